This design comes from an exercise in tuning for small area, a short achievable clock period and few clock cycles on the open sky130 flow, not from production work. The RTL was checked by simulation tests, not by an equivalence proof against the original design. Runs are listed by start time; runs that overlapped did not see each other's results, and the first one shown may already differ from the original design. The series may have gaps, and a smaller design here may also do less where the tests do not look.

`flow/run.sh`:
```
#!/bin/bash
# synth_recipe.tcl (not shown) runs the flow's synth.tcl, then flattens the netlist and writes it again
# the make line also repeats each setting of config.mk as NAME=value (left out here)
make -C /OpenROAD-flow-scripts/flow DESIGN_CONFIG=/design/flow/config.mk WORK_HOME=/design/flow/orfs CLKGATE_MAP_FILE= SYNTH_SCRIPT=/design/flow/synth_recipe.tcl finish
```
`flow/config.mk`:
```
export PLATFORM = sky130hd
export DESIGN_NAME = vigen_kdf
export DESIGN_NICKNAME = vigen_kdf
export VERILOG_FILES = /design/flow/design.v
export SDC_FILE = /design/flow/constraint.sdc
export NUM_CORES = 4
export LEC_CHECK = 0
export CAP_MARGIN = 20
export CORE_MARGIN = 2
export CORE_UTILIZATION = 30
export SLEW_MARGIN = 20
```
`flow/constraint.sdc`:
```
create_clock -name core_clock -period 10.0 [get_ports {clk}]
set_input_delay 2.0000 -clock core_clock [delete_from_list [all_inputs] [get_ports {clk}]]
set_output_delay 2.0000 -clock core_clock [all_outputs]
set_load 0.01 [all_outputs]
```
`flow/design.v`:
```
module aes_sbox (
  input  wire [7:0] a,
  output wire [7:0] y
);
  function [3:0] gf16_mul(input [3:0] p, input [3:0] q);
    reg [6:0] r;
    begin
      r = ({3'b0, p} & {7{q[0]}}) ^ ({2'b0, p, 1'b0} & {7{q[1]}}) ^
          ({1'b0, p, 2'b0} & {7{q[2]}}) ^ ({p, 3'b0} & {7{q[3]}});
      if (r[6]) r = r ^ 7'b1001100;
      if (r[5]) r = r ^ 7'b0100110;
      if (r[4]) r = r ^ 7'b0010011;
      gf16_mul = r[3:0];
    end
  endfunction
  function [3:0] gf16_inv(input [3:0] p);
    case (p)
      4'h0: gf16_inv = 4'h0;  4'h1: gf16_inv = 4'h1;
      4'h2: gf16_inv = 4'h9;  4'h3: gf16_inv = 4'he;
      4'h4: gf16_inv = 4'hd;  4'h5: gf16_inv = 4'hb;
      4'h6: gf16_inv = 4'h7;  4'h7: gf16_inv = 4'h6;
      4'h8: gf16_inv = 4'hf;  4'h9: gf16_inv = 4'h2;
      4'ha: gf16_inv = 4'hc;  4'hb: gf16_inv = 4'h5;
      4'hc: gf16_inv = 4'ha;  4'hd: gf16_inv = 4'h4;
      4'he: gf16_inv = 4'h3;  default: gf16_inv = 4'h8;
    endcase
  endfunction
  wire [7:0] t;
  assign t[0] = a[0] ^ a[5] ^ a[7];
  assign t[1] = a[2];
  assign t[2] = a[2] ^ a[3] ^ a[4] ^ a[5] ^ a[6] ^ a[7];
  assign t[3] = a[3] ^ a[4];
  assign t[4] = a[4] ^ a[5] ^ a[6];
  assign t[5] = a[1] ^ a[4] ^ a[6] ^ a[7];
  assign t[6] = a[2] ^ a[3] ^ a[5] ^ a[7];
  assign t[7] = a[5] ^ a[7];
  wire [3:0] h = t[7:4];
  wire [3:0] l = t[3:0];
  wire [3:0] d  = gf16_mul(gf16_mul(h, h), 4'h8) ^ gf16_mul(h, l) ^ gf16_mul(l, l);
  wire [3:0] di = gf16_inv(d);
  wire [7:0] v  = {gf16_mul(h, di), gf16_mul(h ^ l, di)};
  wire [7:0] u;
  assign u[0] = v[0] ^ v[2] ^ v[6];
  assign u[1] = v[0] ^ v[1] ^ v[2] ^ v[3] ^ v[4] ^ v[5];
  assign u[2] = v[0] ^ v[3] ^ v[5] ^ v[6];
  assign u[3] = v[0] ^ v[2] ^ v[5];
  assign u[4] = v[0] ^ v[1] ^ v[3] ^ v[4] ^ v[5];
  assign u[5] = v[1] ^ v[2] ^ v[3] ^ v[5] ^ v[6] ^ v[7];
  assign u[6] = v[4] ^ v[6] ^ v[7];
  assign u[7] = v[1] ^ v[2];
  assign y = u ^ 8'h63;
endmodule
module aes256_enc (
  input  wire         clk,
  input  wire         rst,
  input  wire         load,
  input  wire [127:0] block_in,
  input  wire [255:0] key_in,
  output reg          done,
  output wire [127:0] block_out
);
  reg [127:0] state;
  reg [255:0] kwin;     
  reg [3:0]   round;    
  reg [7:0]   rcon;
  reg         busy;
  assign block_out = state;
  wire        even_round = ~round[0];
  wire [31:0] last_w     = kwin[31:0];
  wire [31:0] sub_in     = even_round ? {last_w[23:0], last_w[31:24]} : last_w;
  wire [31:0] sub_out;
  genvar g;
  generate
    for (g = 0; g < 4; g = g + 1) begin : g_ksbox
      aes_sbox u_sbox (.a(sub_in[8*g +: 8]), .y(sub_out[8*g +: 8]));
    end
  endgenerate
  wire [31:0] temp = even_round ? (sub_out ^ {rcon, 24'h0}) : sub_out;
  wire [31:0] nw0  = kwin[255:224] ^ temp;
  wire [31:0] nw1  = kwin[223:192] ^ nw0;
  wire [31:0] nw2  = kwin[191:160] ^ nw1;
  wire [31:0] nw3  = kwin[159:128] ^ nw2;
  wire [127:0] round_key = (round == 4'd1) ? kwin[127:0] : {nw0, nw1, nw2, nw3};
  wire [127:0] sb;
  generate
    for (g = 0; g < 16; g = g + 1) begin : g_sbox
      aes_sbox u_sbox (.a(state[127-8*g -: 8]), .y(sb[127-8*g -: 8]));
    end
  endgenerate
  wire [127:0] sr;
  generate
    for (g = 0; g < 16; g = g + 1) begin : g_shift
      localparam integer R = g % 4;
      localparam integer C = g / 4;
      localparam integer SRC = R + 4 * ((C + R) % 4);
      assign sr[127-8*g -: 8] = sb[127-8*SRC -: 8];
    end
  endgenerate
  function [7:0] xtime(input [7:0] b);
    xtime = {b[6:0], 1'b0} ^ (b[7] ? 8'h1b : 8'h00);
  endfunction
  function [31:0] mix_column(input [31:0] col);
    reg [7:0] a0, a1, a2, a3;
    begin
      a0 = col[31:24];
      a1 = col[23:16];
      a2 = col[15:8];
      a3 = col[7:0];
      mix_column[31:24] = xtime(a0) ^ xtime(a1) ^ a1 ^ a2 ^ a3;
      mix_column[23:16] = a0 ^ xtime(a1) ^ xtime(a2) ^ a2 ^ a3;
      mix_column[15:8]  = a0 ^ a1 ^ xtime(a2) ^ xtime(a3) ^ a3;
      mix_column[7:0]   = xtime(a0) ^ a0 ^ a1 ^ a2 ^ xtime(a3);
    end
  endfunction
  wire [127:0] mc = {mix_column(sr[127:96]), mix_column(sr[95:64]),
                     mix_column(sr[63:32]),  mix_column(sr[31:0])};
  wire [127:0] round_out = ((round == 4'd14) ? sr : mc) ^ round_key;
  always @(posedge clk) begin
    if (rst) begin
      busy  <= 1'b0;
      done  <= 1'b0;
      round <= 4'd0;
      rcon  <= 8'h00;
    end else begin
      done <= 1'b0;
      if (load) begin
        state <= block_in ^ key_in[255:128];
        kwin  <= key_in;
        round <= 4'd1;
        rcon  <= 8'h01;
        busy  <= 1'b1;
      end else if (busy) begin
        state <= round_out;
        if (round != 4'd1) begin
          kwin <= {kwin[127:0], nw0, nw1, nw2, nw3};
          if (even_round)
            rcon <= xtime(rcon);
        end
        round <= round + 4'd1;
        if (round == 4'd14) begin
          busy <= 1'b0;
          done <= 1'b1;
        end
      end
    end
  end
endmodule
module vigen_kdf (
  input  wire         clk,
  input  wire         rst,
  input  wire         start,
  input  wire [255:0] root_key,
  input  wire [3:0]   owner,
  input  wire         machine,
  input  wire [15:0]  epoch,
  output wire         ready,
  output reg          done,
  output wire [255:0] data_key,
  output wire [255:0] tweak_key,
  output reg          weak_root
);
  localparam [1:0] S_IDLE = 2'd0,
                   S_LOAD = 2'd1,
                   S_WAIT = 2'd2;
  reg [1:0]   fsm;
  reg [3:0]   step;       
  reg [255:0] root;
  reg [7:0]   obyte;
  reg [15:0]  ep;
  reg [127:0] k2;         
  reg [127:0] chain;      
  reg [127:0] kout [0:3];
  assign ready     = (fsm == S_IDLE);
  assign data_key  = {kout[0], kout[1]};
  assign tweak_key = {kout[2], kout[3]};
  wire [2:0]   ctr = step[3:1] + {2'b00, step[0]};    
  wire [127:0] m1  = {29'd0, ctr, "XIELA-OWNER", 8'h00};
  wire [127:0] m2  = {obyte, ep, 32'd512, 8'h80, 64'd0};
  reg [127:0] aes_in;
  always @(*) begin
    if (step == 4'd0)
      aes_in = 128'd0;
    else if (step[0])
      aes_in = m1;
    else
      aes_in = chain ^ m2 ^ k2;
  end
  function [127:0] dbl(input [127:0] x);
    dbl = {x[126:0], 1'b0} ^ (x[127] ? 128'h87 : 128'h0);
  endfunction
  wire         aes_done;
  wire [127:0] aes_out;
  aes256_enc u_aes (
    .clk       (clk),
    .rst       (rst),
    .load      (fsm == S_LOAD),
    .block_in  (aes_in),
    .key_in    (root),
    .done      (aes_done),
    .block_out (aes_out)
  );
  always @(posedge clk) begin
    if (rst) begin
      fsm  <= S_IDLE;
      step <= 4'd0;
      done <= 1'b0;
    end else begin
      done <= 1'b0;
      case (fsm)
        S_IDLE: begin
          if (start) begin
            root      <= root_key;
            obyte     <= machine ? 8'h10 : {4'h0, owner};
            ep        <= machine ? 16'h0000 : epoch;
            weak_root <= (root_key == {256{1'b0}}) || (root_key == {256{1'b1}});
            step      <= 4'd0;
            fsm       <= S_LOAD;
          end
        end
        S_LOAD: begin
          fsm <= S_WAIT;
        end
        S_WAIT: begin
          if (aes_done) begin
            if (step == 4'd0)
              k2 <= dbl(dbl(aes_out));
            else if (step[0])
              chain <= aes_out;
            else
              kout[step[3:1] - 3'd1] <= aes_out;
            if (step == 4'd8) begin
              done <= 1'b1;
              fsm  <= S_IDLE;
            end else begin
              step <= step + 4'd1;
              fsm  <= S_LOAD;
            end
          end
        end
        default: fsm <= S_IDLE;
      endcase
    end
  end
endmodule
```
==> results.tsv, run 1 <==
metric	value	unit
Die Ht	581	um
Post-synth top flop	edfxtp_1	
mean post-synth cell area	11.1	um^2
vias in the first global route	68600	
htree depth	4	
drt total wl	388000	um
number of warnings issued by yosys	3	
Hold Path End	chain[84]	
DR vias/cell	5.21	
initial antenna violation count	89	
CTS resizes	0	
Cell variety after synth	112	
Area Overhead vs Synth	19.2	%
post-route clock period utilization	90.7	%
design area	0.119	mm^2
post-synthesis cell count	8982	
detailed placer's ending HPWL	298000	um
worst endpoint data arrival time	9.68	ns
initial DRC count	9174	
Worst-Margin Slew	1.27	ns
EDFF count, synth	1430	
syn_nets	9481	
critical path required time	10.61	ns
CTS Buf Count	170	
DRT Pass-1 Iters	6	
fin. max-slew vios	0	
Post-Syn Area	0.100	mm^2
reg-to-reg startpoint	u_aes.state[103]	
Worst Hold Launch	u_aes.state[84]	
hold_buf cts	0	
endpoint class of the critical path	flip-flop	
GRT Total Usage	22.0	%
routed via count	74200	
Crit Path Class	flip-flop to flip-flop	
FP Rows	212	
R2R cell count	23	
Yosys reg bits	1451	
CP max FO	15	
fmax	110	MHz
slew margin rel.	14.5	%
core footprint	0.333	mm^2
CP startpoint kind	flip-flop	
first-pass GRT wire length	534000	um
crit path time final	9.07	ns
fraction of registers with async set/reset	0	%
skew final	0.118	ns
grt ovf	0	
Seq/Total Area, Yosys	43.3	%
post-CTS setup buffer count	0	
die area	0.338	mm^2
clk sink count	1451	
Hold Path Stages	0	
worst skew pair latency	0.92	ns
Post-DRT Antenna Nets	0	
fin nets	10200	
gpl congestion	0.989	
RSZ-0062 raised after global routing	false	
hold crit path type	flip-flop to flip-flop	
Max Cap Viol	0	
Clock Tree Root	clkbuf_16	
worst reg-to-reg setup slack	0.93	ns
Post-route DRC	0	
DR WL/cell	27.2	um
Clk pin slew, worst setup/hold paths	0.07	ns
Buffers on Ports	794	
number of primary I/O pins	795	
CTS tree	done	
Initial Utilization	30.1	%
Max clock buf depth	4	
Area after DPL	0.113	mm^2
capture point of the worst reg-to-reg path	u_aes.state[93]	
# setup viols final	0	
share of cells above drive strength 1	7.22	%
overall die width	581	um
final hold violation count	0	
outcome	no timing/DRC/antenna violations	
pin count of the biggest net entering global routing	141	
==> through the flow <==
stage	util, %	TNS (ns)	instances	setup slack (ns)	hold slack, ns
floorplan	-	-552.52	8982	-2.16	0.475
CTS	35.8	0	14200	0.991	0.455
global placement	34.1	0	13900	0.995	0.443
finish	35.9	0	14300	0.927	0.460
global route	35.8	0	14200	0.492	0.470
detailed placement	34.1	0	13900	1.04	0.442
==> layout make-up <==
type | count | area (um^2)
Sequential cell | 1451 | 43400
Clock buffer | 201 | 4440
Fill cell | 32800 | 213000
Multi-Input combinational cell | 6842 | 54100
Antenna cell | 36 | 90.1
Clock inverter | 106 | 1400
Tap cell | 4387 | 5490
Timing Repair Buffer | 994 | 9510
Inverter | 236 | 891
==> worst max-delay path by stage <==
stage	start	cells after the start	end	slack, ns
floorplan	rst	4	kout[0][0]	-2.16
global placement	u_aes.state[101]	23	u_aes.state[93]	1.0
detailed placement	u_aes.state[103]	23	u_aes.state[93]	1.04
CTS	u_aes.state[103]	23	u_aes.state[93]	0.99
global route	u_aes.state[103]	23	u_aes.state[93]	0.49
finish	u_aes.state[103]	23	u_aes.state[93]	0.93
==> cell usage in the layout, fill, tap and decap left out, types with 49 or more instances in the layout <==
| master | n |
|---|---|
| nand3_1 | 145 |
| clkdlybuf4s50_1 | 794 |
| buf_4 | 194 |
| ha_1 | 219 |
| xor3_1 | 77 |
| xnor3_1 | 341 |
| and2_1 | 50 |
| mux2i_1 | 271 |
| mux2_2 | 49 |
| nand4_1 | 115 |
| edfxtp_1 | 1430 |
| clkbuf_16 | 173 |
| nor3_1 | 119 |
| nor2b_1 | 67 |
| nand2b_1 | 63 |
| nand2_1 | 1095 |
| a211oi_1 | 53 |
| inv_1 | 218 |
| xnor2_1 | 1231 |
| xor2_1 | 623 |
| nor2_1 | 633 |
| o211ai_1 | 80 |
| nor4_1 | 97 |
| o21ai_0 | 394 |
| a21oi_1 | 293 |
==> cells in the mapped netlist (all sizes together), types with 21 or more instances <==
library cell | count | area [um^2]
a211oi | 58 | 460
a21o | 36 | 270
a21oi | 296 | 1490
a22oi | 26 | 195
and2 | 51 | 319
and3 | 47 | 294
buf | 149 | 773
clkbuf | 304 | 1150
dfxtp | 21 | 420
edfxtp | 1430 | 42900
ha | 219 | 2740
inv | 230 | 863
maj3 | 41 | 412
mux2 | 49 | 552
mux2i | 274 | 2750
nand2 | 1097 | 4120
nand2b | 64 | 400
nand3 | 146 | 731
nand4 | 115 | 719
nor2 | 638 | 2400
nor2b | 68 | 425
nor3 | 125 | 646
nor3b | 26 | 200
nor4 | 109 | 688
o2111ai | 31 | 272
o211ai | 81 | 613
o21a | 23 | 173
o21ai | 425 | 2130
o22ai | 41 | 257
or2 | 43 | 269
or3 | 40 | 255
xnor2 | 1277 | 11600
xnor3 | 352 | 7940
xor2 | 630 | 5570
xor3 | 79 | 1880
==> flip-flops by register name, summed over array words and instances (netlist names) <==
| register | flops |
|---|---|
| u_aes.kwin | 256 |
| chain | 128 |
| kout | 512 |
| u_aes.busy | 1 |
| ep | 16 |
| k2 | 128 |
| done | 1 |
| root | 256 |
| step | 4 |
| u_aes.round | 4 |
| u_aes.state | 128 |
| u_aes.done | 1 |
| u_aes.rcon | 8 |
| fsm | 2 |
| weak_root | 1 |
| obyte | 5 |
==> logic make-up after synthesis <==
logic type	synth area share, %
xor+xnor	27.0
simple gates	11.9
flops	43.3
mux	3.64
fa+ha+maj	3.15
buf+inv	2.81
compound gates	8.17
==> critical path, stage by stage (launching register included) <==
cell	delay, ns
edfxtp_1	0.63
xnor2_1	0.87
inv_1	0.29
nor2_1	0.30
or2_2	0.18
xnor2_1	0.11
ha_1	0.16
xnor3_1	0.42
xnor3_1	0.41
xnor2_2	0.31
ha_1	0.27
nor2_1	0.06
and3_1	0.17
o41a_1	0.46
nor4_1	0.42
xnor2_1	0.17
xnor3_1	0.43
xnor3_1	0.69
xnor3_1	0.61
xnor3_1	0.45
xnor3_1	0.21
o21ai_0	0.61
xor2_1	0.40
o21ai_0	0.17
==> metal layers <==
layer | share of wire [%] | global-route usage, % | up-vias
li1 | - | - | 33400
met1 | 41 | 29.3 | 36800
met2 | 44 | 33.8 | 3541
met3 | 9.5 | 5.01 | 560
met4 | 5.1 | 10.5 | 30
met5 | 0.048 | 0 | -
Testbench counts, summed over its fixed seeds: cycles 19,720.
Power of run 1 is left out: the tool's default activity adds up to more than one toggle a clock period on the data nets, which glitch-free logic cannot reach.
==> run 2, diff against run 1 <==
==> flow/design.v (replaced) <==
module aes_sbox (
  input  wire [7:0] a,
  output wire [7:0] y
);
  wire T1, T2, T3, T4, T5, T6, T7, T8, T9, T10, T11, T12;
  wire T13, T14, T15, T16, T17, T18, T19, T20, T21, T22, T23, T24;
  wire T25, T26, T27, M1, M2, M3, M4, M5, M6, M7, M8, M9;
  wire M10, M11, M12, M13, M14, M15, M16, M17, M18, M19, M20, M21;
  wire M22, M23, M24, M25, M26, M27, M28, M29, M30, M31, M32, M33;
  wire M34, M35, M36, M37, M38, M39, M40, M41, M42, M43, M44, M45;
  wire M46, M47, M48, M49, M50, M51, M52, M53, M54, M55, M56, M57;
  wire M58, M59, M60, M61, M62, M63, L0, L1, L2, L3, L4, L5;
  wire L6, L7, L8, L9, L10, L11, L12, L13, L14, L15, L16, L17;
  wire L18, L19, L20, L21, L22, L23, L24, L25, L26, L27, L28, L29;
  wire S0, S1, S2, S3, S4, S5, S6, S7;
  wire U0 = a[7], U1 = a[6], U2 = a[5], U3 = a[4], U4 = a[3], U5 = a[2], U6 = a[1], U7 = a[0];
  assign T1 = U0 ^ U3;
  assign T2 = U0 ^ U5;
  assign T3 = U0 ^ U6;
  assign T4 = U3 ^ U5;
  assign T5 = U4 ^ U6;
  assign T6 = T1 ^ T5;
  assign T7 = U1 ^ U2;
  assign T8 = U7 ^ T6;
  assign T9 = U7 ^ T7;
  assign T10 = T6 ^ T7;
  assign T11 = U1 ^ U5;
  assign T12 = U2 ^ U5;
  assign T13 = T3 ^ T4;
  assign T14 = T6 ^ T11;
  assign T15 = T5 ^ T11;
  assign T16 = T5 ^ T12;
  assign T17 = T9 ^ T16;
  assign T18 = U3 ^ U7;
  assign T19 = T7 ^ T18;
  assign T20 = T1 ^ T19;
  assign T21 = U6 ^ U7;
  assign T22 = T7 ^ T21;
  assign T23 = T2 ^ T22;
  assign T24 = T2 ^ T10;
  assign T25 = T20 ^ T17;
  assign T26 = T3 ^ T16;
  assign T27 = T1 ^ T12;
  assign M1 = T13 & T6;
  assign M2 = T23 & T8;
  assign M3 = T14 ^ M1;
  assign M4 = T19 & U7;
  assign M5 = M4 ^ M1;
  assign M6 = T3 & T16;
  assign M7 = T22 & T9;
  assign M8 = T26 ^ M6;
  assign M9 = T20 & T17;
  assign M10 = M9 ^ M6;
  assign M11 = T1 & T15;
  assign M12 = T4 & T27;
  assign M13 = M12 ^ M11;
  assign M14 = T2 & T10;
  assign M15 = M14 ^ M11;
  assign M16 = M3 ^ M2;
  assign M17 = M5 ^ T24;
  assign M18 = M8 ^ M7;
  assign M19 = M10 ^ M15;
  assign M20 = M16 ^ M13;
  assign M21 = M17 ^ M15;
  assign M22 = M18 ^ M13;
  assign M23 = M19 ^ T25;
  assign M24 = M22 ^ M23;
  assign M25 = M22 & M20;
  assign M26 = M21 ^ M25;
  assign M27 = M20 ^ M21;
  assign M28 = M23 ^ M25;
  assign M29 = M28 & M27;
  assign M30 = M26 & M24;
  assign M31 = M20 & M23;
  assign M32 = M27 & M31;
  assign M33 = M27 ^ M25;
  assign M34 = M21 & M22;
  assign M35 = M24 & M34;
  assign M36 = M24 ^ M25;
  assign M37 = M21 ^ M29;
  assign M38 = M32 ^ M33;
  assign M39 = M23 ^ M30;
  assign M40 = M35 ^ M36;
  assign M41 = M38 ^ M40;
  assign M42 = M37 ^ M39;
  assign M43 = M37 ^ M38;
  assign M44 = M39 ^ M40;
  assign M45 = M42 ^ M41;
  assign M46 = M44 & T6;
  assign M47 = M40 & T8;
  assign M48 = M39 & U7;
  assign M49 = M43 & T16;
  assign M50 = M38 & T9;
  assign M51 = M37 & T17;
  assign M52 = M42 & T15;
  assign M53 = M45 & T27;
  assign M54 = M41 & T10;
  assign M55 = M44 & T13;
  assign M56 = M40 & T23;
  assign M57 = M39 & T19;
  assign M58 = M43 & T3;
  assign M59 = M38 & T22;
  assign M60 = M37 & T20;
  assign M61 = M42 & T1;
  assign M62 = M45 & T4;
  assign M63 = M41 & T2;
  assign L0 = M61 ^ M62;
  assign L1 = M50 ^ M56;
  assign L2 = M46 ^ M48;
  assign L3 = M47 ^ M55;
  assign L4 = M54 ^ M58;
  assign L5 = M49 ^ M61;
  assign L6 = M62 ^ L5;
  assign L7 = M46 ^ L3;
  assign L8 = M51 ^ M59;
  assign L9 = M52 ^ M53;
  assign L10 = M53 ^ L4;
  assign L11 = M60 ^ L2;
  assign L12 = M48 ^ M51;
  assign L13 = M50 ^ L0;
  assign L14 = M52 ^ M61;
  assign L15 = M55 ^ L1;
  assign L16 = M56 ^ L0;
  assign L17 = M57 ^ L1;
  assign L18 = M58 ^ L8;
  assign L19 = M63 ^ L4;
  assign L20 = L0 ^ L1;
  assign L21 = L1 ^ L7;
  assign L22 = L3 ^ L12;
  assign L23 = L18 ^ L2;
  assign L24 = L15 ^ L9;
  assign L25 = L6 ^ L10;
  assign L26 = L7 ^ L9;
  assign L27 = L8 ^ L10;
  assign L28 = L11 ^ L14;
  assign L29 = L11 ^ L17;
  assign S0 = L6 ^ L24;
  assign S1 = ~(L16 ^ L26);
  assign S2 = ~(L19 ^ L28);
  assign S3 = L6 ^ L21;
  assign S4 = L20 ^ L22;
  assign S5 = L25 ^ L29;
  assign S6 = ~(L13 ^ L27);
  assign S7 = ~(L6 ^ L23);
  assign y = {S0, S1, S2, S3, S4, S5, S6, S7};
endmodule
module aes_round (
  input  wire [127:0] s,
  input  wire [127:0] rk,
  input  wire         last,
  output wire [127:0] sr,
  output wire [127:0] y
);
  wire [127:0] sb;
  genvar g;
  generate
    for (g = 0; g < 16; g = g + 1) begin : g_sbox
      aes_sbox u_sbox (.a(s[127-8*g -: 8]), .y(sb[127-8*g -: 8]));
    end
  endgenerate
  generate
    for (g = 0; g < 16; g = g + 1) begin : g_shift
      localparam integer R = g % 4;
      localparam integer C = g / 4;
      localparam integer SRC = R + 4 * ((C + R) % 4);
      assign sr[127-8*g -: 8] = sb[127-8*SRC -: 8];
    end
  endgenerate
  function [7:0] xtime(input [7:0] b);
    xtime = {b[6:0], 1'b0} ^ (b[7] ? 8'h1b : 8'h00);
  endfunction
  function [31:0] mix_column(input [31:0] col);
    reg [7:0] a0, a1, a2, a3;
    begin
      a0 = col[31:24];
      a1 = col[23:16];
      a2 = col[15:8];
      a3 = col[7:0];
      mix_column[31:24] = xtime(a0 ^ a1) ^ a1 ^ a2 ^ a3;
      mix_column[23:16] = xtime(a1 ^ a2) ^ a0 ^ a2 ^ a3;
      mix_column[15:8]  = xtime(a2 ^ a3) ^ a0 ^ a1 ^ a3;
      mix_column[7:0]   = xtime(a3 ^ a0) ^ a0 ^ a1 ^ a2;
    end
  endfunction
  wire [127:0] mc = {mix_column(sr[127:96]), mix_column(sr[95:64]),
                     mix_column(sr[63:32]),  mix_column(sr[31:0])};
  assign y = (last ? sr : mc) ^ rk;
endmodule
module aes256_kexp (
  input  wire [255:0] kw,
  input  wire         odd,
  input  wire [7:0]   rcon,
  output wire [127:0] nw
);
  wire [31:0] last_w = kw[31:0];
  wire [31:0] sub_in = odd ? {last_w[23:0], last_w[31:24]} : last_w;
  wire [31:0] sub_out;
  genvar g;
  generate
    for (g = 0; g < 4; g = g + 1) begin : g_ksbox
      aes_sbox u_sbox (.a(sub_in[8*g +: 8]), .y(sub_out[8*g +: 8]));
    end
  endgenerate
  wire [31:0] temp = sub_out ^ {rcon, 24'h0};
  wire [31:0] p0 = kw[255:224];
  wire [31:0] p1 = kw[255:224] ^ kw[223:192];
  wire [31:0] p2 = p1 ^ kw[191:160];
  wire [31:0] p3 = p2 ^ kw[159:128];
  assign nw = {p0 ^ temp, p1 ^ temp, p2 ^ temp, p3 ^ temp};
endmodule
module vigen_kdf (
  input  wire         clk,
  input  wire         rst,
  input  wire         start,
  input  wire [255:0] root_key,
  input  wire [3:0]   owner,
  input  wire         machine,
  input  wire [15:0]  epoch,
  output wire         ready,
  output reg          done,
  output wire [255:0] data_key,
  output wire [255:0] tweak_key,
  output reg          weak_root
);
  reg         act;        
  reg         rdy;
  reg [3:0]   rnd;        
  reg         r1, r14;    
  reg         pk, pl, pc; 
  reg         chk;        
  reg         valid;      
  reg [255:0] root;
  reg [255:0] kwin;       
  reg [31:0]  eqc;        
  reg [7:0]   obyte;
  reg [15:0]  ep;
  reg [127:0] st  [0:3];
  reg [127:0] xc  [0:3];
  reg [127:0] k2;         
  assign ready     = rdy;
  assign data_key  = {st[0], st[1]};
  assign tweak_key = {st[2], st[3]};
  wire take = start & rdy;
  wire hit  = valid & (&eqc);
  reg [7:0] rcon;
  always @(*) begin
    case (rnd)
      4'd1:    rcon = 8'h01;
      4'd3:    rcon = 8'h02;
      4'd5:    rcon = 8'h04;
      4'd7:    rcon = 8'h08;
      4'd9:    rcon = 8'h10;
      4'd11:   rcon = 8'h20;
      4'd13:   rcon = 8'h40;
      default: rcon = 8'h00;
    endcase
  end
  wire [127:0] nw;
  aes256_kexp u_kexp (.kw(kwin), .odd(rnd[0]), .rcon(rcon), .nw(nw));
  wire [127:0] rk = kwin[127:0];
  wire [127:0] sr [0:3];
  wire [127:0] ro [0:3];
  wire miss = act && chk && !hit;
  wire endl = act && r14 && pl;
  wire endc = act && r14 && pc;
  wire [127:0] m2c = {24'd0, 32'd512, 8'h80, 64'd0};
  wire [127:0] q   = k2 ^ root[255:128] ^ m2c;
  wire [127:0] lv = sr[0] ^ rk;
  always @(posedge clk)
    if (endl)
      k2 <= {lv[125:0], 2'b00} ^ (lv[127] ? 128'h10e : 128'h0) ^ (lv[126] ? 128'h87 : 128'h0);
  genvar g;
  generate
    for (g = 0; g < 4; g = g + 1) begin : g_lane
      wire [2:0]   ctr  = g + 1;
      wire [127:0] m1   = {29'd0, ctr, "XIELA-OWNER", 8'h00};
      wire [127:0] init = xc[g] ^ {pk ? {obyte, ep} : 24'd0, 104'd0};
      wire [127:0] rin  = r1 ? init : st[g];
      aes_round u_round (.s(rin), .rk(rk), .last(r14), .sr(sr[g]), .y(ro[g]));
      always @(posedge clk) begin
        st[g] <= ro[g];
        if (miss || endl)
          xc[g] <= root[255:128] ^ (endl ? m1 : 128'd0);
        else if (endc)
          xc[g] <= sr[g] ^ (rk ^ q);
      end
    end
  endgenerate
  wire is_weak = (root == {256{1'b0}}) || (root == {256{1'b1}});
  integer b;
  always @(posedge clk) begin
    if (rdy)
      kwin <= root_key;
    else if (act && ((chk && !hit) || (r14 && !pk)))
      kwin <= root;
    else
      kwin <= {kwin[127:0], nw};
    if (rdy) begin
      obyte <= machine ? 8'h10 : {4'h0, owner};
      ep    <= machine ? 16'h0000 : epoch;
      for (b = 0; b < 32; b = b + 1)
        eqc[b] <= (root_key[8*b +: 8] == root[8*b +: 8]);
    end
    if (take)
      root <= root_key;
    if (rst) begin
      act   <= 1'b0;
      rdy   <= 1'b1;
      done  <= 1'b0;
      chk   <= 1'b0;
      valid <= 1'b0;
      rnd   <= 4'd1;
      r1    <= 1'b1;
      r14   <= 1'b0;
      pk    <= 1'b1;
      pl    <= 1'b0;
      pc    <= 1'b0;
    end else begin
      done <= 1'b0;
      chk  <= 1'b0;
      if (act && chk && !hit) begin
        valid <= 1'b0;
        pk  <= 1'b0;
        pl  <= 1'b1;
        rnd <= 4'd1;
        r1  <= 1'b1;
        r14 <= 1'b0;
      end else if (act && !r14) begin
        rnd <= rnd + 4'd1;
        r1  <= 1'b0;
        r14 <= (rnd == 4'd13);
        rdy <= pk && (rnd == 4'd13);
      end else if (act && pl) begin
        pl  <= 1'b0;
        pc  <= 1'b1;
        rnd <= 4'd1;
        r1  <= 1'b1;
        r14 <= 1'b0;
      end else if (act && pc) begin
        valid <= 1'b1;
        pc  <= 1'b0;
        pk  <= 1'b1;
        rnd <= 4'd1;
        r1  <= 1'b1;
        r14 <= 1'b0;
      end else begin
        if (act) begin
          done      <= 1'b1;
          weak_root <= is_weak;
        end
        act <= take;
        chk <= take;
        rdy <= !take;
        rnd <= 4'd1;
        r1  <= 1'b1;
        r14 <= 1'b0;
        pk  <= 1'b1;
        pl  <= 1'b0;
        pc  <= 1'b0;
      end
    end
  end
endmodule
==> flow/flow/run.sh (new file) <==
#!/bin/bash
# Own layout flow: the standard layout, except that synthesis maps the
# logic with Yosys's own ABC script (which keeps the AES datapath's XOR
# structure) instead of ORFS's, and skips ORFS's full-adder extraction.
# Everything else, registers included, is the standard synthesis: the same
# synth passes (-nofsm -noshare), flip-flop mapping, flattening and renaming.
# Each tool's output goes to a log file of its own in the work folder.
set -euo pipefail
W=$PWD
# ABC's delay target for the mapping, in ps
export MY_ABC_PS=$(cat "$W/flow/abc_ps.txt")

# Synthesis script: the abc override, then the standard flow's synthesis script unchanged.
cat "$W/flow/abc_override.tcl" "$W/synth_recipe.tcl" > "$W/own_synth.tcl"

# standard.sh with that script (and no adder extraction), for the synth step.
sed -e "s|SYNTH_SCRIPT=[^ ]*synth_recipe.tcl|SYNTH_SCRIPT=$W/own_synth.tcl ADDER_MAP_FILE=|" \
  "$W/standard.sh" > "$W/own_synth.sh"
grep -q "own_synth.tcl ADDER_MAP_FILE=" "$W/own_synth.sh"

bash "$W/own_synth.sh" synth > "$W/synth.log" 2>&1
# The rest of the layout is the standard flow's own, from floorplan to finish.
bash "$W/standard.sh" > "$W/layout.log" 2>&1
test -f "$W/out/final.def"
==> flow/flow/abc_override.tcl (new file) <==
# Replaces the abc command that ORFS's synth.tcl calls: map with Yosys's
# default ABC script for liberty libraries, at the delay target MY_ABC_PS,
# with the same liberty files and don't-use cells.
proc abc {args} {
  set lib_args {}
  foreach lib $::env(LIB_FILES) { lappend lib_args -liberty $lib }
  set du {}
  if { [info exists ::env(DONT_USE_CELLS)] } {
    foreach cell $::env(DONT_USE_CELLS) { lappend du -dont_use $cell }
  }
  yosys abc {*}$lib_args {*}$du -D $::env(MY_ABC_PS)
}
==> flow/flow/abc_ps.txt (new file) <==
4000
==> flow/standard.sh (new file) <==
#!/bin/bash
# synth_recipe.tcl (not shown) runs the flow's synth.tcl, then flattens the netlist and writes it again
# the make line also repeats each setting of config.mk as NAME=value (left out here)
make -C /OpenROAD-flow-scripts/flow DESIGN_CONFIG=/design/flow/config.mk WORK_HOME=/design/flow/orfs CLKGATE_MAP_FILE= SYNTH_SCRIPT=/design/flow/synth_recipe.tcl "${@:-finish}"
--- a/flow/config.mk
+++ b/flow/config.mk
@@ -5,7 +5,9 @@
 export SDC_FILE = /design/flow/constraint.sdc
 export NUM_CORES = 4
 export LEC_CHECK = 0
-export CAP_MARGIN = 20
+export CAP_MARGIN = 30
 export CORE_MARGIN = 2
-export CORE_UTILIZATION = 30
+export CORE_UTILIZATION = 45
+export SETUP_SLACK_MARGIN = 3
 export SLEW_MARGIN = 20
+export TNS_END_PERCENT = 5
removed: flow/run.sh
==> run 2 against run 1 <==
Against the previous run:
- flip-flop and latch count is 281 higher
- critical path type unchanged
- non-clock buffer count is 615 higher
- global-route usage is 17 points higher
- routed wire length is 110% higher
- highest routed layer unchanged
- via count is 100% higher
- die area is 15% higher
- sequential share of layout area is 16 points lower
- fmax is 26% higher
- critical endpoint is now st[2][118]
- count of clock-buffer cells in the layout is 73 higher
- worst setup slack better by 1.9 ns
- first-iteration DRC count is 120% higher
- worst hold slack better by 0.044 ns
==> results.tsv, run 2 <==
metric	value	unit
outcome	no timing/DRC/antenna violations	
reg-to-reg startpoint	r1	
post-synthesis mux area share	4.51	%
post-synthesis simple-gate area fraction	10.9	%
overall die width	623	um
core footprint	0.382	mm^2
area share of the largest cell type after synthesis	23.9	%
first-pass GRT wire length	1070000	um
XOR/XNOR Fraction of Synth Area	47.8	%
CTS Buf Count	206	
cell taking the most area after synthesis	xnor2_1	
Cell variety after synth	73	
syn_nets	17900	
initial DRC count	19900	
CP max FO	17	
mean post-synth cell area	9.79	um^2
Crit Path Class	flip-flop to flip-flop	
die area	0.388	mm^2
detailed placer's ending HPWL	651000	um
post-synthesis cell count	17600	
vias in the first global route	137000	
DRT Pass-1 Iters	8	
post-route clock period utilization	72.1	%
Max Cap Viol	0	
GRT Total Usage	39.2	%
fin nets	19700	
grt ovf	0	
Seq/Total Area, Yosys	25.6	%
most common cell after layout, fill and taps aside	xnor2_1	
most frequent cell after synthesis	xnor2_1	
drt total wl	802000	um
# setup viols final	0	
htree depth	4	
Buffers on Ports	794	
EDFF count, synth	950	
DR WL/cell	32.4	um
crit path time final	7.21	ns
Fin Setup TNS	0	ns
pin count of the biggest net entering global routing	178	
RSZ-0062 raised after global routing	true	
number of warnings issued by yosys	6	
critical path required time	10.81	ns
endpoint class of the critical path	flip-flop	
Hold Path End	pc	
Worst-Margin Slew	1.18	ns
hold crit path type	flip-flop to flip-flop	
Adder-Cell Fraction of Synth Area	0	%
share of cells above drive strength 1	13.2	%
Worst Hold Launch	pc	
commonest non-fill, non-tap cells in the layout	xnor2_1 (4235), xor2_1 (2156), o21ai_0 (1250)	
DR vias/cell	6.01	
initial antenna violation count	128	
Synth top cells by count	xnor2_1 (4706), xor2_1 (2397), o21ai_0 (1291)	
post-synthesis compound-gate area fraction	11.1	%
fraction of registers with async set/reset	0	%
worst skew pair latency	1.00	ns
capture point of the worst reg-to-reg path	st[2][118]	
Yosys reg bits	1732	
Post-synth top flop	edfxtp_1	
slew margin rel.	20.4	%
top post-synthesis cells by area	xnor2_1 (24%), edfxtp_1 (17%), xor2_1 (12%)	
Post-Syn Area	0.172	mm^2
main combinational cell family by area after synthesis	XOR/XNOR gates	
Hold Path Stages	2	
fmax	139	MHz
skew final	0.117	ns
final hold violation count	0	
Area Overhead vs Synth	23.0	%
Post-route DRC	0	
R2R cell count	23	
Max clock buf depth	4	
number of primary I/O pins	795	
clk sink count	1732	
FP Rows	227	
routed via count	149000	
worst reg-to-reg setup slack	2.79	ns
Clk pin slew, worst setup/hold paths	0.06	ns
CTS tree	done	
Post-DRT Antenna Nets	0	
Clock Tree Root	clkbuf_16	
CP startpoint kind	flip-flop	
gpl congestion	1.09	
fin. max-slew vios	0	
worst endpoint data arrival time	8.01	ns
Initial Utilization	45.1	%
Die Ht	623	um
[run 2: cell families after synthesis]
| family | count (synthesis) |
|---|---|
| and+or+nand+nor | 4000 |
| buffers and inverters | 64 |
| xor gates and xnor gates | 7993 |
| muxes | 773 |
| DFF | 1732 |
| AOI/OAI and AO/OA | 3047 |
[run 2: repair_timing]
| item | CTS | global route |
|---|---|---|
| setup endpoints to repair | 972 | 632 |
| setup buffers | 58 | 214 |
| hold buffers | 0 | 0 |
| cloned | 0 | 12 |
| pin swaps | 31 | 140 |
| gates resized for setup | 846 | 953 |
[run 2: layout make-up]
cell class / count / area, um^2
Fill cell: 33700 / 170000
Multi-Input combinational cell: 15800 / 139000
Sequential cell: 1732 / 44200
Timing Repair Buffer: 1609 / 15200
Tap cell: 5038 / 6300
Clock buffer: 274 / 5730
Clock inverter: 111 / 1180
Inverter: 64 / 253
Antenna cell: 86 / 215
[run 2: worst max-delay path by stage]
| stage | startpoint | end | slack (ns) | depth (start not counted) |
|---|---|---|---|---|
| floorplan | r14 | xc[0][0] | -38.09 | 2 |
| global placement | r1 | st[3][19] | 1.24 | 20 |
| detailed placement | r1 | st[3][51] | 1.26 | 20 |
| CTS | r1 | st[1][113] | 2.80 | 21 |
| global route | r1 | st[2][121] | 2.77 | 23 |
| finish | r1 | st[2][118] | 2.79 | 23 |
[run 2: per-stage QoR]
stage	hold WS [ns]	cell area, um^2	utilization, %	std cells	setup WS [ns]
2_1_floorplan	0.429	172000	-	17600	-38.09
3_3_place_gp	0.473	191000	50.0	23900	1.24
3_5_place_dp	0.485	192000	50.1	24000	1.26
4_1_cts	0.495	204000	53.4	24400	2.80
5_1_grt	0.531	212000	55.5	24700	2.77
6_report	0.504	212000	55.5	24700	2.79
[run 2: per-layer routing]
metal	global-route usage (%)	share of wire, %
met1	50.5	38
met2	56.9	41
met3	8.37	11
met4	31.2	9.6
met5	0	0.020
[run 2: critical path, stage by stage (launching register included)]
cell and delay, ns:
dfxtp_4 0.36, buf_12 0.24, buf_16 0.24, buf_4 0.42
mux2i_1 0.39, buf_4 0.27, xnor2_2 0.19, xnor2_2 0.40
o2bb2a_1 0.28, o21ai_0 0.46, a211oi_1 0.19, o21ai_0 0.43
nor2_1 0.08, a211oi_1 0.52, xor2_1 0.31, xor2_1 0.30
xnor2_1 0.18, xnor2_1 0.16, buf_4 0.23, xor2_1 0.27
xnor2_1 0.12, xnor2_1 0.56, mux2i_1 0.20, xnor2_1 0.17
Testbench counts for the RTL of run 2, summed over its fixed seeds: cycles 2,144.
Power of run 2 is left out for the same reason.
==> run 3, diff against run 2 <==
--- a/flow/design.v
+++ b/flow/design.v
@@ -225,7 +225,9 @@
   reg         act;        
   reg         rdy;
   reg [3:0]   rnd;        
-  reg         r1, r14;    
+  reg         rn;         
+  reg         r14;        
+  reg         ldc;        
   reg         pk, pl, pc; 
   reg         chk;        
   reg         valid;      
@@ -260,9 +262,10 @@
   wire [127:0] rk = kwin[127:0];
   wire [127:0] sr [0:3];
   wire [127:0] ro [0:3];
+  wire         load = act && ((chk && hit) || ldc);
   wire miss = act && chk && !hit;
-  wire endl = act && r14 && pl;
-  wire endc = act && r14 && pc;
+  wire endl = act && rn && r14 && pl;
+  wire endc = act && rn && r14 && pc;
   wire [127:0] m2c = {24'd0, 32'd512, 8'h80, 64'd0};
   wire [127:0] q   = k2 ^ root[255:128] ^ m2c;
   wire [127:0] lv = sr[0] ^ rk;
@@ -275,10 +278,9 @@
       wire [2:0]   ctr  = g + 1;
       wire [127:0] m1   = {29'd0, ctr, "XIELA-OWNER", 8'h00};
       wire [127:0] init = xc[g] ^ {pk ? {obyte, ep} : 24'd0, 104'd0};
-      wire [127:0] rin  = r1 ? init : st[g];
-      aes_round u_round (.s(rin), .rk(rk), .last(r14), .sr(sr[g]), .y(ro[g]));
+      aes_round u_round (.s(st[g]), .rk(rk), .last(r14), .sr(sr[g]), .y(ro[g]));
       always @(posedge clk) begin
-        st[g] <= ro[g];
+        st[g] <= load ? init : ro[g];
         if (miss || endl)
           xc[g] <= root[255:128] ^ (endl ? m1 : 128'd0);
         else if (endc)
@@ -291,10 +293,10 @@
   always @(posedge clk) begin
     if (rdy)
       kwin <= root_key;
-    else if (act && ((chk && !hit) || (r14 && !pk)))
-      kwin <= root;
-    else
+    else if (act && rn)
       kwin <= {kwin[127:0], nw};
+    else
+      kwin <= root;
     if (rdy) begin
       obyte <= machine ? 8'h10 : {4'h0, owner};
       ep    <= machine ? 16'h0000 : epoch;
@@ -308,9 +310,10 @@
       rdy   <= 1'b1;
       done  <= 1'b0;
       chk   <= 1'b0;
+      ldc   <= 1'b0;
       valid <= 1'b0;
+      rn    <= 1'b0;
       rnd   <= 4'd1;
-      r1    <= 1'b1;
       r14   <= 1'b0;
       pk    <= 1'b1;
       pl    <= 1'b0;
@@ -318,31 +321,38 @@
     end else begin
       done <= 1'b0;
       chk  <= 1'b0;
-      if (act && chk && !hit) begin
-        valid <= 1'b0;
-        pk  <= 1'b0;
-        pl  <= 1'b1;
+      ldc  <= 1'b0;
+      if (act && chk) begin
+        if (hit) begin
+          rn  <= 1'b1;
+          rnd <= 4'd1;
+        end else begin
+          valid <= 1'b0;
+          pk  <= 1'b0;
+          pl  <= 1'b1;
+          ldc <= 1'b1;
+        end
+      end else if (act && ldc) begin
+        rn  <= 1'b1;
         rnd <= 4'd1;
-        r1  <= 1'b1;
         r14 <= 1'b0;
-      end else if (act && !r14) begin
+      end else if (act && rn && !r14) begin
         rnd <= rnd + 4'd1;
-        r1  <= 1'b0;
         r14 <= (rnd == 4'd13);
         rdy <= pk && (rnd == 4'd13);
       end else if (act && pl) begin
         pl  <= 1'b0;
         pc  <= 1'b1;
-        rnd <= 4'd1;
-        r1  <= 1'b1;
+        rn  <= 1'b0;
         r14 <= 1'b0;
+        ldc <= 1'b1;
       end else if (act && pc) begin
         valid <= 1'b1;
         pc  <= 1'b0;
         pk  <= 1'b1;
-        rnd <= 4'd1;
-        r1  <= 1'b1;
+        rn  <= 1'b0;
         r14 <= 1'b0;
+        ldc <= 1'b1;
       end else begin
         if (act) begin
           done      <= 1'b1;
@@ -351,8 +361,7 @@
         act <= take;
         chk <= take;
         rdy <= !take;
-        rnd <= 4'd1;
-        r1  <= 1'b1;
+        rn  <= 1'b0;
         r14 <= 1'b0;
         pk  <= 1'b1;
         pl  <= 1'b0;
==> flow/flow/abc_override.tcl (replaced) <==
# Replaces the abc command that ORFS's synth.tcl calls: map with Yosys's
# default ABC script for liberty libraries, at the delay target MY_ABC_PS,
# with the same liberty files and don't-use cells, and without the 3-input
# XOR cells, which are slower and larger than two 2-input ones.
proc abc {args} {
  set lib_args {}
  foreach lib $::env(LIB_FILES) { lappend lib_args -liberty $lib }
  set du {}
  if { [info exists ::env(DONT_USE_CELLS)] } {
    foreach cell $::env(DONT_USE_CELLS) { lappend du -dont_use $cell }
  }
  lappend du -dont_use sky130_fd_sc_hd__xor3_* -dont_use sky130_fd_sc_hd__xnor3_*
  yosys abc {*}$lib_args {*}$du -D $::env(MY_ABC_PS)
}
--- a/flow/config.mk
+++ b/flow/config.mk
@@ -8,6 +8,6 @@
 export CAP_MARGIN = 30
 export CORE_MARGIN = 2
 export CORE_UTILIZATION = 45
-export SETUP_SLACK_MARGIN = 3
+export SETUP_SLACK_MARGIN = 4
 export SLEW_MARGIN = 20
 export TNS_END_PERCENT = 5
==> run 3 against run 2 <==
Against the previous run:
- global-route usage increased by 0.58 points
- die area decreased by 7.0%
- synthesized cell count increased by 5.7%
- worst setup slack improved by 1.1 ns
- design area decreased by 2.7%
- register-to-register slack improved by 1.1 ns
- utilization increased by 2.6 points
- non-clock buffer count increased by 157
- sequential share of layout area increased by 0.80 points
- worst hold slack got worse by 0.082 ns
- critical path type unchanged
==> results.tsv, run 3 <==
metric	value	unit
number of warnings issued by yosys	6	
DR WL/cell	29.6	um
CP max FO	6	
drt total wl	760000	um
Post-synth top flop	edfxtp_1	
FP Rows	219	
outcome	no timing/DRC/antenna violations	
Max Cap Viol	0	
final hold violation count	0	
worst reg-to-reg setup slack	3.87	ns
pin count of the biggest net entering global routing	171	
core footprint	0.355	mm^2
most frequent cell after synthesis	xnor2_1	
CP startpoint kind	flip-flop	
overall die width	601	um
routed wl met2	320000	um
Yosys reg bits	1733	
EDFF count, synth	950	
post-synthesis cell count	18600	
fraction of registers with async set/reset	0	%
RSZ-0062 raised after global routing	true	
initial DRC count	17600	
area share of the largest cell type after synthesis	28.8	%
CTS Buf Count	210	
GRT Total Usage	39.8	%
mean post-synth cell area	8.62	um^2
Met1 Wirelength	286000	um
fin nets	20900	
Fin Setup TNS	0	ns
Placed Cells	24700	
Cell variety after synth	71	
commonest non-fill, non-tap cells in the layout	xnor2_1 (4398), xor2_1 (2115), nand2_1 (1823)	
Clk pin slew, worst setup/hold paths	0.07	ns
top post-synthesis cells by area	xnor2_1 (29%), edfxtp_1 (18%), xor2_1 (14%)	
grt ovf	0	
crit path time final	6.13	ns
metal3 WL	77200	um
post-route clock period utilization	61.3	%
Area Overhead vs Synth	28.8	%
Buffers on Ports	794	
syn_nets	18900	
Synth top cells by count	xnor2_1 (5279), xor2_1 (2617), nand2_1 (1835)	
Setup WS pre-CTS	1.86	ns
critical path required time	10.88	ns
DR vias/cell	5.79	
Hold WS	0.423	ns
Cell Count, Final, Fillers Out	25700	
worst skew pair latency	1.00	ns
gpl congestion	1.07	
Post-Syn Area	0.160	mm^2
Crit Path Class	flip-flop to flip-flop	
Max clock buf depth	4	
detailed placer's ending HPWL	607000	um
Initial Utilization	45.1	%
routed via count	149000	
Post-route DRC	0	
cell taking the most area after synthesis	xnor2_1	
DRT Pass-1 Iters	7	
# setup viols final	0	
first-pass GRT wire length	1030000	um
hold crit path type	flip-flop to flip-flop	
max layer used	met5	
die area	0.361	mm^2
vias in the first global route	135000	
Clock Tree Root	clkbuf_16	
Die Ht	601	um
Post-DRT Antenna Nets	0	
initial antenna violation count	129	
most common cell after layout, fill and taps aside	xnor2_1	
slew margin rel.	24.8	%
worst endpoint data arrival time	7.01	ns
fin. max-slew vios	0	
skew final	0.0780	ns
fmax	163	MHz
Seq/Total Area, Yosys	27.6	%
endpoint class of the critical path	flip-flop	
number of primary I/O pins	795	
CTS tree	done	
share of cells above drive strength 1	16.1	%
Worst-Margin Slew	1.12	ns
post-route setup slack	3.87	ns
htree depth	4	
clk sink count	1733	
[run 3: layout make-up]
cell class | count | area (um^2)
sequential | 1733 | 44700
timing repair buffer | 1766 | 16000
multi-input combinational | 16800 | 132000
clock inverter | 95 | 965
fill | 31600 | 149000
tap | 4751 | 5940
antenna | 155 | 388
clock buffer | 298 | 6060
inverter | 91 | 362
[run 3: critical path, stage by stage (launching register included)]
cell and delay (ns):
dfxtp_1 0.57, xor2_4 0.18, xnor2_2 0.43, xnor2_2 0.21
nand3_1 0.17, and3b_1 0.23, or3_1 0.46, a32oi_1 0.37
xnor2_1 0.18, xnor2_1 0.30, xnor2_1 0.12, nor2_1 0.19
xor2_1 0.34, xnor2_1 0.17, xnor2_2 0.15, buf_4 0.22
xnor2_2 0.36, xnor2_1 0.13, xnor2_1 0.55, o21ai_0 0.24
or2_0 0.26, a31oi_1 0.18
[run 3: routing by layer]
metal,vias to the layer above,GRT usage [%]
li1,67300,-
met1,71700,49.5
met2,7821,58.5
met3,1773,8.82
met4,14,33.5
met5,-,0.542
[run 3: metrics by stage]
stage               instance area, um^2  utilization (%)
floorplan                        160000                -
global placement                 179000             50.4
detailed placement               179000             50.5
CTS                              194000             54.6
global route                     206000             58.1
finish                           206000             58.1
[run 3: worst paths after layout]
| kind | startpoint | endpoint | cells past startpoint |
|---|---|---|---|
| min | xc[2][31] | st[2][31] | 2 |
| max | st[1][99] | st[1][73] | 21 |
| min reg2reg | xc[2][31] | st[2][31] | 2 |
| max reg2reg | st[1][99] | st[1][73] | 21 |
[run 3: repair_timing]
item / in CTS / in global routing
pin swaps: 90 / 231
hold endpoints to repair: 0 / 0
gates cloned: 0 / 1
hold buffers: 0 / 0
setup endpoints to repair: 671 / 609
gates resized for setup: 1008 / 1474
setup buffers: 133 / 316
[run 3: kinds of logic (layout without fill, tap and decap cells)]
logic type	count (synthesis)	in the layout	share of synthesized area, %
flip-flops	1733	1733	27.6
XOR/XNOR	7896	7896	43.1
AO/OA/AOI/OAI	3617	3617	13.2
other	0	155	0
AND/OR/NAND/NOR	4927	4927	13.7
multiplexers	342	342	2.18
buffers and inverters	91	2250	0.213
Testbench counts for the RTL of run 3, summed over its fixed seeds: cycles 2,296.
Power of run 3 is left out for the same reason.
==> run 4, diff against run 3 <==
--- a/flow/design.v
+++ b/flow/design.v
@@ -147,10 +147,10 @@
 module aes_round (
   input  wire [127:0] s,
   input  wire [127:0] rk,
-  input  wire         last,
-  output wire [127:0] sr,
-  output wire [127:0] y
+  output wire [127:0] y,
+  output wire [127:0] yl
 );
+  wire [127:0] sr;
   wire [127:0] sb;
   genvar g;
   generate
@@ -184,7 +184,8 @@
   endfunction
   wire [127:0] mc = {mix_column(sr[127:96]), mix_column(sr[95:64]),
                      mix_column(sr[63:32]),  mix_column(sr[31:0])};
-  assign y = (last ? sr : mc) ^ rk;
+  assign y  = mc ^ rk;
+  assign yl = sr ^ rk;
 endmodule
 module aes256_kexp (
   input  wire [255:0] kw,
@@ -260,15 +261,16 @@
   wire [127:0] nw;
   aes256_kexp u_kexp (.kw(kwin), .odd(rnd[0]), .rcon(rcon), .nw(nw));
   wire [127:0] rk = kwin[127:0];
-  wire [127:0] sr [0:3];
-  wire [127:0] ro [0:3];
+  wire [127:0] ro [0:3];    
+  wire [127:0] rl [0:3];    
+  wire         mid  = rn && !r14;
   wire         load = act && ((chk && hit) || ldc);
   wire miss = act && chk && !hit;
   wire endl = act && rn && r14 && pl;
   wire endc = act && rn && r14 && pc;
   wire [127:0] m2c = {24'd0, 32'd512, 8'h80, 64'd0};
   wire [127:0] q   = k2 ^ root[255:128] ^ m2c;
-  wire [127:0] lv = sr[0] ^ rk;
+  wire [127:0] lv = rl[0];
   always @(posedge clk)
     if (endl)
       k2 <= {lv[125:0], 2'b00} ^ (lv[127] ? 128'h10e : 128'h0) ^ (lv[126] ? 128'h87 : 128'h0);
@@ -278,13 +280,13 @@
       wire [2:0]   ctr  = g + 1;
       wire [127:0] m1   = {29'd0, ctr, "XIELA-OWNER", 8'h00};
       wire [127:0] init = xc[g] ^ {pk ? {obyte, ep} : 24'd0, 104'd0};
-      aes_round u_round (.s(st[g]), .rk(rk), .last(r14), .sr(sr[g]), .y(ro[g]));
+      aes_round u_round (.s(st[g]), .rk(rk), .y(ro[g]), .yl(rl[g]));
       always @(posedge clk) begin
-        st[g] <= load ? init : ro[g];
+        st[g] <= mid ? ro[g] : load ? init : rl[g];
         if (miss || endl)
           xc[g] <= root[255:128] ^ (endl ? m1 : 128'd0);
         else if (endc)
-          xc[g] <= sr[g] ^ (rk ^ q);
+          xc[g] <= rl[g] ^ q;
       end
     end
   endgenerate
--- a/flow/config.mk
+++ b/flow/config.mk
@@ -8,6 +8,6 @@
 export CAP_MARGIN = 30
 export CORE_MARGIN = 2
 export CORE_UTILIZATION = 45
-export SETUP_SLACK_MARGIN = 4
+export SETUP_SLACK_MARGIN = 4.5
 export SLEW_MARGIN = 20
 export TNS_END_PERCENT = 5
==> run 4 against run 3 <==
Against the previous run:
- die area shrank 0.89%
- via count shrank 0.52%
- count of clock-buffer cells in the layout grew 3
- worst setup slack gained 0.29 ns
- critical path type unchanged
==> results.tsv, run 4 <==
metric	value	unit
post-route setup slack	4.16	ns
initial antenna violation count	161	
post-synthesis cell count	18300	
area share of the largest cell type after synthesis	30.9	%
commonest non-fill, non-tap cells in the layout	xnor2_1 (4661), xor2_1 (2214), o21ai_0 (1654)	
GRT Total Usage	41.9	%
die area	0.358	mm^2
share of cells above drive strength 1	17.3	%
number of primary I/O pins	795	
Post-route DRC	0	
FP Rows	218	
hold_buf cts	0	
Hold Path End	st[1][34]	
Die Ht	598	um
most frequent cell after synthesis	xnor2_1	
DR WL/cell	31.0	um
core footprint	0.352	mm^2
CTS tree	done	
CP max FO	5	
worst endpoint data arrival time	6.70	ns
fin nets	20600	
Cell Count, Final, Fillers Out	25400	
htree depth	4	
CTS Buf Count	214	
# setup viols final	0	
skew final	0.0731	ns
clk sink count	1733	
Hold Path Stages	2	
crit path time final	5.84	ns
fmax	171	MHz
EDFF count, synth	950	
most common cell after layout, fill and taps aside	xnor2_1	
Post-DRT Antenna Nets	0	
Worst Hold Launch	xc[1][34]	
cell taking the most area after synthesis	xnor2_1	
detailed placer's ending HPWL	615000	um
post-route clock period utilization	58.4	%
worst skew pair latency	0.99	ns
R2R cell count	19	
Seq/Total Area, Yosys	27.8	%
Max Cap Viol	0	
Synth top cells by count	xnor2_1 (5601), xor2_1 (2731), o21ai_0 (1807)	
overall die width	598	um
Clock Tree Root	clkbuf_16	
final hold violation count	0	
Area Overhead vs Synth	30.0	%
hold crit path type	flip-flop to flip-flop	
Post-synth top flop	edfxtp_1	
Cell variety after synth	64	
mean post-synth cell area	8.70	um^2
DR vias/cell	5.82	
first-pass GRT wire length	1060000	um
drt total wl	788000	um
vias in the first global route	136000	
worst reg-to-reg setup slack	4.16	ns
top post-synthesis cells by area	xnor2_1 (31%), edfxtp_1 (18%), xor2_1 (15%)	
reg-to-reg startpoint	st[2][66]	
Crit Path Class	flip-flop to flip-flop	
syn_nets	18500	
fraction of registers with async set/reset	0	%
gpl congestion	1.10	
critical path required time	10.85	ns
Setup WS pre-CTS	2.49	ns
fin. max-slew vios	0	
number of warnings issued by yosys	6	
Worst-Margin Slew	1.26	ns
slew margin rel.	16.1	%
Initial Utilization	45.1	%
Placed Cells	24300	
grt ovf	0	
Buffers on Ports	794	
RSZ-0062 raised after global routing	true	
pin count of the biggest net entering global routing	203	
endpoint class of the critical path	flip-flop	
CP startpoint kind	flip-flop	
Fin Setup TNS	0	ns
routed via count	148000	
outcome	no timing/DRC/antenna violations	
Clk pin slew, worst setup/hold paths	0.07	ns
Yosys reg bits	1733	
Post-Syn Area	0.159	mm^2
DRT Pass-1 Iters	6	
capture point of the worst reg-to-reg path	st[2][34]	
initial DRC count	19300	
Max clock buf depth	4	
==> run 4: critical path, stage by stage, from the launching register on <==
cell      delay, ns
dfxtp_4        0.54
xor2_1         0.33
xnor2_1        0.18
and2_0         0.38
xor2_2         0.29
xnor2_1        0.17
xnor2_1        0.32
o21ai_0        0.18
and2_0         0.20
nor2_1         0.20
mux2_1         0.20
nand2_1        0.15
xnor2_4        0.34
xnor2_1        0.22
xnor2_4        0.64
xnor2_1        0.20
xor2_1         0.25
o21ai_0        0.14
a21oi_2        0.54
o21bai_1       0.27
==> run 4: through the flow <==
stage / hold slack, ns / cell area [um^2] / utilization (%)
2_1_floorplan: 0.444 / 159000 / -
3_3_place_gp: 0.452 / 177000 / 50.2
3_5_place_dp: 0.457 / 177000 / 50.3
4_1_cts: 0.473 / 195000 / 55.3
5_1_grt: 0.489 / 207000 / 58.7
6_report: 0.463 / 207000 / 58.7
==> run 4: per-layer routing <==
metal / vias to the layer above / routed length [um] / track usage, % / share of wire [%]
met4: 68 / 86300 / 37.8 / 11
met3: 2231 / 99100 / 13.2 / 13
met1: 71000 / 285000 / 51.2 / 36
met5: - / 514 / 0 / 0.065
li1: 65700 / - / - / -
met2: 8906 / 318000 / 58.6 / 40
==> run 4: area by class of cell <==
| class | count | area (um^2) |
|---|---|---|
| Antenna cell | 163 | 408 |
| Clock buffer | 301 | 6350 |
| Multi-Input combinational cell | 16400 | 131000 |
| Timing Repair Buffer | 1843 | 16700 |
| Sequential cell | 1733 | 44700 |
| Clock inverter | 99 | 913 |
| Tap cell | 4730 | 5920 |
| Inverter | 113 | 438 |
| Fill cell | 30800 | 145000 |
==> run 4: worst max-delay path by stage <==
stage,endpoint,from,cells after the start
6_report,st[2][34],st[2][66],19
5_1_grt,kwin[6],rnd[0],23
4_1_cts,st[2][64],st[2][97],20
3_5_place_dp,kwin[8],rnd[0],21
3_3_place_gp,st[3][49],st[3][65],18
2_1_floorplan,xc[0][0],act,4
==> run 4: what timing repair did <==
action,CTS,global route
pin swaps,131,293
setup endpoints to repair,1011,924
gates resized for setup,1328,1403
setup buffers,203,331
cloned,3,4
==> run 4: cells by family after synthesis <==
logic type / synth area share, %
XOR/XNOR: 45.9
AND/OR/NAND/NOR: 11.6
AO/OA/AOI/OAI: 13.0
flip-flops: 27.8
multiplexers: 1.43
buffers and inverters: 0.267
Testbench counts for the RTL of run 4, summed over its fixed seeds: cycles 2,296.
Power of run 4 is left out for the same reason.
==> run 5, diff against run 4 <==
--- a/flow/config.mk
+++ b/flow/config.mk
@@ -8,6 +8,6 @@
 export CAP_MARGIN = 30
 export CORE_MARGIN = 2
 export CORE_UTILIZATION = 45
-export SETUP_SLACK_MARGIN = 4.5
+export SETUP_SLACK_MARGIN = 4
 export SLEW_MARGIN = 20
 export TNS_END_PERCENT = 5
==> run 5 against run 4 <==
Against the previous run:
- worst hold slack worse by 0.0045 ns
- die area stayed put
- fmax is 4.8% lower
==> results.tsv, run 5 <==
metric	value	unit
RSZ-0062 raised after global routing	true	
share of cells above drive strength 1	11.4	%
Hold Path End	st[1][34]	
worst endpoint data arrival time	6.97	ns
crit-path cells	xor2_2, xnor2_2, xnor2_1, nand2_1, a21boi_0, or3_1, a22o_1, mux2_1, or3_1, a21o_1, a21oi_1, xnor2_2, xnor2_1, xnor2_2, xnor2_1, o21ai_0, nand2_1	
routed via count	146000	
Post-DRT Antenna Nets	0	
Crit Path Class	flip-flop to flip-flop	
R2R cell count	17	
Worst Hold Launch	xc[1][34]	
Max Cap Viol	0	
Yosys reg bits	1733	
Cell Count, Final, Fillers Out	25100	
commonest non-fill, non-tap cells in the layout	xnor2_1 (4984), xor2_1 (2448), o21ai_0 (1711)	
crit path buf inv count	0	
Post-synth top flop	edfxtp_1	
critical path required time	10.83	ns
number of primary I/O pins	795	
cell taking the most area after synthesis	xnor2_1	
worst reg-to-reg setup slack	3.86	ns
Buffers on Ports	794	
die area	0.358	mm^2
FP Rows	218	
post-synthesis cell count	18300	
DR WL/cell	30.9	um
post-route clock period utilization	61.4	%
Cell variety after synth	64	
fin nets	20300	
hold crit path type	flip-flop to flip-flop	
CTS Buf Count	214	
Post-route DRC	0	
worst skew pair latency	0.99	ns
htree depth	4	
Initial Utilization	45.1	%
syn_nets	18500	
DRT Pass-1 Iters	8	
number of warnings issued by yosys	6	
fraction of registers with async set/reset	0	%
Area after DPL	0.177	mm^2
Die Ht	598	um
crit path time final	6.14	ns
skew final	0.0745	ns
slowest cell on the critical path	xnor2_2	
first-pass GRT wire length	1050000	um
DR vias/cell	5.82	
Setup WS pre-CTS	2.49	ns
detailed placer's ending HPWL	615000	um
gpl congestion	1.10	
Placed Cells	24300	
EDFF count, synth	950	
Post-Syn Area	0.159	mm^2
top post-synthesis cells by area	xnor2_1 (31%), edfxtp_1 (18%), xor2_1 (15%)	
endpoint class of the critical path	flip-flop	
Clock Tree Root	clkbuf_16	
Hold Path Stages	2	
Clk pin slew, worst setup/hold paths	0.07	ns
slew margin rel.	14.8	%
Worst-Margin Slew	1.28	ns
core footprint	0.352	mm^2
fmax	163	MHz
initial DRC count	19400	
Seq/Total Area, Yosys	27.8	%
Max clock buf depth	4	
drt total wl	777000	um
fin. max-slew vios	0	
area share of the largest cell type after synthesis	30.9	%
most frequent cell after synthesis	xnor2_1	
design area	0.196	mm^2
FILL cells	32100	
# setup viols final	0	
pin count of the biggest net entering global routing	203	
grt ovf	0	
post-route setup slack	3.86	ns
GRT Total Usage	41.4	%
clk sink count	1733	
critical path's largest stage delay	0.89	ns
final hold violation count	0	
CTS tree	done	
capture point of the worst reg-to-reg path	st[1][37]	
CP max FO	6	
outcome	no timing/DRC/antenna violations	
reg-to-reg startpoint	st[1][69]	
vias in the first global route	134000	
mean post-synth cell area	8.70	um^2
overall die width	598	um
Synth top cells by count	xnor2_1 (5601), xor2_1 (2731), o21ai_0 (1807)	
Area Overhead vs Synth	23.3	%
CP startpoint kind	flip-flop	
initial antenna violation count	157	
most common cell after layout, fill and taps aside	xnor2_1	
Top delay family on crit path	XOR/XNOR gates	
==> run 5: cell types whose count changed in the layout (fill, tap and decap cells not counted), moves of 91 or more <==
cell	change
xnor2_1	+323
xnor2_2	-212
xor2_2	-151
xor2_1	+234
dfxtp_1	+139
buf_4	-275
dfxtp_2	-91
xnor2_4	-113
==> run 5: kinds of logic after synthesis <==
logic type	share of synthesized area, %
xor+xnor	45.9
flops	27.8
buf+inv	0.267
simple gates	11.6
mux	1.43
compound gates	13.0
==> run 5: metrics by stage <==
step / hold slack, ns / setup TNS, ns / util (%)
after floorplan: 0.444 / -5113.48 / -
after global placement: 0.452 / 0 / 50.2
after detailed placement: 0.457 / 0 / 50.3
after CTS: 0.473 / 0 / 53.4
after global routing: 0.489 / 0 / 55.6
final: 0.459 / 0 / 55.6
==> run 5: per-layer routing <==
metal | global-route usage (%) | wire, um | vias up
met5 | 0 | 512 | -
met4 | 36.8 | 83400 | 52
met3 | 12.9 | 95200 | 2068
met2 | 58.1 | 312000 | 8754
met1 | 50.8 | 286000 | 70200
li1 | - | - | 65200
==> run 5: timing repair <==
item	in CTS	in global routing
gates resized for setup	546	863
setup endpoints to repair	651	726
cloned	0	2
pin swaps	34	96
hold buffers	0	0
setup buffers	49	166
==> run 5: cell type report <==
type / count / area (um^2) / area share [%]
inverter: 113 / 438 / 0.224
sequential: 1733 / 44400 / 22.7
clock inverter: 99 / 913 / 0.466
clock buffer: 301 / 6350 / 3.24
tap: 4730 / 5920 / 3.02
timing repair buffer: 1530 / 13900 / 7.10
antenna: 193 / 483 / 0.246
multi-input combinational: 16400 / 124000 / 63.0
==> run 5: worst min-delay path, stage by stage (launching register included) <==
cell and delay [ns]:
edfxtp_1 0.31, o21ai_0 0.08, nand2_1 0.06
==> run 5: worst max path at each step <==
stage                     startpoint          to  slack (ns)  cells after the start
final                      st[1][69]   st[1][37]        3.86                     17
after global routing       st[0][95]   st[0][73]        3.72                     18
after CTS                   st[1][5]  st[1][104]        3.77                     21
after detailed placement      rnd[0]     kwin[8]        2.49                     21
after global placement     st[3][65]   st[3][49]        2.37                     18
after floorplan                  act    xc[0][0]       -6.45                      4
Power of run 5 is left out for the same reason.
==> run 6, diff against run 5 <==
--- a/flow/design.v
+++ b/flow/design.v
@@ -234,7 +234,7 @@
   reg         valid;      
   reg [255:0] root;
   reg [255:0] kwin;       
-  reg [31:0]  eqc;        
+  reg         eqr;        
   reg [7:0]   obyte;
   reg [15:0]  ep;
   reg [127:0] st  [0:3];
@@ -244,7 +244,7 @@
   assign data_key  = {st[0], st[1]};
   assign tweak_key = {st[2], st[3]};
   wire take = start & rdy;
-  wire hit  = valid & (&eqc);
+  wire hit  = valid & eqr;
   reg [7:0] rcon;
   always @(*) begin
     case (rnd)
@@ -291,7 +291,6 @@
     end
   endgenerate
   wire is_weak = (root == {256{1'b0}}) || (root == {256{1'b1}});
-  integer b;
   always @(posedge clk) begin
     if (rdy)
       kwin <= root_key;
@@ -302,8 +301,7 @@
     if (rdy) begin
       obyte <= machine ? 8'h10 : {4'h0, owner};
       ep    <= machine ? 16'h0000 : epoch;
-      for (b = 0; b < 32; b = b + 1)
-        eqc[b] <= (root_key[8*b +: 8] == root[8*b +: 8]);
+      eqr   <= (root_key == root);
     end
     if (take)
       root <= root_key;
--- a/flow/config.mk
+++ b/flow/config.mk
@@ -5,7 +5,7 @@
 export SDC_FILE = /design/flow/constraint.sdc
 export NUM_CORES = 4
 export LEC_CHECK = 0
-export CAP_MARGIN = 30
+export CAP_MARGIN = 25
 export CORE_MARGIN = 2
 export CORE_UTILIZATION = 45
 export SETUP_SLACK_MARGIN = 4
==> run 6 against run 5 <==
Against the previous run:
- synthesized cell count shrank 0.25%
- worst setup slack worse by 0.12 ns
- count of clock-buffer cells in the layout is 7 lower
- clock skew shrank 0.019 ns
- synthesized area shrank 0.97%
- die area is 0.96% lower
- cell count decreased by 0.61%
- global-route usage up 4.2 points
- first-iteration DRC count is 2.0% higher
- register-to-register slack worse by 0.12 ns
- non-clock buffer count fell by 84
- routed wire length up 9.0%
- largest cell class unchanged
- highest routed layer unchanged
==> results.tsv, run 6 <==
metric	value	unit
outcome	no timing/DRC/antenna violations	
most frequent cell after synthesis	xnor2_1	
hold_buf cts	0	
worst endpoint data arrival time	7.05	ns
mean post-synth cell area	8.64	um^2
R2R cell count	18	
Max Cap Viol	0	
Post-Syn Area	0.157	mm^2
crit path launch	st[2][118]	
RSZ-0062 raised after global routing	true	
Initial Utilization	45.1	%
commonest non-fill, non-tap cells in the layout	xnor2_1 (4780), xor2_1 (2492), nor2_1 (1690)	
share of cells above drive strength 1	11.1	%
CTS Buf Count	218	
Seq/Total Area, Yosys	27.5	%
DRT Pass-1 Iters	7	
syn_nets	18500	
Crit Path Class	flip-flop to flip-flop	
fin. max-slew vios	0	
Post-DRT Antenna Nets	0	
Setup WS pre-CTS	2.60	ns
Clk pin slew, worst setup/hold paths	0.07	ns
Synth top cells by count	xnor2_1 (5479), xor2_1 (2733), o21ai_0 (1733)	
worst skew pair latency	0.99	ns
FP Rows	217	
Yosys reg bits	1702	
CP max FO	6	
clk sink count	1702	
DR vias/cell	5.95	
crit path time final	6.26	ns
core footprint	0.349	mm^2
skew final	0.0557	ns
gpl congestion	1.09	
htree depth	4	
detailed placer's ending HPWL	683000	um
Post-route DRC	0	
CTS tree	done	
fin nets	20200	
Max clock buf depth	4	
endpoint class of the critical path	flip-flop	
reg-to-reg startpoint	st[2][118]	
hold crit path type	flip-flop to flip-flop	
Worst Hold Launch	xc[2][126]	
Buffers on Ports	794	
critical path required time	10.79	ns
number of primary I/O pins	795	
Die Ht	595	um
# setup viols final	0	
die area	0.355	mm^2
final hold violation count	0	
EDFF count, synth	919	
area share of the largest cell type after synthesis	30.5	%
initial DRC count	19800	
Clock Tree Root	clkbuf_16	
number of warnings issued by yosys	6	
Worst-Margin Slew	1.25	ns
top post-synthesis cells by area	xnor2_1 (30%), edfxtp_1 (18%), xor2_1 (15%)	
fraction of registers with async set/reset	0	%
slew margin rel.	16.5	%
first-pass GRT wire length	1120000	um
cell taking the most area after synthesis	xnor2_1	
worst reg-to-reg setup slack	3.74	ns
drt total wl	847000	um
post-route setup slack	3.74	ns
GRT Total Usage	45.7	%
most common cell after layout, fill and taps aside	xnor2_1	
pin count of the biggest net entering global routing	165	
vias in the first global route	136000	
Hold Path End	st[2][126]	
CP startpoint kind	flip-flop	
Hold Path Stages	2	
post-synthesis cell count	18200	
FILL cells	32400	
routed via count	149000	
Fin Setup TNS	0	ns
Post-synth top flop	edfxtp_1	
Area Overhead vs Synth	23.7	%
grt ovf	0	
post-route clock period utilization	62.6	%
DR WL/cell	33.9	um
Cell variety after synth	67	
capture point of the worst reg-to-reg path	st[2][21]	
overall die width	595	um
initial antenna violation count	256	
fmax	160	MHz
-- run 6: per-stage QoR --
| step | instances | hold WS, ns | instance area (um^2) | utilization, % |
|---|---|---|---|---|
| detailed placement | 24100 | 0.454 | 176000 | 50.5 |
| CTS | 24600 | 0.475 | 188000 | 53.8 |
| global route | 24900 | 0.494 | 194000 | 55.7 |
| finish | 25000 | 0.474 | 195000 | 55.8 |
| global placement | 24100 | 0.458 | 176000 | 50.4 |
| floorplan | 18200 | 0.444 | 157000 | - |
-- run 6: per-layer routing --
| metal | up-vias | wire length (um) | track usage [%] |
|---|---|---|---|
| li1 | 64900 | - | - |
| met1 | 71800 | 322000 | 57.9 |
| met2 | 9606 | 339000 | 63.4 |
| met3 | 2212 | 105000 | 14.2 |
| met4 | 70 | 79900 | 37.0 |
| met5 | - | 546 | 0 |
-- run 6: cell type report --
type                            count  area [um^2]  share of cell area (%)
Multi-Input combinational cell  16200       123000                    63.0
Clock buffer                      294         6360                    3.27
Sequential cell                  1702        43400                    22.3
Clock inverter                    115         1060                   0.545
Inverter                          308         1170                   0.601
Timing Repair Buffer             1446        13500                    6.95
Tap cell                         4599         5750                    2.96
Antenna cell                      290          726                   0.373
-- run 6: kinds of logic after synthesis --
group           synth area share, %
xor+xnor                       45.7
compound gates                 13.6
buf+inv                       0.734
mux                            1.34
simple gates                   11.2
flops                          27.5
-- run 6: timing repair --
action / CTS / global route
pin swaps: 24 / 75
gates cloned: 1 / 3
resized for setup: 548 / 757
setup buffers: 34 / 110
setup endpoints to repair: 690 / 771
-- run 6: worst max-delay path by stage --
| stage | slack [ns] | cells past startpoint | end |
|---|---|---|---|
| 2_1_floorplan | -5.65 | 4 | xc[0][0] |
| 3_3_place_gp | 1.44 | 20 | st[0][119] |
| 3_5_place_dp | 2.60 | 19 | st[0][22] |
| 4_1_cts | 3.74 | 21 | st[0][1] |
| 5_1_grt | 3.68 | 20 | st[1][66] |
| 6_report | 3.74 | 18 | st[2][21] |
-- run 6: critical path, stage by stage (launching register included) --
cell and delay, ns:
dfxtp_1 0.78, xor2_1 0.27, xnor2_2 0.44, nor2_1 0.10, xnor2_1 0.16, xnor2_1 0.37
clkinv_1 0.27, o211a_1 0.28, a21o_1 0.20, o21ai_0 0.28, nand2_1 0.16, xnor2_2 0.46
xnor2_4 0.19, xor2_1 0.22, xnor2_2 0.51, xnor2_1 0.31, xnor2_1 0.33, nor2_1 0.10
o22ai_1 0.61
Testbench counts for the RTL of run 6, summed over its fixed seeds: cycles 2,296.
Power of run 6 is left out for the same reason.
==> run 7, diff against run 6 <==
--- a/flow/config.mk
+++ b/flow/config.mk
@@ -8,6 +8,6 @@
 export CAP_MARGIN = 25
 export CORE_MARGIN = 2
 export CORE_UTILIZATION = 45
-export SETUP_SLACK_MARGIN = 4
+export SETUP_SLACK_MARGIN = 3.5
 export SLEW_MARGIN = 20
 export TNS_END_PERCENT = 5
==> run 7 against run 6 <==
Against the previous run:
- critical path depth rose by 1
- still clean
- via count fell by 1.1%
- fmax fell by 6.9%
- synthesized cell count did not move
- utilization fell by 1.8 points
- highest routed layer unchanged
==> results.tsv, run 7 <==
metric	value	unit
hold_buf cts	0	
htree depth	4	
Buffers on Ports	794	
Post-Syn Area	0.157	mm^2
core footprint	0.349	mm^2
Crit Path Class	flip-flop to flip-flop	
Synth top cells by count	xnor2_1 (5479), xor2_1 (2733), o21ai_0 (1733)	
commonest non-fill, non-tap cells in the layout	xnor2_1 (5100), xor2_1 (2638), nor2_1 (1695)	
vias in the first global route	135000	
RSZ-0062 raised after global routing	true	
Die Ht	595	um
DR WL/cell	33.9	um
Worst-Margin Slew	1.29	ns
skew final	0.0553	ns
slowest cell on the critical path	xnor2_2	
Clock Tree Root	clkbuf_16	
overall die width	595	um
FILL cells	33000	
FP Rows	217	
Post-DRT Antenna Nets	0	
area share of the largest cell type after synthesis	30.5	%
most common cell after layout, fill and taps aside	xnor2_1	
fin nets	20100	
Worst Setup EP	st[0][47]	
Area Overhead vs Synth	19.8	%
die area	0.355	mm^2
WP depth	19	
fin. max-slew vios	0	
R2R cell count	19	
mean post-synth cell area	8.64	um^2
outcome	no timing/DRC/antenna violations	
reg-to-reg startpoint	st[0][67]	
pin count of the biggest net entering global routing	165	
Placed Cells	24100	
drt total wl	842000	um
# setup viols final	0	
fraction of registers with async set/reset	0	%
share of cells above drive strength 1	7.62	%
final hold violation count	0	
EDFF count, synth	919	
Max Cap Viol	0	
most frequent cell after synthesis	xnor2_1	
Hold Path Stages	2	
number of primary I/O pins	795	
routed via count	147000	
crit path time final	6.72	ns
post-synthesis cell count	18200	
Seq/Total Area, Yosys	27.5	%
endpoint class of the critical path	flip-flop	
crit path launch	st[0][67]	
crit path buf inv count	0	
fmax	149	MHz
Clk pin slew, worst setup/hold paths	0.07	ns
GRT Total Usage	45.5	%
Top delay family on crit path	XOR/XNOR gates	
Most common cell on crit path	xnor2_1	
critical path required time	10.78	ns
Initial Utilization	45.1	%
critical path's largest stage delay	0.85	ns
CP startpoint kind	flip-flop	
Cell Count, Final, Fillers Out	24900	
CP max FO	6	
DRT Pass-1 Iters	7	
initial DRC count	20600	
crit-path cells	xnor2_1, xor2_1, xnor2_1, nand2b_1, xnor2_1, xor2_1, xnor2_1, nand2_1, o22a_1, mux2_1, nand2_1, xnor2_1, xnor2_1, xnor2_1, xnor2_2, xor2_1, xnor2_1, a21o_1, o22ai_1	
Cell variety after synth	67	
Post-route DRC	0	
DR vias/cell	5.91	
worst endpoint data arrival time	7.50	ns
top post-synthesis cells by area	xnor2_1 (30%), edfxtp_1 (18%), xor2_1 (15%)	
capture point of the worst reg-to-reg path	st[0][47]	
syn_nets	18500	
gpl congestion	1.09	
number of warnings issued by yosys	6	
cell taking the most area after synthesis	xnor2_1	
Max clock buf depth	4	
worst reg-to-reg setup slack	3.28	ns
post-route clock period utilization	67.2	%
Post-synth top flop	edfxtp_1	
hold crit path type	flip-flop to flip-flop	
detailed placer's ending HPWL	683000	um
initial antenna violation count	265	
CTS Buf Count	218	
worst skew pair latency	0.98	ns
slew margin rel.	13.9	%
grt ovf	0	
clk sink count	1702	
first-pass GRT wire length	1120000	um
Yosys reg bits	1702	
CTS tree	done	
[run 7: final cells by class]
cell class                 count  area, um^2  share of cell area, %
multi-input combinational  16200      118000                   62.4
sequential                  1702       43300                   23.0
timing repair buffer        1339       12500                   6.65
clock buffer                 294        6360                   3.38
tap                         4599        5750                   3.05
inverter                     308        1170                  0.621
clock inverter               115        1060                  0.563
antenna                      300         751                  0.398
[run 7: how the worst min path moves through the flow]
stage | start | to | slack, ns
floorplan | xc[1][24] | st[1][24] | 0.44
global placement | xc[3][101] | st[3][101] | 0.46
detailed placement | xc[3][24] | st[3][24] | 0.45
CTS | xc[2][126] | st[2][126] | 0.48
global route | xc[1][88] | st[1][88] | 0.49
finish | xc[3][101] | st[3][101] | 0.48
[run 7: metal layers]
layer	GRT usage, %	vias up	routed length, um
met5	0	-	464
met4	36.1	58	77900
met3	14.0	2089	104000
met2	63.4	9447	337000
met1	57.7	70600	323000
li1	-	64800	-
[run 7: timing repair]
item	4_1_cts	5_1_grt
pin swaps	0	18
gates cloned	0	0
gates resized for setup	118	423
setup buffers	0	26
setup endpoints to repair	358	618
[run 7: cell families (layout without fill, tap and decap cells)]
logic type,Yosys count,after routing,synth area share [%]
xor+xnor,8212,8212,45.7
mux,208,208,1.34
flops,1702,1702,27.5
compound gates,3689,3689,13.6
other cells,0,300,0
buf+inv,308,2056,0.734
simple gates,4104,4104,11.2
[run 7: metrics by stage]
step	util (%)	hold WS (ns)	setup slack, ns	instance area [um^2]	TNS, ns
after floorplan	-	0.444	-5.65	157000	-4897.27
after global placement	50.4	0.458	1.44	176000	0
after detailed placement	50.5	0.454	2.60	176000	0
after CTS	52.8	0.475	3.21	184000	0
after global routing	54.0	0.494	3.15	188000	0
final	54.0	0.476	3.28	189000	0
[run 7: worst reg2reg max path: cells and delay by family (launching register included)]
kind | cells | cell delay, ns
compound gates | 3 | 0.89
xor+xnor | 12 | 4.16
flops | 1 | 0.80
mux | 1 | 0.28
simple gates | 3 | 0.37
Power of run 7 is left out for the same reason.
==> run 8, diff against run 7 <==
--- a/flow/config.mk
+++ b/flow/config.mk
@@ -8,6 +8,7 @@
 export CAP_MARGIN = 25
 export CORE_MARGIN = 2
 export CORE_UTILIZATION = 45
-export SETUP_SLACK_MARGIN = 3.5
+export PLACE_DENSITY = 0.75
+export SETUP_SLACK_MARGIN = 4
 export SLEW_MARGIN = 20
 export TNS_END_PERCENT = 5
==> run 8 against run 7 <==
Against the previous run:
- still clean on timing, DRC and antenna
- synthesized cell count did not move
- design area rose by 2.4%
- fmax rose by 10%
- routed wire length fell by 2.6%
- worst setup slack improved by 0.62 ns
- worst hold slack improved by 0.0084 ns
- sequential share of layout area fell by 0.47 points
- clock skew rose by 0.023 ns
- register-to-register slack improved by 0.62 ns
- utilization rose by 1.3 points
- flip-flop and latch count did not move
- largest cell class unchanged
==> results.tsv, run 8 <==
metric	value	unit
CTS tree	done	
htree depth	4	
GRT Total Usage	44.1	%
top post-synthesis cells by area	xnor2_1 (30%), edfxtp_1 (18%), xor2_1 (15%)	
fin. max-slew vios	0	
first-pass GRT wire length	1090000	um
detailed placer's ending HPWL	656000	um
worst reg-to-reg setup slack	3.90	ns
worst endpoint data arrival time	6.93	ns
critical path required time	10.83	ns
overall die width	595	um
fmax	164	MHz
FP Rows	217	
final hold violation count	0	
Cell Count, Final, Fillers Out	24800	
CP max FO	5	
Max Cap Viol	0	
Area Overhead vs Synth	22.6	%
core footprint	0.349	mm^2
# setup viols final	0	
post-synthesis compound-gate area fraction	13.6	%
Cell variety after synth	67	
pin count of the biggest net entering global routing	179	
share of cells above drive strength 1	10.4	%
routed wl met2	322000	um
Adder-Cell Fraction of Synth Area	0	%
commonest non-fill, non-tap cells in the layout	xnor2_1 (4816), xor2_1 (2522), nor2_1 (1692)	
main combinational cell family by area after synthesis	XOR/XNOR gates	
Post-synth top flop	edfxtp_1	
number of warnings issued by yosys	6	
outcome	no timing/DRC/antenna violations	
Worst-Margin Slew	1.27	ns
RSZ-0062 raised after global routing	true	
EDFF count, synth	919	
CP startpoint kind	flip-flop	
capture point of the worst reg-to-reg path	st[2][9]	
grt ovf	0	
CTS Buf Count	212	
Max clock buf depth	4	
Crit Path Class	flip-flop to flip-flop	
post-synthesis cell count	18200	
post-route clock period utilization	61.0	%
Die Ht	595	um
crit path launch	st[2][119]	
Clock Tree Root	clkbuf_16	
R2R cell count	18	
DR vias/cell	6.05	
number of primary I/O pins	795	
post-synthesis mux area share	1.34	%
Clk pin slew, worst setup/hold paths	0.06	ns
skew final	0.0779	ns
worst skew pair latency	1.01	ns
initial antenna violation count	247	
fin nets	20100	
drt total wl	820000	um
Post-route DRC	0	
gpl congestion	1.13	
die area	0.355	mm^2
Met1 Wirelength	295000	um
routed via count	150000	
most frequent cell after synthesis	xnor2_1	
Initial Utilization	45.1	%
post-synthesis simple-gate area fraction	11.2	%
crit path time final	6.10	ns
area share of the largest cell type after synthesis	30.5	%
hold crit path type	flip-flop to flip-flop	
Hold WS	0.484	ns
Yosys reg bits	1702	
mean post-synth cell area	8.64	um^2
clk sink count	1702	
most common cell after layout, fill and taps aside	xnor2_1	
Seq/Total Area, Yosys	27.5	%
XOR/XNOR Fraction of Synth Area	45.7	%
Worst Hold Launch	xc[3][127]	
Buffers on Ports	794	
cell taking the most area after synthesis	xnor2_1	
Hold Path Stages	2	
metal3 WL	114000	um
fraction of registers with async set/reset	0	%
Post-Syn Area	0.157	mm^2
endpoint class of the critical path	flip-flop	
syn_nets	18500	
reg-to-reg startpoint	st[2][119]	
Hold Path End	st[3][127]	
vias in the first global route	137000	
initial DRC count	21800	
DR WL/cell	33.0	um
DRT Pass-1 Iters	9	
Post-DRT Antenna Nets	0	
slew margin rel.	15.3	%
max layer used	met5	
Synth top cells by count	xnor2_1 (5479), xor2_1 (2733), o21ai_0 (1733)	
Placed Cells	24100	
final core occ	55.3	%
-- run 8: critical path, cell delays in order, from the launching register on --
cell	delay, ns
dfxtp_1	0.54
xor2_2	0.31
xor2_2	0.31
xor2_1	0.34
nor2_1	0.10
xor2_1	0.30
xnor2_1	0.17
xnor2_1	0.41
a21oi_1	0.18
a221oi_2	0.42
xor2_1	0.22
nor2_1	0.08
xnor2_1	0.26
xnor2_1	0.17
xnor2_1	0.79
xnor2_1	0.42
xor2_1	0.25
a21o_1	0.22
o22ai_1	0.42
-- run 8: cells by family after synthesis --
family	count (synthesis)
mux	208
flops	1702
buf+inv	308
compound gates	3689
xor+xnor	8212
simple gates	4104
-- run 8: final cells by class --
class / count / area [um^2]
clock buffers: 297 / 6080
inverters: 308 / 1170
flip-flops and latches: 1702 / 43500
well taps: 4599 / 5750
multi-input cells: 16200 / 122000
fillers: 31600 / 156000
clock inverters: 102 / 1180
diodes: 219 / 548
repair buffers: 1383 / 13000
-- run 8: routing by layer --
layer,vias to the layer above,track usage (%)
li1,64800,-
met1,71700,54.3
met2,10900,60.7
met3,2746,15.2
met4,88,38.7
met5,-,0
-- run 8: repair_timing --
action                     4_1_cts  5_1_grt
cloned                           0        1
setup buffers                   50       91
setup endpoints to repair      716      807
hold buffers                     0        0
resized for setup              529      707
pin swaps                       29       61
hold endpoints to repair         0        0
-- run 8: worst max-delay path by stage --
stage                      end  slack [ns]  cells past startpoint
floorplan             xc[0][0]       -5.65                      4
global route         st[3][69]        3.61                     21
CTS                 st[2][100]        3.77                     19
detailed placement    kwin[12]        2.43                     21
finish                st[2][9]        3.90                     18
global placement     st[3][67]        1.71                     18
-- run 8: per-stage QoR --
stage / TNS, ns / worst slack [ns] / instance area (um^2)
after detailed placement: 0 / 2.43 / 176000
after global placement: 0 / 1.71 / 175000
after global routing: 0 / 3.61 / 193000
final: 0 / 3.90 / 193000
after CTS: 0 / 3.77 / 187000
after floorplan: -4897.27 / -5.65 / 157000
Power of run 8 is left out for the same reason.

==> port drivers added, routing unchanged <==
In the flow no input, the clock included, has a driving cell. The finished layouts below were timed again as built, in two steps.
Step 1: set_driving_cell puts a clkbuf_16 on clk and a buf_2 on each other input, an assumption about the parent block.
Step 2, shift: input delay + t, output delay - t, t = (earliest + latest rising clock arrival at the registers) / 2. This alone moves slack from input paths to output paths.
Three values: no drivers, after step 1, after step 2; two values: the first two.
run | t (ns) | setup slack, ns | worst hold slack (ns) | cell pins on the clock port's net
run 1 | 0.990 | 0.927 / 0.927 / 0.927 | 0.460 / 0.460 / 0.460 | 1
run 2 | 1.065 | 2.794 / 2.794 / 2.794 | 0.504 / 0.504 / 0.504 | 1
run 3 | 1.083 | 3.868 / 3.868 / 3.868 | 0.423 / 0.423 / 0.423 | 1
run 4 | 1.078 | 4.159 / 4.159 / 4.159 | 0.463 / 0.463 / 0.463 | 1
run 5 | 1.077 | 3.862 / 3.862 / 3.862 | 0.459 / 0.459 / 0.459 | 1
run 6 | 1.088 | 3.744 / 3.744 / 3.744 | 0.474 / 0.474 / 0.474 | 1
run 7 | 1.083 | 3.284 / 3.284 / 3.284 | 0.476 / 0.476 / 0.476 | 1
run 8 | 1.091 | 3.899 / 3.899 / 3.899 | 0.484 / 0.484 / 0.484 | 1
After both steps every run listed still meets setup and hold.
